Background: an optimization exercise with open tools, aiming at small area. Do not read the settings as production practice.
In this exercise RTL edits were held to simulation tests only and were not proved equivalent to the original.
Runs are listed by start time; runs that overlapped did not see each other's results, and the first one shown may already differ from the original design.
Not every run is shown, and edits may drop behaviour that the tests do not exercise.
Power and IR drop assume default switching activity. The clock port is modelled as an ideal driver; clocking choices that lean on that would not hold on a real chip.

## flow/config.mk

```make
export PLATFORM = sky130hd
export DESIGN_NAME = zr_wheel
export DESIGN_NICKNAME = zr_wheel
export VERILOG_FILES = /design/flow/design.v
export SDC_FILE = /design/flow/constraint.sdc
export NUM_CORES = 4
export LEC_CHECK = 0
export CAP_MARGIN = 20
export CORE_MARGIN = 2
export CORE_UTILIZATION = 40
export SLEW_MARGIN = 20
```

## flow/constraint.sdc

```tcl
create_clock -name core_clock -period 15.0 [get_ports {clk}]
set_input_delay 3.0000 -clock core_clock [delete_from_list [all_inputs] [get_ports {clk}]]
set_output_delay 3.0000 -clock core_clock [all_outputs]
set_load 0.01 [all_outputs]
```

## flow/design.v

```verilog
module zr_wheel (
    input  wire        clk,
    input  wire        rst_n,           
    input  wire        tick,
    input  wire        lol,
    input  wire        abort,
    input  wire        retune,
    input  wire        cmd_start,
    input  wire        cmd_stop,
    input  wire        cmd_home,
    input  wire        cfg_we,
    input  wire [2:0]  cfg_addr,
    input  wire [31:0] cfg_wdata,
    input  wire        seg_we,
    input  wire [3:0]  seg_widx,
    input  wire [31:0] seg_wword0,
    input  wire [31:0] seg_wword1,
    input  wire        load_commit,
    input  wire [5:0]  load_nseg,
    output reg  [31:0] ofs,
    output reg  [1:0]  state,
    output reg         gliding,
    output reg         pend,
    output reg         home_pend,
    output reg  [3:0]  seg,
    output reg  [15:0] pcnt,
    output reg  [15:0] underrun_cnt,
    output reg  [15:0] clip_cnt,
    output reg         ev_clip,
    output reg         ev_empty,
    output reg         ev_done,
    output reg         ev_glide,
    output reg         ev_underrun,
    output reg         ev_pause,
    output reg         ev_resume,
    output reg         ev_abort,
    output reg         ev_poison,
    output reg         ev_nostart
);
    localparam NSEG_MAX = 16;
    localparam [1:0] ST_IDLE    = 2'b00;
    localparam [1:0] ST_RUNNING = 2'b01;
    localparam [1:0] ST_PAUSED  = 2'b10;
    localparam [1:0] ST_HELD    = 2'b11;
    localparam [1:0] PH_START = 2'd0;    
    localparam [1:0] PH_SEG   = 2'd1;    
    localparam [1:0] PH_HOME  = 2'd2;    
    localparam [29:0] LIM_MAX = 30'd687194767;
    reg        lol_pol;         
    reg [15:0] periods;
    reg [31:0] anchor;
    reg [29:0] lim_neg;
    reg [29:0] lim_pos;
    reg [30:0] glide;
    wire running = (state == ST_RUNNING) || (state == ST_PAUSED);
    wire signed [32:0] anchor_s  = {anchor[31], anchor};
    wire signed [32:0] neg_lim_s = -$signed({3'b000, lim_neg});
    wire signed [32:0] pos_lim_s = $signed({3'b000, lim_pos});
    wire signed [32:0] wdata_s    = {cfg_wdata[31], cfg_wdata};
    wire [29:0]        wlim       = cfg_wdata[29:0];
    wire signed [32:0] wlim_neg_s = -$signed({3'b000, wlim});
    wire signed [32:0] wlim_pos_s = $signed({3'b000, wlim});
    always @(posedge clk) begin
        if (!rst_n) begin
            lol_pol <= 1'b0;
            periods <= 16'd0;
            anchor  <= 32'd0;
            lim_neg <= 30'h147AE148;
            lim_pos <= 30'd0;
            glide   <= 31'h00100000;
        end else if (cfg_we) begin
            case (cfg_addr)
                3'd0: lol_pol <= cfg_wdata[1];
                3'd1: periods <= cfg_wdata[15:0];
                3'd2:
                    if (!running && wdata_s >= neg_lim_s && wdata_s <= pos_lim_s)
                        anchor <= cfg_wdata;
                3'd3:
                    if (!running && wlim <= LIM_MAX && anchor_s >= wlim_neg_s)
                        lim_neg <= wlim;
                3'd4:
                    if (!running && wlim <= LIM_MAX && anchor_s <= wlim_pos_s)
                        lim_pos <= wlim;
                3'd5:
                    if (cfg_wdata[30:0] != 31'd0)
                        glide <= cfg_wdata[30:0];
                default: ;
            endcase
        end
    end
    reg [15:0] seg_dur   [0:2*NSEG_MAX-1];
    reg [7:0]  seg_rep   [0:2*NSEG_MAX-1];
    reg [31:0] seg_slope [0:2*NSEG_MAX-1];
    reg        seg_rsv   [0:2*NSEG_MAX-1];
    reg        inuse;           
    reg        inuse_valid;     
    reg [4:0]  inuse_nseg;
    reg [4:0]  pend_nseg;
    always @(posedge clk) begin
        if (seg_we) begin
            seg_dur  [{~inuse, seg_widx}] <= seg_wword0[15:0];
            seg_rep  [{~inuse, seg_widx}] <= seg_wword0[23:16];
            seg_rsv  [{~inuse, seg_widx}] <= |seg_wword0[31:24];
            seg_slope[{~inuse, seg_widx}] <= seg_wword1;
        end
    end
    function [5:0] search;      
        input [4:0] k;
        integer j;
        reg found;
        reg [4:0] idx;
        begin
            found = 1'b0;
            idx   = 5'd0;
            for (j = NSEG_MAX - 1; j >= 0; j = j - 1) begin
                if (j >= k && j < inuse_nseg &&
                    (seg_rsv[{inuse, j[3:0]}] || seg_dur[{inuse, j[3:0]}] != 16'd0)) begin
                    found = 1'b1;
                    idx   = j[4:0];
                end
            end
            search = {found, 1'b0, idx[3:0]};
        end
    endfunction
    reg [1:0]  phase;
    reg        in_seg;          
    reg [15:0] dleft;           
    reg [7:0]  rleft;           
    reg        clipped;         
    reg [1:0]  n_state;
    reg [1:0]  n_phase;
    reg [31:0] n_ofs;
    reg        n_gliding;
    reg        n_home_pend;
    reg [3:0]  n_seg;
    reg        n_in_seg;
    reg [15:0] n_dleft;
    reg [7:0]  n_rleft;
    reg        n_clipped;
    reg [15:0] n_pcnt;
    reg [15:0] n_underrun_cnt;
    reg [15:0] n_clip_cnt;
    reg        swap_req;
    reg        e_clip, e_empty, e_done, e_glide, e_underrun;
    reg        e_pause, e_resume, e_abort, e_poison, e_nostart;
    reg [5:0]          srch;
    reg                starting;
    reg [3:0]          idx;
    reg                period_end;
    reg [15:0]         d;
    reg [7:0]          r;
    reg signed [32:0]  target;
    reg signed [32:0]  diff;
    reg [32:0]         gdist;
    reg signed [32:0]  sum;
    reg                landed;
    wire can_swap = pend && !seg_we && !load_commit;
    wire signed [32:0] ofs_s   = {ofs[31], ofs};
    wire signed [32:0] glide_s = {2'b00, glide};
    always @(*) begin
        n_state        = state;
        n_phase        = phase;
        n_ofs          = ofs;
        n_gliding      = gliding;
        n_home_pend    = home_pend;
        n_seg          = seg;
        n_in_seg       = in_seg;
        n_dleft        = dleft;
        n_rleft        = rleft;
        n_clipped      = clipped;
        n_pcnt         = pcnt;
        n_underrun_cnt = underrun_cnt;
        n_clip_cnt     = clip_cnt;
        swap_req       = 1'b0;
        e_clip = 1'b0; e_empty = 1'b0; e_done = 1'b0; e_glide = 1'b0; e_underrun = 1'b0;
        e_pause = 1'b0; e_resume = 1'b0; e_abort = 1'b0; e_poison = 1'b0; e_nostart = 1'b0;
        srch       = 6'd0;
        starting   = 1'b0;
        idx        = seg;
        period_end = 1'b0;
        d          = dleft;
        r          = rleft;
        target     = 33'sd0;
        diff       = 33'sd0;
        gdist       = 33'd0;
        sum        = 33'sd0;
        landed     = 1'b0;
        if (tick) begin
            case (state)
                ST_PAUSED:
                    if (!lol) begin
                        n_state = ST_RUNNING;
                        if (home_pend) begin
                            n_phase     = PH_HOME;
                            n_home_pend = 1'b0;
                            n_gliding   = 1'b0;
                        end else begin
                            e_resume = 1'b1;
                            if (lol_pol && phase != PH_HOME) begin
                                n_phase   = PH_START;
                                n_in_seg  = 1'b0;
                                n_gliding = 1'b0;
                                swap_req  = 1'b1;
                            end
                        end
                    end
                ST_RUNNING:
                    if (lol) begin
                        n_state = ST_PAUSED;
                        e_pause = 1'b1;
                    end else if (phase == PH_START || phase == PH_HOME) begin
                        target = (phase == PH_HOME) ? 33'sd0 : anchor_s;
                        if (ofs_s != target) begin
                            diff = target - ofs_s;
                            gdist = diff[32] ? -diff : diff;
                            if (!gliding)
                                e_glide = 1'b1;
                            if (gdist <= {2'b00, glide}) begin
                                n_ofs     = target[31:0];
                                n_gliding = 1'b0;
                                landed    = 1'b1;
                            end else begin
                                n_ofs     = diff[32] ? (ofs_s - glide_s) : (ofs_s + glide_s);
                                n_gliding = 1'b1;
                            end
                            if (phase == PH_HOME && landed) begin
                                n_state = ST_IDLE;
                                e_done  = 1'b1;
                            end
                        end else if (phase == PH_HOME) begin
                            n_state = ST_IDLE;
                            e_done  = 1'b1;
                        end else begin
                            srch = search(5'd0);
                            if (!srch[5]) begin
                                n_pcnt  = (pcnt == 16'hFFFF) ? pcnt : pcnt + 16'd1;
                                e_empty = 1'b1;
                                e_done  = 1'b1;
                                n_state = ST_HELD;
                            end else begin
                                starting = 1'b1;
                                idx      = srch[3:0];
                            end
                        end
                    end else begin
                        starting = !in_seg;
                        idx      = seg;
                    end
                default: ;
            endcase
        end
        if (tick && state == ST_RUNNING && !lol && (phase == PH_SEG || starting)) begin
            n_seg   = idx;
            n_phase = PH_SEG;
            if (starting && seg_rsv[{inuse, idx}]) begin
                e_underrun     = 1'b1;
                n_underrun_cnt = (underrun_cnt == 16'hFFFF) ? underrun_cnt : underrun_cnt + 16'd1;
                period_end     = 1'b1;
            end else begin
                if (starting) begin
                    d = seg_dur[{inuse, idx}];
                    r = seg_rep[{inuse, idx}];
                end
                n_in_seg  = 1'b1;
                n_clipped = starting ? 1'b0 : clipped;
                if (!n_clipped) begin
                    sum = ofs_s + {seg_slope[{inuse, idx}][31], seg_slope[{inuse, idx}]};
                    if (sum > pos_lim_s || sum < neg_lim_s) begin
                        n_ofs      = (sum > pos_lim_s) ? pos_lim_s[31:0] : neg_lim_s[31:0];
                        n_clipped  = 1'b1;
                        e_clip     = 1'b1;
                        n_clip_cnt = (clip_cnt == 16'hFFFF) ? clip_cnt : clip_cnt + 16'd1;
                    end else begin
                        n_ofs = sum[31:0];
                    end
                end
                if (d == 16'd1) begin
                    if (r == 8'd0) begin
                        srch = search({1'b0, idx} + 5'd1);
                        if (srch[5]) begin
                            n_seg    = srch[3:0];
                            n_in_seg = 1'b0;
                            n_phase  = PH_SEG;
                        end else begin
                            period_end = 1'b1;
                        end
                    end else begin
                        n_dleft = seg_dur[{inuse, idx}];
                        n_rleft = r - 8'd1;
                    end
                end else begin
                    n_dleft = d - 16'd1;
                    n_rleft = r;
                end
            end
            if (period_end) begin
                n_pcnt   = (pcnt == 16'hFFFF) ? pcnt : pcnt + 16'd1;
                n_in_seg = 1'b0;
                if (periods != 16'd0 && n_pcnt >= periods) begin
                    n_state = ST_HELD;
                    e_done  = 1'b1;
                end else begin
                    n_phase  = PH_START;
                    swap_req = 1'b1;
                end
            end
        end
        if (cmd_start && !cmd_stop) begin
            if ((n_state == ST_IDLE || n_state == ST_HELD) && !lol) begin
                if (inuse_valid || can_swap) begin
                    n_state     = ST_RUNNING;
                    n_phase     = PH_START;
                    n_pcnt      = 16'd0;
                    n_in_seg    = 1'b0;
                    n_gliding   = 1'b0;
                    n_home_pend = 1'b0;
                    n_seg       = 4'd0;
                    swap_req    = 1'b1;
                end else begin
                    e_nostart = 1'b1;
                end
            end
        end else if (cmd_stop && !cmd_start) begin
            if (n_state == ST_RUNNING) begin
                if (cmd_home) begin
                    if (n_phase != PH_HOME) begin
                        n_phase   = PH_HOME;
                        n_gliding = 1'b0;
                    end
                end else begin
                    n_state = ST_HELD;
                    e_done  = 1'b1;
                end
            end else if (n_state == ST_PAUSED) begin
                if (cmd_home) begin
                    n_home_pend = 1'b1;
                end else begin
                    n_state = ST_HELD;
                    e_done  = 1'b1;
                end
            end
        end
        if (retune && n_state == ST_HELD) begin
            n_state = ST_IDLE;
            n_ofs   = 32'd0;
        end
        if (abort && n_state != ST_IDLE) begin
            n_state = ST_IDLE;
            n_ofs   = 32'd0;
            e_abort = 1'b1;
        end
        if (n_state == ST_IDLE || n_state == ST_HELD) begin
            n_gliding   = 1'b0;
            n_home_pend = 1'b0;
        end
        if (state == ST_IDLE || state == ST_HELD)
            swap_req = 1'b1;
        if (load_commit && (load_nseg == 6'd0 || load_nseg > NSEG_MAX))
            e_poison = 1'b1;
    end
    wire do_swap = can_swap && swap_req;
    always @(posedge clk) begin
        if (!rst_n) begin
            state        <= ST_IDLE;
            phase        <= PH_START;
            ofs          <= 32'd0;
            gliding      <= 1'b0;
            home_pend    <= 1'b0;
            seg          <= 4'd0;
            in_seg       <= 1'b0;
            dleft        <= 16'd0;
            rleft        <= 8'd0;
            clipped      <= 1'b0;
            pcnt         <= 16'd0;
            underrun_cnt <= 16'd0;
            clip_cnt     <= 16'd0;
            pend         <= 1'b0;
            inuse        <= 1'b0;
            inuse_valid  <= 1'b0;
            inuse_nseg   <= 5'd0;
            pend_nseg    <= 5'd0;
            ev_clip      <= 1'b0;
            ev_empty     <= 1'b0;
            ev_done      <= 1'b0;
            ev_glide     <= 1'b0;
            ev_underrun  <= 1'b0;
            ev_pause     <= 1'b0;
            ev_resume    <= 1'b0;
            ev_abort     <= 1'b0;
            ev_poison    <= 1'b0;
            ev_nostart   <= 1'b0;
        end else begin
            state        <= n_state;
            phase        <= n_phase;
            ofs          <= n_ofs;
            gliding      <= n_gliding;
            home_pend    <= n_home_pend;
            seg          <= n_seg;
            in_seg       <= n_in_seg;
            dleft        <= n_dleft;
            rleft        <= n_rleft;
            clipped      <= n_clipped;
            pcnt         <= n_pcnt;
            underrun_cnt <= n_underrun_cnt;
            clip_cnt     <= n_clip_cnt;
            if (do_swap) begin
                inuse       <= ~inuse;
                inuse_valid <= 1'b1;
                inuse_nseg  <= pend_nseg;
            end
            if (load_commit) begin
                if (load_nseg != 6'd0 && load_nseg <= NSEG_MAX) begin
                    pend      <= 1'b1;
                    pend_nseg <= load_nseg[4:0];
                end else begin
                    pend      <= 1'b0;
                end
            end else if (seg_we || do_swap) begin
                pend <= 1'b0;
            end
            ev_clip      <= e_clip;
            ev_empty     <= e_empty;
            ev_done      <= e_done;
            ev_glide     <= e_glide;
            ev_underrun  <= e_underrun;
            ev_pause     <= e_pause;
            ev_resume    <= e_resume;
            ev_abort     <= e_abort;
            ev_poison    <= e_poison;
            ev_nostart   <= e_nostart;
        end
    end
endmodule
```

## flow/run.sh

```bash
#!/bin/bash
# synth_recipe.tcl (not shown) runs the flow's synth.tcl, then flattens the netlist and writes it again
# the make line also repeats each setting of config.mk as NAME=value (left out here)
make -C /OpenROAD-flow-scripts/flow DESIGN_CONFIG=/design/flow/config.mk WORK_HOME=/design/flow/orfs CLKGATE_MAP_FILE= SYNTH_SCRIPT=/design/flow/synth_recipe.tcl finish
```

==> notes.md, run 1 <==
- The worst reg2reg path endpoint is ofs[2].
- The slowest stage of the critical path is the nor4bb_1 cell.
- Clock tree synthesis found a total of 2104 sinks.
- The layout overhead on the synthesized area is 13.33%.
- The number of DRC markers in iteration 0 is 11100.
- Setup slack on the worst reg-to-reg path comes out at 1210 ps.
- The height of the die is 507.7 um.
- The wire length reported by the detailed router is 372.9 mm.
- Summed over all cells, the static leakage comes to 40.48 nW.
- The share of the core filled with cells is 45.66%.
- The die area is 0.2577 mm^2.
- For the worst setup path, the data required time is 15810 ps.
- On the worst path, the slowest cell contributes a delay of 870 ps.
- The total routing usage reported by global routing is 28.09%.
- The clock insertion delay at the later pin of the skew report is 920 ps.
- The count of yosys warnings during synthesis is 1.
- The flip-flop cell with the highest count after synthesis is edfxtp_1.
- The total clock buffers created by CTS is 216.
- The synthesized netlist contains 103 unique library cells.
- After routing, the total negative slack on setup checks comes to 0 ps.
- For the pin with the worst max-slew slack, the measured transition is 1191 ps.
- Per report_power, the clock group accounts for 42.5% of the total.
- Once the clock tree was built, the resizer swapped 0 gates to a different size.
- The area of placed instances is 0.1080 mm^2.
- The worst-case clock skew is 88.62 ps.
- The synthesized design contains 1824 enable-type register cells.
- The total of max-cap violations is 0.
- The final antenna-violating net count is 0.
- The root buffer cell chosen for the clock tree is clkbuf_16.
- Entering global routing, the biggest net connects 127 pins.
- The number of vias in the routed layout is 79730.
- The average cell area after synthesis is 10.80 um^2.
- Across the VDD grid, the largest voltage drop is 0.1174 mV.
- In the final layout, the share of cells above drive strength 1 is 7.231%.
- The synthesized flop and latch total is 2104.
- The worst setup path is launched from a flip-flop.
- The maximum fanout count along the critical path is 65.
- The cell family contributing the most delay on the critical path is simple AND/OR/NAND/NOR gates.
- For this design the total switching power over the nets is 0.003003 W.
- The initial antenna violation count is 28.
- The initial core utilization is 40.29%.
- Counting the fill cells in the layout gives 23160.
- At the end of the flow, the number of nets in the layout was 10020.
- Counting every net in the synthesized netlist gives 9869.
- The maximum clock frequency is 0.07252 GHz.
- The post-detailed-route wirelength per cell is 28.47 um.
- The worst hold path begins at glide[1].
- The total number of H-tree levels is 4.
- The final worst hold slack is 457.5 ps.
- The number of post-CTS setup repair buffers is 0.
- Before CTS, the worst setup slack after placement is 1013 ps.
- Among all cell types in the netlist, the one instantiated most often is nand2_1.
- For this design, the CTS-stage hold fixing added 0 buffers.
- The x dimension of the die is 507.7 um.
- The final critical path takes up 91.94% of the cycle.
- The signal arrival time at the worst endpoint is 14600 ps.
- Measured against its own limit, the worst slew margin works out to 20.42%.
- The final instance area is 0.1150 mm^2.
- The first global-routing pass estimated 532.0 mm of wire.
- The startpoint of the worst-slack reg-to-reg timing path is phase[1].
- Internal power comes to 0.009624 W.
- Sequential cells account for 50.9% of the total power.
- The worst hold path belongs to the class flip-flop to flip-flop.
- Combinational cells account for 6.6% of the total power.
- Together, buffers and inverters on the worst path number 9.
- The first detailed-routing pass took 6 iterations.
- STA classifies the critical path endpoint as a flip-flop.
- The ratio of total power to cell area is 109.8 mW/mm^2.
- Net switching is 23.78% of the power.
- The count of endpoints failing hold in the final timing report was 0.
- The clock passes through at most 3 buffers.
- The number of I/O port buffers is 219.
- Counting I/O delays and the setup requirement, the final critical path takes 13790 ps.
- The half-perimeter wire length after placement is 244.9 mm.
- Of all cell types, the one taking the most synthesized area is edfxtp_1.
- The detail-routed via count per cell is 6.087.
- The run finished with no timing, DRC or antenna violations.
- The critical path's most frequent cell is buf_4.
- Yosys attributes the largest share of cell area to edfxtp_1 (54%), nand2_1 (6.9%), dfxtp_1 (5.5%).
- The worst register-to-register path has a depth of 35.
- The worst min-delay path endpoint is glide[1].
- Row generation in the floorplan step produced 184 rows.
- Of the synthesized area, sequential elements account for 59.50%.
- Routability-driven placement finished with a final weighted congestion of 0.9793.
- The setup slack after layout is 1210 ps.
- The setup path with the least slack is of type flip-flop to flip-flop.
- The count of final max-slew check failures is 0.
- The placeable core area is 0.2519 mm^2.
- TritonCTS built the clock tree.
- After synthesis, the share of flip-flops with an asynchronous set or reset is 0%.
- Summing every instance area after synthesis gives 0.1015 mm^2.
- The total congestion overflow is 0.
- The post-CTS clock slew at the launch and capture registers of the worst setup and hold paths is 70 ps.
- The fraction of post-synthesis cell area in the top cell type by area is 53.98%.
- 220 I/O pins were placed.
- The worst hold path passes through 2 cells.
- The via count of the first global-routing pass was 74790.
- The DRC violations left is 0.
- Setup repair after global routing left no endpoint under its margin.
- The setup violation total in the final timing report is 0.
- Counting every instance in the synthesized netlist gives 9400.
- Sorting the synthesized cells by how often they occur yields nand2_1 (1876), edfxtp_1 (1824), nand3_1 (1070).
cell families after synthesis:
logic type                 Yosys count  share of synthesized area (%)
adders and majority gates          349                          4.323
and+or+nand+nor                   4281                          19.29
AOI/OAI and AO/OA                 1444                          9.390
muxes                              240                          2.401
DFF                               2104                          59.50
xor gates and xnor gates           236                          2.037
buffers and inverters              746                          3.063
flip-flops by register name, summed over array words and instances (netlist names), 2 cells and up, named ones only:
register / cells
rleft: 8
pend_nseg: 5
lim_pos: 30
seg: 4
phase: 2
seg_dur: 512
inuse_nseg: 5
periods: 16
glide: 31
ofs: 32
dleft: 16
clip_cnt: 16
state: 2
underrun_cnt: 16
seg_slope: 1024
pcnt: 16
lim_neg: 30
seg_rep: 256
seg_rsv: 32
anchor: 32
how the worst max path moves through the flow:
stage               startpoint  cells past startpoint  slack [ps]           to
floorplan                  lol                     51        2380  clip_cnt[5]
CTS                   phase[1]                     35        1690       ofs[2]
detailed placement         lol                     32        1010       ofs[2]
global route          phase[1]                     35         600       ofs[2]
finish                phase[1]                     35        1210       ofs[2]
global placement           lol                     34        1270      ofs[30]
layout by cell type, fill, tap and decap left out, types with 218 or more instances in the layout:
cell type	count
a21oi_1	414
buf_4	218
dfxtp_1	279
nand3_1	1070
mux2i_1	225
nand2_1	1875
inv_1	218
edfxtp_1	1824
o21ai_0	235
ha_1	345
nor2_1	493
cell type report:
class / count / area (um^2) / area share (%)
Sequential cell: 2104 / 60380 / 52.51
Timing Repair Buffer: 456 / 4071 / 3.541
Clock inverter: 153 / 1460 / 1.270
Inverter: 223 / 859.6 / 0.7475
Clock buffer: 250 / 5573 / 4.846
Tap cell: 3348 / 4189 / 3.643
Antenna cell: 13 / 32.53 / 0.02829
Multi-Input combinational cell: 6550 / 38430 / 33.42
power by group through the flow:
stage               clock (W)  combinational, W  sequential [W]
floorplan                   0          0.000454         0.00654
global placement            0          0.000797         0.00655
detailed placement          0          0.000810         0.00655
CTS                   0.00542          0.000814         0.00643
global route          0.00564          0.000890         0.00643
finish                0.00537          0.000832         0.00643
worst reg2reg max path: cells and delay by family (launching register included):
family                   cells  cell delay, ps
flip-flops                   1             520
adder cells (fa/ha/maj)      3             990
AND/OR/NAND/NOR             10            4860
AO/OA/AOI/OAI               11            3710
multiplexers                 2             990
buffers and inverters        9            2670
per-stage QoR:
step	instances	power, W
2_1_floorplan	9400	0.006998
3_3_place_gp	12680	0.007348
3_5_place_dp	12680	0.007362
4_1_cts	13080	0.01266
5_1_grt	13090	0.01296
6_report	13100	0.01263
per-layer routing:
layer / track usage (%) / part of all wire [%]
met3: 5.196 / 9.7
met4: 11.75 / 4.3
met5: 0 / 0.032
met2: 43.83 / 45
met1: 38.42 / 41
==> run 2: changes to the inputs <==
--- a/flow/design.v
+++ b/flow/design.v
@@ -52,14 +52,91 @@
     reg [29:0] lim_neg;
     reg [29:0] lim_pos;
     reg [30:0] glide;
-    wire running = (state == ST_RUNNING) || (state == ST_PAUSED);
-    wire signed [32:0] anchor_s  = {anchor[31], anchor};
-    wire signed [32:0] neg_lim_s = -$signed({3'b000, lim_neg});
-    wire signed [32:0] pos_lim_s = $signed({3'b000, lim_pos});
-    wire signed [32:0] wdata_s    = {cfg_wdata[31], cfg_wdata};
-    wire [29:0]        wlim       = cfg_wdata[29:0];
-    wire signed [32:0] wlim_neg_s = -$signed({3'b000, wlim});
-    wire signed [32:0] wlim_pos_s = $signed({3'b000, wlim});
+    wire running = state[0] ^ state[1];     
+    function ult32c;
+        input [31:0] a;
+        input [31:0] b;
+        input        c;
+        integer i;
+        reg bw;
+        begin
+            bw = c;
+            for (i = 0; i < 32; i = i + 1)
+                bw = (~a[i] & b[i]) | (~a[i] & bw) | (b[i] & bw);
+            ult32c = bw;
+        end
+    endfunction
+    function [32:0] add33;
+        input [32:0] a;
+        input [32:0] b;
+        input        c;
+        integer i, l;
+        reg [32:0] g, p, G, P;
+        begin
+            g = a & b;
+            p = a ^ b;
+            G = g;
+            P = p;
+            G[0] = g[0] | (p[0] & c);
+            for (l = 0; l < 6; l = l + 1)
+                for (i = 0; i < 33; i = i + 1)
+                    if (((i + 1) % (1 << (l + 1))) == 0) begin
+                        G[i] = G[i] | (P[i] & G[i - (1 << l)]);
+                        P[i] = P[i] & P[i - (1 << l)];
+                    end
+            for (l = 4; l >= 0; l = l - 1)
+                for (i = 0; i < 33; i = i + 1)
+                    if (((i + 1) % (1 << (l + 1))) == (1 << l) && i >= (1 << (l + 1))) begin
+                        G[i] = G[i] | (P[i] & G[i - (1 << l)]);
+                        P[i] = P[i] & P[i - (1 << l)];
+                    end
+            add33[0] = p[0] ^ c;
+            for (i = 1; i < 33; i = i + 1)
+                add33[i] = p[i] ^ G[i-1];
+        end
+    endfunction
+    function [15:0] sinc16;
+        input [15:0] a;
+        integer i;
+        reg cy;
+        begin
+            cy = ~&a;
+            for (i = 0; i < 16; i = i + 1) begin
+                sinc16[i] = a[i] ^ cy;
+                cy = cy & a[i];
+            end
+        end
+    endfunction
+    function [15:0] dec16;
+        input [15:0] a;
+        integer i;
+        reg bw;
+        begin
+            bw = 1'b1;
+            for (i = 0; i < 16; i = i + 1) begin
+                dec16[i] = a[i] ^ bw;
+                bw = bw & ~a[i];
+            end
+        end
+    endfunction
+    function [7:0] dec8;
+        input [7:0] a;
+        integer i;
+        reg bw;
+        begin
+            bw = 1'b1;
+            for (i = 0; i < 8; i = i + 1) begin
+                dec8[i] = a[i] ^ bw;
+                bw = bw & ~a[i];
+            end
+        end
+    endfunction
+    wire [29:0] wlim = cfg_wdata[29:0];
+    wire w_below_neg = cfg_wdata[31] & ~ult32c(~cfg_wdata, {2'b00, lim_neg}, 1'b0);
+    wire w_above_pos = ~cfg_wdata[31] & ult32c({2'b00, lim_pos}, cfg_wdata, 1'b0);
+    wire a_below_wneg = anchor[31] & ~ult32c(~anchor, {2'b00, wlim}, 1'b0);
+    wire a_above_wpos = ~anchor[31] & ult32c({2'b00, wlim}, anchor, 1'b0);
+    wire wlim_big     = ult32c({2'b00, LIM_MAX}, {2'b00, wlim}, 1'b0);
     always @(posedge clk) begin
         if (!rst_n) begin
             lol_pol <= 1'b0;
@@ -73,13 +150,13 @@
                 3'd0: lol_pol <= cfg_wdata[1];
                 3'd1: periods <= cfg_wdata[15:0];
                 3'd2:
-                    if (!running && wdata_s >= neg_lim_s && wdata_s <= pos_lim_s)
+                    if (!running && !w_below_neg && !w_above_pos)
                         anchor <= cfg_wdata;
                 3'd3:
-                    if (!running && wlim <= LIM_MAX && anchor_s >= wlim_neg_s)
+                    if (!running && !wlim_big && !a_below_wneg)
                         lim_neg <= wlim;
                 3'd4:
-                    if (!running && wlim <= LIM_MAX && anchor_s <= wlim_pos_s)
+                    if (!running && !wlim_big && !a_above_wpos)
                         lim_pos <= wlim;
                 3'd5:
                     if (cfg_wdata[30:0] != 31'd0)
@@ -88,41 +165,95 @@
             endcase
         end
     end
-    reg [15:0] seg_dur   [0:2*NSEG_MAX-1];
-    reg [7:0]  seg_rep   [0:2*NSEG_MAX-1];
-    reg [31:0] seg_slope [0:2*NSEG_MAX-1];
-    reg        seg_rsv   [0:2*NSEG_MAX-1];
+    reg [15:0] m_dur   [0:2*NSEG_MAX-1];
+    reg [7:0]  m_rep   [0:2*NSEG_MAX-1];
+    reg [31:0] m_slope [0:2*NSEG_MAX-1];
+    reg        m_act   [0:2*NSEG_MAX-1];
     reg        inuse;           
     reg        inuse_valid;     
     reg [4:0]  inuse_nseg;
     reg [4:0]  pend_nseg;
-    always @(posedge clk) begin
-        if (seg_we) begin
-            seg_dur  [{~inuse, seg_widx}] <= seg_wword0[15:0];
-            seg_rep  [{~inuse, seg_widx}] <= seg_wword0[23:16];
-            seg_rsv  [{~inuse, seg_widx}] <= |seg_wword0[31:24];
-            seg_slope[{~inuse, seg_widx}] <= seg_wword1;
+    wire        w_rsv = |seg_wword0[31:24];
+    wire [15:0] w_dur = w_rsv ? 16'd0 : seg_wword0[15:0];
+    wire        w_act = w_rsv | (|seg_wword0[15:0]);
+    genvar gk;
+    generate
+        for (gk = 0; gk < 2*NSEG_MAX; gk = gk + 1) begin : g_mem
+            wire we_k = seg_we && (gk / NSEG_MAX != inuse) && (seg_widx == gk % NSEG_MAX);
+            always @(posedge clk) begin
+                if (we_k) begin
+                    m_dur[gk]   <= w_dur;
+                    m_rep[gk]   <= seg_wword0[23:16];
+                    m_slope[gk] <= seg_wword1;
+                    m_act[gk]   <= w_act;
+                end
+            end
         end
-    end
-    function [5:0] search;      
-        input [4:0] k;
+    endgenerate
+    wire [15:0] act_u;
+    generate
+        for (gk = 0; gk < NSEG_MAX; gk = gk + 1) begin : g_act
+            assign act_u[gk] = (inuse ? m_act[NSEG_MAX + gk] : m_act[gk]) &&
+                               ult32c(gk, {27'd0, inuse_nseg}, 1'b0);
+        end
+    endgenerate
+    function [15:0] lowest;
+        input [15:0] v;
         integer j;
-        reg found;
-        reg [4:0] idx;
+        reg seen;
         begin
-            found = 1'b0;
-            idx   = 5'd0;
-            for (j = NSEG_MAX - 1; j >= 0; j = j - 1) begin
-                if (j >= k && j < inuse_nseg &&
-                    (seg_rsv[{inuse, j[3:0]}] || seg_dur[{inuse, j[3:0]}] != 16'd0)) begin
-                    found = 1'b1;
-                    idx   = j[4:0];
-                end
+            seen = 1'b0;
+            for (j = 0; j < 16; j = j + 1) begin
+                lowest[j] = v[j] & ~seen;
+                seen = seen | v[j];
             end
-            search = {found, 1'b0, idx[3:0]};
+        end
+    endfunction
+    wire [15:0] first_oh    = lowest(act_u);
+    wire        first_found = |act_u;
+    function [3:0] enc16;
+        input [15:0] oh;
+        integer j;
+        begin
+            enc16 = 4'd0;
+            for (j = 0; j < 16; j = j + 1)
+                if (oh[j]) enc16 = enc16 | j[3:0];
         end
     endfunction
     reg [1:0]  phase;
+    reg [15:0] seg_oh;
+    integer    sk;
+    always @(*)
+        for (sk = 0; sk < NSEG_MAX; sk = sk + 1)
+            seg_oh[sk] = (seg == sk);
+    wire [15:0] rsel   = (phase == PH_START) ? first_oh : seg_oh;
+    reg [15:0] rd_dur;
+    reg [7:0]  rd_rep;
+    reg [31:0] rd_slope;
+    integer    rk;
+    always @(*) begin
+        rd_dur   = 16'd0;
+        rd_rep   = 8'd0;
+        rd_slope = 32'd0;
+        for (rk = 0; rk < 2*NSEG_MAX; rk = rk + 1) begin
+            if (rsel[rk % NSEG_MAX] && (rk / NSEG_MAX == inuse)) begin
+                rd_dur   = rd_dur   | m_dur[rk];
+                rd_rep   = rd_rep   | m_rep[rk];
+                rd_slope = rd_slope | m_slope[rk];
+            end
+        end
+    end
+    wire rd_rsv = (rd_dur == 16'd0);
+    reg [15:0] above;
+    integer    ak;
+    always @(*) begin
+        above[0] = 1'b0;
+        for (ak = 1; ak < NSEG_MAX; ak = ak + 1)
+            above[ak] = above[ak-1] | rsel[ak-1];
+    end
+    wire [15:0] act_a      = act_u & above;
+    wire [15:0] next_oh    = lowest(act_a);
+    wire        next_found = |act_a;
     reg        in_seg;          
     reg [15:0] dleft;           
     reg [7:0]  rleft;           
@@ -143,20 +274,35 @@
     reg        swap_req;
     reg        e_clip, e_empty, e_done, e_glide, e_underrun;
     reg        e_pause, e_resume, e_abort, e_poison, e_nostart;
-    reg [5:0]          srch;
     reg                starting;
     reg [3:0]          idx;
     reg                period_end;
     reg [15:0]         d;
     reg [7:0]          r;
-    reg signed [32:0]  target;
-    reg signed [32:0]  diff;
-    reg [32:0]         gdist;
-    reg signed [32:0]  sum;
-    reg                landed;
     wire can_swap = pend && !seg_we && !load_commit;
-    wire signed [32:0] ofs_s   = {ofs[31], ofs};
-    wire signed [32:0] glide_s = {2'b00, glide};
+    wire        home   = (phase == PH_HOME);
+    wire [31:0] tgt    = home ? 32'd0 : anchor;
+    wire [32:0] diff   = add33({tgt[31], tgt}, ~{ofs[31], ofs}, 1'b1);
+    wire        at_tgt = (diff == 33'd0);
+    wire        up     = ~diff[32];
+    wire        landed = ult32c(diff[31:0] ^ {32{diff[32]}}, {1'b0, glide}, up);
+    wire        gmode  = (phase == PH_START || home) && !at_tgt;
+    wire [32:0] addend = gmode ? ({2'b00, glide} ^ {33{~up}}) : {rd_slope[31], rd_slope};
+    wire [32:0] sum    = add33({ofs[31], ofs}, addend, gmode & ~up);
+    wire        clip_hi = ~sum[32] & ult32c({2'b00, lim_pos}, sum[31:0], 1'b0);
+    wire        clip_lo = sum[32] & ~ult32c(~sum[31:0], {2'b00, lim_neg}, 1'b0);
+    reg [31:0] neg_lim;
+    reg        nl_cy;
+    integer    nk;
+    always @(*) begin
+        nl_cy = 1'b1;
+        for (nk = 0; nk < 32; nk = nk + 1) begin
+            neg_lim[nk] = ~(nk < 30 ? lim_neg[nk % 30] : 1'b0) ^ nl_cy;
+            nl_cy = nl_cy & (nk < 30 ? ~lim_neg[nk % 30] : 1'b1);
+        end
+    end
+    wire [15:0] pcnt_inc = sinc16(pcnt);
+    wire nseg_ok = (load_nseg != 6'd0) && !load_nseg[5] && (!load_nseg[4] || load_nseg[3:0] == 4'd0);
     always @(*) begin
         n_state        = state;
         n_phase        = phase;
@@ -174,17 +320,11 @@
         swap_req       = 1'b0;
         e_clip = 1'b0; e_empty = 1'b0; e_done = 1'b0; e_glide = 1'b0; e_underrun = 1'b0;
         e_pause = 1'b0; e_resume = 1'b0; e_abort = 1'b0; e_poison = 1'b0; e_nostart = 1'b0;
-        srch       = 6'd0;
         starting   = 1'b0;
         idx        = seg;
         period_end = 1'b0;
         d          = dleft;
         r          = rleft;
-        target     = 33'sd0;
-        diff       = 33'sd0;
-        gdist       = 33'd0;
-        sum        = 33'sd0;
-        landed     = 1'b0;
         if (tick) begin
             case (state)
                 ST_PAUSED:
@@ -209,37 +349,32 @@
                         n_state = ST_PAUSED;
                         e_pause = 1'b1;
                     end else if (phase == PH_START || phase == PH_HOME) begin
-                        target = (phase == PH_HOME) ? 33'sd0 : anchor_s;
-                        if (ofs_s != target) begin
-                            diff = target - ofs_s;
-                            gdist = diff[32] ? -diff : diff;
+                        if (!at_tgt) begin
                             if (!gliding)
                                 e_glide = 1'b1;
-                            if (gdist <= {2'b00, glide}) begin
-                                n_ofs     = target[31:0];
+                            if (landed) begin
+                                n_ofs     = tgt;
                                 n_gliding = 1'b0;
-                                landed    = 1'b1;
                             end else begin
-                                n_ofs     = diff[32] ? (ofs_s - glide_s) : (ofs_s + glide_s);
+                                n_ofs     = sum[31:0];
                                 n_gliding = 1'b1;
                             end
-                            if (phase == PH_HOME && landed) begin
+                            if (home && landed) begin
                                 n_state = ST_IDLE;
                                 e_done  = 1'b1;
                             end
-                        end else if (phase == PH_HOME) begin
+                        end else if (home) begin
                             n_state = ST_IDLE;
                             e_done  = 1'b1;
                         end else begin
-                            srch = search(5'd0);
-                            if (!srch[5]) begin
-                                n_pcnt  = (pcnt == 16'hFFFF) ? pcnt : pcnt + 16'd1;
+                            if (!first_found) begin
+                                n_pcnt  = pcnt_inc;
                                 e_empty = 1'b1;
                                 e_done  = 1'b1;
                                 n_state = ST_HELD;
                             end else begin
                                 starting = 1'b1;
-                                idx      = srch[3:0];
+                                idx      = enc16(first_oh);
                             end
                         end
                     end else begin
@@ -252,51 +387,49 @@
         if (tick && state == ST_RUNNING && !lol && (phase == PH_SEG || starting)) begin
             n_seg   = idx;
             n_phase = PH_SEG;
-            if (starting && seg_rsv[{inuse, idx}]) begin
+            if (starting && rd_rsv) begin
                 e_underrun     = 1'b1;
-                n_underrun_cnt = (underrun_cnt == 16'hFFFF) ? underrun_cnt : underrun_cnt + 16'd1;
+                n_underrun_cnt = sinc16(underrun_cnt);
                 period_end     = 1'b1;
             end else begin
                 if (starting) begin
-                    d = seg_dur[{inuse, idx}];
-                    r = seg_rep[{inuse, idx}];
+                    d = rd_dur;
+                    r = rd_rep;
                 end
                 n_in_seg  = 1'b1;
                 n_clipped = starting ? 1'b0 : clipped;
                 if (!n_clipped) begin
-                    sum = ofs_s + {seg_slope[{inuse, idx}][31], seg_slope[{inuse, idx}]};
-                    if (sum > pos_lim_s || sum < neg_lim_s) begin
-                        n_ofs      = (sum > pos_lim_s) ? pos_lim_s[31:0] : neg_lim_s[31:0];
+                    if (clip_hi || clip_lo) begin
+                        n_ofs      = clip_hi ? {2'b00, lim_pos} : neg_lim[31:0];
                         n_clipped  = 1'b1;
                         e_clip     = 1'b1;
-                        n_clip_cnt = (clip_cnt == 16'hFFFF) ? clip_cnt : clip_cnt + 16'd1;
+                        n_clip_cnt = sinc16(clip_cnt);
                     end else begin
                         n_ofs = sum[31:0];
                     end
                 end
                 if (d == 16'd1) begin
                     if (r == 8'd0) begin
-                        srch = search({1'b0, idx} + 5'd1);
-                        if (srch[5]) begin
-                            n_seg    = srch[3:0];
+                        if (next_found) begin
+                            n_seg    = enc16(next_oh);
                             n_in_seg = 1'b0;
                             n_phase  = PH_SEG;
                         end else begin
                             period_end = 1'b1;
                         end
                     end else begin
-                        n_dleft = seg_dur[{inuse, idx}];
-                        n_rleft = r - 8'd1;
+                        n_dleft = rd_dur;
+                        n_rleft = dec8(r);
                     end
                 end else begin
-                    n_dleft = d - 16'd1;
+                    n_dleft = dec16(d);
                     n_rleft = r;
                 end
             end
             if (period_end) begin
-                n_pcnt   = (pcnt == 16'hFFFF) ? pcnt : pcnt + 16'd1;
+                n_pcnt   = pcnt_inc;
                 n_in_seg = 1'b0;
-                if (periods != 16'd0 && n_pcnt >= periods) begin
+                if (periods != 16'd0 && !ult32c({16'd0, pcnt_inc}, {16'd0, periods}, 1'b0)) begin
                     n_state = ST_HELD;
                     e_done  = 1'b1;
                 end else begin
@@ -355,7 +488,7 @@
         end
         if (state == ST_IDLE || state == ST_HELD)
             swap_req = 1'b1;
-        if (load_commit && (load_nseg == 6'd0 || load_nseg > NSEG_MAX))
+        if (load_commit && !nseg_ok)
             e_poison = 1'b1;
     end
     wire do_swap = can_swap && swap_req;
@@ -409,7 +542,7 @@
                 inuse_nseg  <= pend_nseg;
             end
             if (load_commit) begin
-                if (load_nseg != 6'd0 && load_nseg <= NSEG_MAX) begin
+                if (nseg_ok) begin
                     pend      <= 1'b1;
                     pend_nseg <= load_nseg[4:0];
                 end else begin
==> flow/flow/run.sh (new file) <==
#!/bin/bash
# Standard ORFS layout with three changes:
#  - Yosys's ABC step uses flow/abc_area.script (area-oriented mapping with
#    choices) instead of ORFS's abc_area.script; nothing else in synthesis
#    changes, so the registers are those of the standard synthesis;
#  - ports are buffered with the smallest buffer;
#  - clock tree synthesis uses larger sink clusters and no dummy loads.
set -euo pipefail
here=$(pwd)
rm -rf "$here/scripts_local"
cp -r "$FLOW_HOME/scripts" "$here/scripts_local"
cp "$here/flow/abc_area.script" "$here/scripts_local/abc_area.script"
export SCRIPTS_DIR="$here/scripts_local"
export BUFFER_PORTS_ARGS="-buffer_cell sky130_fd_sc_hd__buf_1"
export CTS_ARGS="-sink_clustering_enable -repair_clock_nets -dont_use_dummy_load -sink_clustering_size 30 -sink_clustering_max_diameter 100"
bash standard.sh > "$here/standard.log" 2>&1
==> flow/flow/abc_area.script (new file) <==
strash
dch -f
map -a
&get -n
&dch -f
&nf -R 1000
&put
topo
stime -c
buffer -c
upsize -c
dnsize -c
==> flow/standard.sh (new file) <==
#!/bin/bash
# synth_recipe.tcl (not shown) runs the flow's synth.tcl, then flattens the netlist and writes it again
# the make line also repeats each setting of config.mk as NAME=value (left out here)
make -C /OpenROAD-flow-scripts/flow DESIGN_CONFIG=/design/flow/config.mk WORK_HOME=/design/flow/orfs CLKGATE_MAP_FILE= SYNTH_SCRIPT=/design/flow/synth_recipe.tcl "${@:-finish}"
--- a/flow/config.mk
+++ b/flow/config.mk
@@ -5,7 +5,8 @@
 export SDC_FILE = /design/flow/constraint.sdc
 export NUM_CORES = 4
 export LEC_CHECK = 0
+export ABC_AREA = 1
 export CAP_MARGIN = 20
 export CORE_MARGIN = 2
-export CORE_UTILIZATION = 40
+export CORE_UTILIZATION = 60
 export SLEW_MARGIN = 20
removed: flow/run.sh
==> run 2 against run 1 <==
Compared with the run above: clock-buffer cell count is 168 lower; utilization is 19 points higher; wire length is 35% lower; synthesized cell count is 36% lower; hold slack better by 0.94 ps; power is 22% lower; largest cell class unchanged.
==> notes.md, run 2 <==
- The maximum ir drop on the vdd rail is 0.09948 mV.
- The category of the critical setup timing path is flip-flop to flip-flop.
- The hold-fix buffer count after cts is 0.
- The wire length reported by the detailed router is 243.3 mm.
- In this run the worst path has a maximum fanout of 32.
- The sequential power share is 64.6%.
- The library cell used most frequently in the layout, excluding fill and tap cells, is edfxtp_1.
- Using the TritonRoute via totals, the vias-per-cell ratio works out to 6.926.
- The transition time of the tightest slew-check pin is 1192 ps.
- A synthesized cell averages 14.26 um^2.
- TritonCTS created 82 clock buffers.
- The required arrival time at the worst endpoint is 15620 ps.
- The synthesized flop and latch total is 2103.
- The wire-length estimate of the detail-placed layout is 151.8 mm.
- For this run, the total global-route usage over all layers was measured as 33.05%.
- The synthesized design contains 1824 enable-type register cells.
- The most used flip-flop cell after synthesis is edfxtp_1.
- The flip-flop count of the largest register after layout is 1024.
- The setup violation total in the final timing report is 0.
- The tightest min-delay check is of the flip-flop to flip-flop type.
- Counting stages on the worst path, the most repeated cell is nand3_1.
- The number of cells after detailed placement is 7957.
- After layout, the minimum clock period comes to 13910 ps.
- The largest single stage delay on the critical path is 760 ps.
- The critical path starts at phase[0].
- The commonest cells after synthesis are edfxtp_1 (1824), a21oi_1 (460), nand2_1 (319).
- STA classifies the critical path endpoint as a flip-flop.
- Entering global routing, the biggest net connects 89 pins.
- Setup repair after global routing left no endpoint under its margin.
- The library cell occupying the most area in the post-synthesis netlist is edfxtp_1.
- For the worst-skew pair, the clock arrives at the later sink with an insertion delay of 750 ps.
- The clock root buffer is clkbuf_16.
- Across the run, the number of max-cap violations was 0.
- After detailed routing, the average wire length per cell comes to 30.25 um.
- Among all cell types in the netlist, the one instantiated most often is edfxtp_1.
- The height of the die is 382.4 um.
- The final antenna-violating net count is 0.
- The number of vias in the routed layout is 55700.
- The count of final max-slew check failures is 0.
- The portion of the post-synthesis area used by sequential elements is 70.26%.
- The total congestion overflow is 0.
- The number of DRC markers in iteration 0 is 7741.
- The worst-case clock skew is 94.12 ps.
- From synthesis to final layout, the design area changed by 6.349%.
- In this run, post-CTS repair resized a total of 0 instances.
- After synthesis, the cell types taking the most area are edfxtp_1 (64%), dfxtp_1 (6.5%), a222oi_1 (2.8%).
- In the final layout, the registers with the most flip-flops are m_slope (1024), m_dur (512), m_rep (256).
- The net switching power is 0.002278 W.
- The x dimension of the die is 382.4 um.
- The first-pass GRT wire length is 358.3 mm.
- The number of filler instances in the final layout is 10460.
- After layout, the worst path uses 92.73% of the clock period.
- The floorplan step defined a die boundary enclosing 0.1462 mm^2.
- The top-level I/O count is 220.
- Of all flip-flops after synthesis, the portion carrying an async set or reset was 0%.
- The share of the core filled with cells is 64.44%.
- Summed over all failing endpoints, the final setup total negative slack is 0 ps.
- The count of yosys warnings during synthesis is 5.
- In this run the static leakage power is 30.50 nW.
- The final standard cell count with taps included and fillers excluded is 8043.
- The clock passes through at most 3 buffers.
- The initial antenna violation count was 7.
- The placeable core area is 0.1418 mm^2.
- The count of endpoints failing hold in the final timing report was 0.
- At the end of the flow, the number of nets in the layout was 6465.
- The slowest stage of the critical path is the nor3_1 cell.
- The ratio of total power to cell area is 108.3 mW/mm^2.
- The DRC violations left is 0.
- For this run, the top clock speed supported by timing is 0.07189 GHz.
- The clock tree from TritonCTS is built.
- The count of buffers added on input and output ports is 219.
- The distinct cell type count of the synthesized netlist is 95.
- The flow ran to the end and the layout has no timing, DRC or antenna violations.
- The initial core utilization is 60.60%.
- The startpoint identified for the worst register-to-register timing path is phase[0].
- The library cells used most frequently in the layout, excluding fill and tap cells, are edfxtp_1 (1824), a21oi_1 (458), nand2_1 (316).
- The fraction of post-synthesis cell area in the top cell type by area is 63.76%.
- The H-tree was split into 3 levels.
- CTS saw 2103 sinks.
- The design internal power is 0.007618 W.
- In this run the tightest slew margin relative to its limit is 19.91%.
- The post-CTS clock slew at the launch and capture registers of the worst setup and hold paths is 110 ps.
- At the end of routability-driven placement, the weighted congestion stood at 0.9376.
- Data arrives at the worst endpoint at 14530 ps.
- The via count of the first global-routing pass came to 53190.
- The launch instance of the worst min-delay path is pend_nseg[1].
- Net switching is 23.02% of the power.
- The combinational share of power is 8.7%.
- The number of post-CTS setup repair buffers is 0.
- The top register by number of flip-flops is m_slope.
- OpenSTA, run right after detailed placement, puts the worst setup slack at 1305 ps.
- Once routing completed, OpenROAD measured the worst setup slack at 1090 ps.
- Synthesis handed over a netlist of 6025 instances.
- The element type at the critical path start is a flip-flop.
- The floorplan has 138 rows.
- The first-pass iteration count of the detailed router is 9.
- The clock network fraction of total power is 26.8%.
- The synthesized net count is 6339.
- The fraction of final layout cells sized beyond drive strength 1 is 7.139%.
- The mapped netlist covers 0.08590 mm^2.
run 2: changes by cell type after synthesis, moves of 72 or more:
cell | previous run | this run
buf_2 | 123 | 35
a22oi_1 | 34 | 312
xnor2_1 | 155 | 38
mux2i_1 | 225 | 32
a221oi_1 | 25 | 182
o211ai_1 | 94 | 22
nor4_1 | 145 | 38
nand2_1 | 1876 | 319
nand3_1 | 1070 | 130
ha_1 | 345 | 160
a222oi_1 | 23 | 242
clkbuf_1 | 327 | 213
nor2_1 | 532 | 240
a31oi_1 | 101 | 10
run 2: final timing paths:
kind                  endpoint  slack (ps)  cells after the start
setup reg to reg  clip_cnt[15]        1090                     59
hold / removal    pend_nseg[1]         460                      2
setup / recovery  clip_cnt[15]        1090                     59
hold reg to reg   pend_nseg[1]         460                      2
run 2: area by class of cell:
| class | count | area, um^2 | share of cell area [%] |
|---|---|---|---|
| Tap cell | 1890 | 2365 | 2.589 |
| Inverter | 212 | 795.8 | 0.8711 |
| Multi-Input combinational cell | 3352 | 23530 | 25.75 |
| Timing Repair Buffer | 400 | 2247 | 2.460 |
| Sequential cell | 2103 | 60360 | 66.07 |
| Antenna cell | 4 | 10.01 | 0.01096 |
| Clock buffer | 82 | 2052 | 2.246 |
run 2: logic make-up after synthesis:
| family | count (synthesis) | synth area share [%] |
|---|---|---|
| compound gates | 1844 | 15.34 |
| flops | 2103 | 70.26 |
| mux | 41 | 0.4952 |
| simple gates | 1163 | 6.747 |
| xor+xnor | 109 | 1.129 |
| fa+ha+maj | 195 | 3.123 |
| buf+inv | 570 | 2.899 |
run 2: through the flow:
| step | cell area (um^2) | hold slack, ps | power, W |
|---|---|---|---|
| 6_report | 91360 | 458.4 | 0.009897 |
| 5_1_grt | 91350 | 477.5 | 0.01017 |
| 4_1_cts | 91320 | 460.1 | 0.009907 |
| 3_5_place_dp | 89270 | 446.7 | 0.007362 |
| 3_3_place_gp | 89230 | 446.4 | 0.007354 |
| 2_1_floorplan | 85900 | 429.7 | 0.007053 |
run 2: power groups by stage:
stage	Clock, W	Combinational [W]	Sequential (W)
floorplan	0	0.000535	0.00652
global placement	0	0.000834	0.00652
detailed placement	0	0.000841	0.00652
CTS	0.00267	0.000844	0.00639
global route	0.00285	0.000932	0.00639
finish	0.00265	0.000859	0.00639
run 2: worst max-delay path: cells and delay by family, from the launching register on:
kind / cells / cell delay, ps
compound gates: 24 / 4970
buf+inv: 4 / 810
flops: 1 / 560
fa+ha+maj: 4 / 1650
simple gates: 27 / 5780
run 2: routing by layer:
metal	GRT usage [%]	up-vias	routed length (um)
li1	-	24290	-
met1	48.76	28130	100000
met2	52.54	2983	113100
met3	4.882	292	24430
met4	7.561	6	5757
met5	0	-	42
==> run 3: changes to the inputs <==
==> flow/flow/run.sh (replaced) <==
#!/bin/bash
# Standard ORFS layout with two changes: ports are buffered with the smallest
# buffer, and clock tree synthesis uses larger sink clusters and no dummy loads.
set -euo pipefail
export BUFFER_PORTS_ARGS="-buffer_cell sky130_fd_sc_hd__buf_1"
export CTS_ARGS="-sink_clustering_enable -repair_clock_nets -dont_use_dummy_load -sink_clustering_size 30 -sink_clustering_max_diameter 100"
bash standard.sh > standard.log 2>&1
removed: flow/flow/abc_area.script
==> run 3 against run 2 <==
Compared with the run above: still clean; sequential share of layout area fell by 3.2 points; register-to-register slack improved by 1200 ps; fmax up 9.6%; first-iteration DRC count is 7.8% higher; worst setup slack improved by 1200 ps; critical endpoint is now ofs[7]; largest cell class unchanged; largest power group unchanged; highest routed layer unchanged.
==> notes.md, run 3 <==
- The flow ran to the end and the layout has no timing, DRC or antenna violations.
- The pin count of the biggest net entering global routing is 83.
- The largest registers in the layout are m_slope (1024), m_dur (512), m_rep (256).
- The die is 392.0 um wide.
- The total clock buffers created by CTS is 82.
- VDD sags by at most 0.09540 mV.
- TritonCTS built the clock tree.
- By instance count, the cell type seen most on the critical path is nand2_1.
- Setup repair after global routing left no endpoint under its margin.
- The most frequent cell after synthesis is edfxtp_1.
- The element type at the critical path start is a flip-flop.
- The number of different library cells used by synthesis comes to 87.
- The number of filler instances in the final layout is 11590.
- Grouping stages by cell kind, the critical path spends the most delay in simple AND/OR/NAND/NOR gates.
- The average cell area after synthesis is 11.85 um^2.
- The largest family of logic cells by synthesized area is simple AND/OR/NAND/NOR gates.
- The leakage power total is 34.76 nW.
- Of the total synthesized cell area, the portion taken by AND, OR, NAND and NOR gates is 13.66%.
- The fraction of post-synthesis cell area in the top cell type by area is 60.64%.
- For this configuration, the core starts out at a cell density of 60.38%.
- Synthesis handed over a netlist of 7625 instances.
- The maximum clock frequency is 0.07880 GHz.
- The clock drives 2103 sinks.
- The initialized floorplan defines 142 standard-cell rows.
- The synthesized net count is 7939.
- The post-cts gate resize count is 0.
- The parity-gate share of the synthesized area counting xor and xnor cells is 0.6690%.
- The number of I/O port buffers is 219.
- The clock insertion delay at the later pin of the skew report is 760 ps.
- Ranked by total cell area, the synthesized netlist is headed by edfxtp_1 (61%), nand2_1 (6.4%), dfxtp_1 (6.2%).
- The maximum fanout count along the critical path is 37.
- Leaving out fill and tap cells, the most frequent cell in the layout is edfxtp_1.
- In the layout the commonest cells are edfxtp_1 (1824), nand2_1 (1532), inv_1 (678).
- The top-level I/O count is 220.
- After clock tree synthesis, the flow added hold-fix buffers numbering 0.
- The worst pin sits at a relative slew slack of 19.10%.
- m_slope holds more flip-flops than any other register.
- The biggest area contributor in the post-synthesis netlist is edfxtp_1.
- The DRC violations left is 0.
- Synthesis inferred 2103 register bits.
- The half-perimeter wire length after placement is 169.8 mm.
- The final antenna-violating net count is 0.
- The floorplan step defined a core boundary enclosing 0.1496 mm^2.
- The signal arrival time at the worst endpoint is 13300 ps.
- The path type of the worst min-delay path is flip-flop to flip-flop.
- The setup violation total in the final timing report is 0.
- The register with the most flip-flops in the layout has 1024 of them.
- After detailed routing, the total wire length is 270.0 mm.
- The final worst hold slack is 466.0 ps.
- The count of buffer and inverter cells on the critical path is 9.
- The summed instance area of the synthesized netlist is 0.09033 mm^2.
- At the end of the flow the core is filled with cells to 64.20%.
- Buffers added to address setup during post-CTS repair amount to 0.
- The floorplan step defined a die boundary enclosing 0.1537 mm^2.
- The height of the die is 392.0 um.
- The synthesized netlist devotes 10.93% of its cell area to compound gates.
- The worst-case clock buffer depth is 3.
- Dividing the detail-routed via count by the number of cells gives 6.353.
- From synthesis to final layout, the design area changed by 6.321%.
- In this design, the stage delay of the slowest critical-path cell is 790 ps.
- The clock root buffer is clkbuf_16.
- On the final layout, the worst clock skew is 100.0 ps.
- The required arrival time at the worst endpoint is 15610 ps.
- The first detailed-routing pass ran for 6 iterations.
- The post-detailed-route wirelength per cell is 27.63 um.
- The total of max-cap violations is 0.
- The Yosys step of the flow raised 5 warnings.
- Across all layers, the routed design uses 62060 vias.
- The via count of the first global-routing pass came to 57950.
- The summed negative setup slack over all endpoints is 0 ps.
- The count of flip-flops with a built-in enable after synthesis is 1824.
- The multiplexer fraction of the synthesized cell area is 0.05956%.
- The flip-flop cell with the highest count after synthesis is edfxtp_1.
- The slowest stage cell on the critical path is nor2_4.
- The count of endpoints failing hold in the final timing report is 0.
- The category of the critical setup timing path is flip-flop to flip-flop.
- The initial antenna violation count is 5.
- In the finished design, the share of the clock period the worst path needs comes to 84.60%.
- The number of nets in the layout is 8068.
- The worst path needs 12690 ps of the cycle, external delays included.
- The total routing usage reported by global routing is 35.06%.
- After the first detailed-routing iteration, the DRC count stood at 8344.
- The transition time of the tightest slew-check pin is 1214 ps.
- The synthesized netlist devotes 2.970% of its cell area to adder and majority cells.
- After clock tree synthesis, the clock-pin slew on the worst setup and hold paths is 120 ps.
- The count of final max-slew check failures is 0.
- The congestion estimate from routability-driven global placement came to 0.9212.
- In the synthesized netlist the async set-or-reset flop fraction comes to 0%.
- In the synthesized netlist, the cells that appear most often are edfxtp_1 (1824), nand2_1 (1535), inv_1 (683).
- In this run the number of H-tree levels came out at 3.
- For this run, the register share of the synthesized area comes to 66.82%.
- Dividing total power by cell area gives a power density of 102.7 mW/mm^2.
- The kind of end point of the critical path is a flip-flop.
- In the final layout, the share of cells above drive strength 1 is 7.147%.
- The first global-routing pass estimated 393.2 mm of wire.
- The total congestion overflow is 0.
## run 3: changes by cell type in the layout (fill, tap and decap cells not counted), sizes merged, moves of 35 or more
cell	change
a211oi	+35
a21oi	-164
a222oi	-242
a22o	+102
a22oi	-300
and2	-62
and3	-53
inv	+500
nand2	+1243
nand3	+330
nor2	+225
o21a	-42
o221ai	+54
o22ai	+49
## run 3: power by group
part	internal (W)	leakage, nW	total, W	switching [W]
Combinational	0.000232	13.6	0.000808	0.000576
Clock	0.000990	1.01	0.00268	0.00169
Sequential	0.00635	20.1	0.00637	0.0000188
Total	0.00758	34.8	0.00986	0.00229
## run 3: metal layers
metal / vias up / wire length (um) / part of all wire (%) / GRT usage (%)
met4: 2 / 8016 / 3.0 / 9.259
met2: 3295 / 124200 / 46 / 55.48
met3: 406 / 27510 / 10 / 4.976
met1: 30650 / 110300 / 41 / 51.36
met5: - / 8 / 0.0030 / 0
li1: 27710 / - / - / -
## run 3: cell type report
type	count	area, um^2	share of cell area (%)
Inverter	736	2765	2.879
Multi-Input combinational cell	4436	26060	27.13
Tap cell	2016	2522	2.627
Clock buffer	82	2052	2.137
Antenna cell	1	2.502	0.002606
Sequential cell	2103	60360	62.85
Timing Repair Buffer	395	2277	2.371
## run 3: tightest hold or removal path, cell delays in order (launching register included)
cell     delay (ps)
dfxtp_1         300
inv_1            60
a21oi_1          60
## run 3: path summary, 6_finish.rpt
path | depth (start not counted) | slack [ps] | startpoint | to
worst min-delay path | 2 | 470 | inuse_valid | inuse_valid
worst max register to register | 69 | 2310 | phase[1] | ofs[7]
worst min register to register | 2 | 470 | inuse_valid | inuse_valid
worst max-delay path | 69 | 2310 | phase[1] | ofs[7]
## run 3: stage by stage
stage / std cells / power (W) / instance area [um^2] / setup slack [ps]
floorplan: 7625 / 0.007016 / 90330 / 4668
global placement: 9684 / 0.007279 / 93910 / 2682
finish: 9769 / 0.009864 / 96040 / 2310
CTS: 9768 / 0.009862 / 96010 / 2497
global route: 9768 / 0.01014 / 96030 / 1255
detailed placement: 9686 / 0.007294 / 93960 / 2560
## run 3: kinds of logic after synthesis
family / Yosys count
flops: 2103
xor+xnor: 69
fa+ha+maj: 195
mux: 5
buf+inv: 1086
compound gates: 1374
simple gates: 2793
==> run 4: changes to the inputs <==
==> flow/flow/run.sh (replaced) <==
#!/bin/bash
# Standard ORFS layout with three changes:
#  - Yosys's ABC step uses flow/abc_area.script (area-oriented mapping with
#    choices) instead of ORFS's abc_area.script; nothing else in synthesis
#    changes, so the registers are those of the standard synthesis;
#  - ports are buffered with the smallest buffer;
#  - clock tree synthesis uses larger sink clusters and no dummy loads.
set -euo pipefail
here=$(pwd)
rm -rf "$here/scripts_local"
cp -r "$FLOW_HOME/scripts" "$here/scripts_local"
cp "$here/flow/abc_area.script" "$here/scripts_local/abc_area.script"
export SCRIPTS_DIR="$here/scripts_local"
export BUFFER_PORTS_ARGS="-buffer_cell sky130_fd_sc_hd__buf_1"
export CTS_ARGS="-sink_clustering_enable -repair_clock_nets -dont_use_dummy_load -sink_clustering_size 30 -sink_clustering_max_diameter 70"
bash standard.sh > "$here/standard.log" 2>&1
==> flow/flow/abc_area.script (new file) <==
strash
dch -f
map -a
&get -n
&dch -f
&nf -R 1000
&put
topo
stime -c
buffer -c
upsize -c
dnsize -c
--- a/flow/config.mk
+++ b/flow/config.mk
@@ -6,7 +6,7 @@
 export NUM_CORES = 4
 export LEC_CHECK = 0
 export ABC_AREA = 1
-export CAP_MARGIN = 20
+export CAP_MARGIN = 10
 export CORE_MARGIN = 2
 export CORE_UTILIZATION = 60
-export SLEW_MARGIN = 20
+export SLEW_MARGIN = 10
==> run 4 against run 3 <==
Compared with the run above: still clean; sequential share of layout area up 2.5 points; non-clock buffer count up 5; final cell count down 17%.
==> notes.md, run 4 <==
- The flow ran to the end and the layout has no timing, DRC or antenna violations.
- The library cell used most frequently in the layout, excluding fill and tap cells, is edfxtp_1.
- The number of setup buffers added after CTS is 0.
- The clock passes through at most 3 buffers.
- The height of the die is 382.4 um.
- The synthesized design contains 2103 register bits.
- The most critical setup path has its startpoint at phase[0].
- The pin count of the biggest net entering global routing is 89.
- At the end of routability-driven placement, the weighted congestion stood at 0.9376.
- The post-cts gate resize count is 0.
- Synthesis produced 6025 cells.
- The worst register-to-register path begins at phase[0].
- The register with the most flip-flops in the layout has 1024 of them.
- Clock tree synthesis selected as its root buffer the cell clkbuf_16.
- The multiplexer fraction of the synthesized cell area is 0.4952%.
- Summing the areas of all compound-gate instances in the mapped netlist gives 15.34% of the synthesized area.
- The slowest stage cell on the critical path is nor2_2.
- The setup check on the worst reg-to-reg path leaves a slack of 1130 ps.
- The H-tree was split into 3 levels.
- The synthesized design spends more area on one cell type than any other, namely edfxtp_1.
- The fraction of final layout cells sized beyond drive strength 1 is 7.531%.
- The distinct cell type count of the synthesized netlist is 95.
- Global routing finished with a remaining overflow of 0.
- The first-pass GRT wire length is 358.4 mm.
- The first-pass iteration count of the detailed router is 9.
- For this block, the via count after detailed routing is 55860.
- In this design, the stage delay of the slowest critical-path cell is 710 ps.
- The ratio of total power to cell area is 112.8 mW/mm^2.
- The largest registers in the layout are m_slope (1024), m_dur (512), m_rep (256).
- The cell family with the largest share of critical-path delay is simple AND/OR/NAND/NOR gates.
- The initial utilization of the core area, before any placement, comes to 60.60%.
- TritonCTS built the clock tree.
- 220 I/O pins were placed.
- Leaving out fill and tap cells, the most frequent cells in the layout are edfxtp_1 (1824), a21oi_1 (458), nand2_1 (316).
- The required arrival time at the worst endpoint is 15680 ps.
- The share of async-settable or async-resettable flops after synthesis is 0%.
- Setup repair after global routing left no endpoint under its margin.
- Clock skew on the completed layout was measured at 119.4 ps.
- The half-perimeter wire length after placement is 151.7 mm.
- The area share of and/or/nand/nor cells after synthesis is 6.747%.
- The count of final max-slew check failures is 0.
- The flip-flop cell with the highest count after synthesis is edfxtp_1.
- The count of endpoints failing hold in the final timing report was 0.
- The sink count of the clock tree is 2103.
- The wire length reported by the detailed router is 243.9 mm.
- The layout overhead on the synthesized area is 7.459%.
- The floorplan has 138 rows.
- The parity-gate share of the synthesized area counting xor and xnor cells is 1.129%.
- Max-cap violations in this run came to 0.
- The number of nets in the synthesized netlist is 6339.
- STA classifies the critical path endpoint as a flip-flop.
- The commonest cells after synthesis are edfxtp_1 (1824), a21oi_1 (460), nand2_1 (319).
- For this run, the post-layout net count is 6504.
- In this design, the critical path's most frequently occurring cell is nand3_1.
- The average cell area after synthesis is 14.26 um^2.
- The DRC violations left is 0.
- During placement, the flow inserted port buffers numbering 219.
- At the later pin of the worst-skew pair, clock insertion delay measures 790 ps.
- Static timing analysis puts the maximum clock frequency at 0.07209 GHz.
- The count of buffer and inverter cells on the critical path is 5.
- The summed negative setup slack over all endpoints is 0 ps.
- The most frequent cell after synthesis is edfxtp_1.
- For the pin with the worst max-slew slack, the measured transition is 1336 ps.
- In the post-synthesis netlist, the biggest area contributors are edfxtp_1 (64%), dfxtp_1 (6.5%), a222oi_1 (2.8%).
- The worst setup path is launched from a flip-flop.
- The signal arrival time at the worst endpoint is 14550 ps.
- After clock tree synthesis, the clock-pin slew on the worst setup and hold paths is 90 ps.
- In this run the tightest slew margin relative to its limit is 10.94%.
- The die covers 0.1462 mm^2.
- The top register by number of flip-flops is m_slope.
- Across the VDD grid, the largest voltage drop is 0.1049 mV.
- The path type of the worst min-delay path is flip-flop to flip-flop.
- The placeable core area is 0.1418 mm^2.
- In this run the worst setup path terminates at clip_cnt[15].
- The number of hold buffers added after CTS was 0.
- The x dimension of the die is 382.4 um.
- In this run, the number of DRC markers left after iteration 0 of detailed routing was 7244.
- By area, the combinational part of the netlist is dominated by compound AO/OA/AOI/OAI gates.
- The count of flip-flops with a built-in enable after synthesis is 1824.
- The worst reg2reg path endpoint is clip_cnt[15].
- After layout, the minimum clock period comes to 13870 ps.
- After detailed routing, the number of vias per cell comes to 6.910.
- Summing the areas of all fa, ha and maj instances in the mapped netlist gives 3.123% of the synthesized area.
- The instance count along the most critical hold path is 2.
- The setup violation total in the final timing report is 0.
- The analysis attributes to cell leakage a power of 30.97 nW.
- Dividing the detail-routed wire length by the instance count gives 30.17 um.
- Buffers inserted during clock tree synthesis total 121.
- The critical path runs through a total of 61 cells.
- The count of yosys warnings during synthesis is 5.
- The number of cells on the worst reg-to-reg path is 61.
- The category of the critical setup timing path is flip-flop to flip-flop.
- After layout, the worst path uses 92.48% of the clock period.
- The portion of the post-synthesis area used by sequential elements is 70.26%.
- The via count of the first global-routing pass is 53400.
- The initial antenna violation count is 9.
- The final total power is 0.01041 W.
- The total routing usage reported by global routing is 33.08%.
- In this run the biggest area consumer among cell types represents 63.76% of the synthesized area.
- In this run the cell area of the synthesized design comes to 0.08590 mm^2.
- In this run the worst path has a maximum fanout of 32.
- The detail route stage leaves a number of antenna-violating nets equal to 0.
run 4: cell count changes in the layout (fill, tap and decap cells not counted), sizes merged, moves of 38 or more:
cell,before,now
nand2,1568,325
inv,708,208
nand3,464,134
a22oi,16,316
a222oi,0,242
nor2,474,249
a21oi,296,460
a22o,153,51
and2,1,63
o221ai,91,37
and3,2,55
o22ai,105,56
o21a,5,47
clkbuf,87,125
run 4: cell families after synthesis:
kind of cell,count (synthesis)
flip-flops,2103
AO/OA/AOI/OAI,1844
AND/OR/NAND/NOR,1163
buffers and inverters,570
adder cells (fa/ha/maj),195
XOR/XNOR,109
multiplexers,41
run 4: tightest hold or removal path: stages, from the launching register on:
cell,delay (ps)
dfxtp_1,300
inv_1,60
a21oi_1,60
run 4: per-layer routing:
metal	share of wire, %	up-vias	global-route usage [%]
met3	10	315	4.798
li1	-	24370	-
met5	0.012	-	0
met4	2.4	4	8.632
met2	46	3092	52.68
met1	41	28070	48.33
run 4: stage by stage:
step,worst slack [ps],area (um^2),utilization [%],instances,hold slack [ps]
after floorplan,4243,85900,-,6025,429.7
after global placement,1525,89230,62.94,7955,446.4
after detailed placement,1309,89230,62.94,7955,447.3
after CTS,1315,92260,65.08,8076,456.8
after global routing,299.8,92300,65.11,8079,474.2
final,1129,92310,65.12,8083,458.1
run 4: how the worst min path moves through the flow:
stage	start	endpoint	slack, ps
after global placement	pend_nseg[0]	pend_nseg[0]	450
after detailed placement	pend_nseg[0]	pend_nseg[0]	450
after CTS	pend_nseg[0]	pend_nseg[0]	460
after global routing	pend_nseg[1]	pend_nseg[1]	470
after floorplan	pend_nseg[0]	inuse_nseg[0]	430
final	pend_nseg[1]	pend_nseg[1]	460
run 4: final cells by class:
cell class,count,area (um^2)
flip-flops and latches,2103,60360
repair buffers,400,2246
multi-input cells,3352,23500
inverters,212,795.8
well taps,1890,2365
clock buffers,121,3028
diodes,5,12.51
fillers,10310,49450
run 4: where the power goes:
part	switching, W	internal, W
Clock	0.00174	0.00142
Combinational	0.000597	0.000264
Sequential	0.0000229	0.00637
Total	0.00236	0.00805
==> run 5: changes to the inputs <==
--- a/flow/flow/run.sh
+++ b/flow/flow/run.sh
@@ -12,5 +12,5 @@
 cp "$here/flow/abc_area.script" "$here/scripts_local/abc_area.script"
 export SCRIPTS_DIR="$here/scripts_local"
 export BUFFER_PORTS_ARGS="-buffer_cell sky130_fd_sc_hd__buf_1"
-export CTS_ARGS="-sink_clustering_enable -repair_clock_nets -dont_use_dummy_load -sink_clustering_size 30 -sink_clustering_max_diameter 70"
+export CTS_ARGS="-sink_clustering_enable -repair_clock_nets -dont_use_dummy_load -sink_clustering_size 25 -sink_clustering_max_diameter 100"
 bash standard.sh > "$here/standard.log" 2>&1
==> run 5 against run 4 <==
Compared with the run above: combinational power about the same; via count down 0.48%; clock-buffer cell count down 26; clock power down about 10%; synthesized cell count unchanged; power down 3.2%; cell area down 0.71%; clock skew down 27 ps; flip-flop and latch count unchanged; final cell count down 0.36%; utilization down 0.46 points; area after synthesis unchanged; critical endpoint unchanged; largest power group unchanged.
==> notes.md, run 5 <==
- The flow ran to the end and the layout has no timing, DRC or antenna violations.
- The die area is 0.1462 mm^2.
- The first routing iteration left 7448 violations.
- The height of the die is 382.4 um.
- The post-cts gate resize count is 0.
- The met2 track demand over resource in global routing is 52.68%.
- In this run the critical register-to-register path is launched from phase[0].
- The top-level I/O count is 220.
- The library cell used most frequently in the layout, excluding fill and tap cells, is edfxtp_1.
- Before CTS, the worst setup slack after placement is 1309 ps.
- The count of flip-flops with a built-in enable after synthesis is 1824.
- The pin count of the biggest net entering global routing is 89.
- The final worst-path cycle share is 92.83%.
- The number of vias in the routed layout is 55590.
- The cell count after synthesis came out at 6025.
- The layout overhead on the synthesized area is 6.693%.
- The top register by number of flip-flops is m_slope.
- At the end of routability-driven placement, the weighted congestion stood at 0.9376.
- After clock tree synthesis, the clock-pin slew on the worst setup and hold paths is 100 ps.
- The x dimension of the die is 382.4 um.
- The distinct cell type count of the synthesized netlist is 95.
- The worst reg2reg path endpoint is clip_cnt[15].
- The global-route track usage on met1 is 48.51%.
- The count of final max-slew check failures is 0.
- The finished layout holds 8054 standard cells, fillers aside.
- The time the final worst path needs with I/O delays and setup is 13920 ps.
- The final worst hold slack is 460.9 ps.
- In the synthesized netlist the async set-or-reset flop fraction comes to 0%.
- The via count of the first global-routing pass is 53040.
- The tree is rooted in a clkbuf_16.
- After global routing, the most crowded layer is met2.
- The clock insertion delay at the later pin of the skew report is 770 ps.
- The maximum single-stage delay on the critical path is 720 ps.
- Global routing consumed, over all layers together, 33.07% of the routing resources.
- The total number of H-tree levels is 3.
- The most frequent cell after synthesis is edfxtp_1.
- Once detail routing completed, the nets flagged for antenna violations numbered 0.
- Setup repair after global routing left no endpoint under its margin.
- IR analysis of the VDD net gives a maximum drop of 0.1167 mV.
- Data on the critical path arrives at its endpoint at 14560 ps.
- The maximum clock frequency is 0.07182 GHz.
- Summing every instance area after synthesis gives 0.08590 mm^2.
- The number of I/O port buffers is 219.
- The launch instance of the worst min-delay path is pend_nseg[1].
- The total of max-cap violations is 0.
- The biggest area contributor in the post-synthesis netlist is edfxtp_1.
- The first-pass iteration count of the detailed router is 9.
- The element type at the critical path start is a flip-flop.
- The worst-case clock buffer depth is 3.
- STA puts the critical path data required time at 15640 ps.
- The most used flip-flop cell after synthesis is edfxtp_1.
- The path type of the worst min-delay path is flip-flop to flip-flop.
- Of the cells placed in the final design, the portion with a size suffix greater than 1 is 7.141%.
- For this run, global-route usage on met3 was measured as 4.746%.
- The first-pass GRT wire length is 358.1 mm.
- Counting instances, the worst hold path has a depth of 2.
- The count of endpoints failing hold in the final timing report was 0.
- Once the clock tree was built, the setup fixing pass inserted 0 buffers.
- By count the netlist is led by edfxtp_1 (1824), a21oi_1 (460), nand2_1 (319).
- The number of clock buffers added by TritonCTS is 95.
- Among all stages on the critical path, the largest delay is contributed by nor3_1.
- The number of cells after detailed placement is 7955.
- The depth of the most critical reg-to-reg path is 61.
- Ranked by total cell area, the synthesized netlist is headed by edfxtp_1 (64%), dfxtp_1 (6.5%), a222oi_1 (2.8%).
- The kind of end point of the critical path is a flip-flop.
- The synthesized net count is 6339.
- Across all setup checks in the final design, the least slack found is 1076 ps.
- In the routed design, unresolved DRC markers number 0.
- The initial antenna violation count was 8.
- The count of yosys warnings during synthesis is 5.
- The sink count of the clock tree is 2103.
- The total congestion overflow is 0.
- The initial core utilization is 60.60%.
- Of all nets on the critical path, the largest fanout is 32.
- The largest registers in the layout are m_slope (1024), m_dur (512), m_rep (256).
- The register-to-register setup slack is 1080 ps.
- Setup total negative slack on the finished layout was measured at 0 ps.
- The half-perimeter wire length after placement is 151.7 mm.
- Averaged over all synthesized cells, the footprint is 14.26 um^2.
- The setup violation total in the final timing report is 0.
- The clock arrives with 92.03 ps of skew.
- In the layout the commonest cells are edfxtp_1 (1824), a21oi_1 (458), nand2_1 (316).
- After floorplanning, the core was divided into 138 placement rows.
- The flip-flop count of the largest register after layout is 1024.
- The share of synthesized area in the top cell type comes to 63.76%.
- The ratio of total power to cell area is 110.0 mW/mm^2.
- The worst min-delay path endpoint is pend_nseg[1].
- Summed over all layers, the routed wires come to 243.8 mm.
- The hold-fix buffer count after cts is 0.
- TritonCTS built the clock tree.
- The post-detailed-route wirelength per cell is 30.27 um.
- The final layout contains 6478 nets.
- Summed over all cells, the static leakage comes to 30.65 nW.
- The placeable core area is 0.1418 mm^2.
- For the pin with the worst max-slew slack, the measured transition is 1359 ps.
- Sequential cells were found to cover 70.26% of the synthesized design area.
- In this run, synthesis produced a sequential element count of 2103.
- Counting stages on the worst path, the most repeated cell is nand3_1.
- The relative max-transition margin is 9.403%.
- The worst setup path is of the flip-flop to flip-flop kind.
- Using the TritonRoute via totals, the vias-per-cell ratio works out to 6.902.
-- run 5: cells by family after synthesis --
family          share of synthesized area [%]
flops                                   70.26
buf+inv                                 2.899
compound gates                          15.34
simple gates                            6.747
fa+ha+maj                               3.123
mux                                    0.4952
xor+xnor                                1.129
-- run 5: worst max-delay path by stage --
stage	endpoint	cells past startpoint	slack, ps	startpoint
floorplan	clip_cnt[10]	64	4240	phase[0]
global placement	clip_cnt[15]	61	1530	phase[0]
detailed placement	clip_cnt[0]	61	1310	phase[0]
CTS	clip_cnt[15]	61	1260	phase[0]
global route	clip_cnt[15]	61	280	phase[0]
finish	clip_cnt[15]	61	1080	phase[0]
-- run 5: layer usage --
metal	up-vias	part of all wire [%]
met3	329	10
met4	6	2.6
met1	28020	41
met5	-	0.018
met2	2945	46
li1	24290	-
-- run 5: worst max-delay path: cells and delay by family, from the launching register on --
family,cells,cell delay [ps]
AOI/OAI and AO/OA,24,5020
adders and majority gates,5,1930
buffers and inverters,5,810
DFF,1,440
and+or+nand+nor,27,5610
-- run 5: through the flow --
stage | area [um^2] | total power [W] | util (%)
floorplan | 85900 | 0.007053 | -
global placement | 89230 | 0.007354 | 62.94
detailed placement | 89230 | 0.007364 | 62.94
CTS | 91610 | 0.01009 | 64.62
global route | 91650 | 0.01036 | 64.65
finish | 91650 | 0.01008 | 64.65
-- run 5: final cells by class --
cell class / count / area (um^2)
Antenna cell: 2 / 5.005
Clock buffer: 95 / 2377
Fill cell: 10390 / 50110
Inverter: 212 / 795.8
Multi-Input combinational cell: 3352 / 23500
Sequential cell: 2103 / 60360
Tap cell: 1890 / 2365
Timing Repair Buffer: 400 / 2246
-- run 5: report_power, final --
part	total [W]	switching (W)	internal (W)
Sequential	0.00639	0.0000230	0.00637
Combinational	0.000860	0.000596	0.000264
Clock	0.00283	0.00170	0.00113
==> run 6: changes to the inputs <==
--- a/flow/flow/run.sh
+++ b/flow/flow/run.sh
@@ -12,5 +12,5 @@
 cp "$here/flow/abc_area.script" "$here/scripts_local/abc_area.script"
 export SCRIPTS_DIR="$here/scripts_local"
 export BUFFER_PORTS_ARGS="-buffer_cell sky130_fd_sc_hd__buf_1"
-export CTS_ARGS="-sink_clustering_enable -repair_clock_nets -dont_use_dummy_load -sink_clustering_size 25 -sink_clustering_max_diameter 100"
+export CTS_ARGS="-sink_clustering_enable -repair_clock_nets -dont_use_dummy_load -sink_clustering_size 30 -sink_clustering_max_diameter 100"
 bash standard.sh > "$here/standard.log" 2>&1
--- a/flow/config.mk
+++ b/flow/config.mk
@@ -8,5 +8,5 @@
 export ABC_AREA = 1
 export CAP_MARGIN = 10
 export CORE_MARGIN = 2
-export CORE_UTILIZATION = 60
+export CORE_UTILIZATION = 70
 export SLEW_MARGIN = 10
==> run 6 against run 5 <==
Compared with the run above: wire length decreased by 3.5%; hold slack better by 1.2 ps; still clean on timing, DRC and antenna; critical path type unchanged; via count grew 1.7%; global-route usage grew 4.1 points; clock power fell by 8.1%; sequential share of layout area grew 0.54 points; worst setup slack improved by 170 ps; non-clock buffer count fell by 16; largest power group unchanged; utilization increased by 10 points; highest routed layer unchanged; die area is 14% lower; critical path depth shrank 1.
==> notes.md, run 6 <==
- The synthesized net count is 6339.
- For this run, design rule violations remaining after detail routing come to 0.
- The path with the worst hold slack has its endpoint at pend_nseg[3].
- The first detailed-routing pass took 9 iterations.
- The detailed router finished its first iteration with 9299 violations.
- The count of final max-slew check failures came to 0.
- The total congestion overflow is 0.
- The fraction of final layout cells sized beyond drive strength 1 is 6.768%.
- The congestion estimate from routability-driven global placement came to 0.9164.
- The clock reaches the later pin of the worst-skew pair after 730 ps.
- In the final design database the tool counted 6448 nets.
- The sequential standard cell area is 0.06036 mm^2.
- The maximum ir drop on the vdd rail is 0.1207 mV.
- Counting the fill cells in the layout gives 7592.
- In the post-synthesis netlist, the biggest area contributors are edfxtp_1 (64%), dfxtp_1 (6.5%), a222oi_1 (2.8%).
- A synthesized cell averages 14.26 um^2.
- The top-level I/O count is 220.
- The signal arrival time at the worst endpoint is 14340 ps.
- The worst setup path is launched from a flip-flop.
- The summed negative setup slack over all endpoints is 0 ps.
- The total routing usage reported by global routing is 37.13%.
- The library cells used most frequently in the layout, excluding fill and tap cells, are edfxtp_1 (1824), a21oi_1 (458), nand2_1 (315).
- STA puts the critical path data required time at 15580 ps.
- The core region is 0.1217 mm^2.
- STA classifies the critical path endpoint as a flip-flop.
- Setup repair after global routing left no endpoint under its margin.
- The worst register-to-register path has a depth of 60.
- The critical path's most frequent cell is nand3_1.
- The initial antenna violation count came to 5.
- After synthesis, the most frequently instantiated cells are edfxtp_1 (1824), a21oi_1 (460), nand2_1 (319).
- In the final layout, the registers with the most flip-flops are m_slope (1024), m_dur (512), m_rep (256).
- The maximum fanout count along the critical path is 32.
- The register-to-register setup slack is 1240 ps.
- After layout, the minimum clock period comes to 13760 ps.
- Dividing the detail-routed wire length by the instance count gives 30.30 um.
- The relative max-transition margin is 7.663%.
- Synthesis handed over a netlist of 6025 instances.
- The final worst hold slack is 462.1 ps.
- The detail-routed via count per cell is 7.285.
- The first global-routing pass estimated 346.5 mm of wire.
- Compared with the post-synthesis result, the final layout area differs by 5.822%.
- The worst-case clock buffer depth is 3.
- The run finished with no timing, DRC or antenna violations.
- More flip-flops sit in one register than any other, and that register is m_slope.
- The most frequent cell after synthesis is edfxtp_1.
- The number of post-CTS setup repair buffers is 0.
- The commonest non-fill, non-tap cell in the layout is edfxtp_1.
- The distinct cell type count of the synthesized netlist is 95.
- The library cell occupying the most area in the post-synthesis netlist is edfxtp_1.
- The flip-flop cell with the highest count after synthesis is edfxtp_1.
- In this run, synthesis produced a sequential element count of 2103.
- The critical path launch point is phase[0].
- Summed over all cells, the static leakage comes to 30.42 nW.
- In the final layout, the multi-input gates occupy 0.02350 mm^2.
- The clock drives 2103 sinks.
- The cell area that synthesis handed to floorplanning was 0.08590 mm^2.
- The site row count is 128.
- The category of the critical setup timing path is flip-flop to flip-flop.
- For this design, the slowest cell found on the critical path is nor3_1.
- The synthesized design contains 1824 enable-type register cells.
- At the pin with the least slew margin, the transition time is 1366 ps.
- After layout, the worst setup slack is 1245 ps.
- From left edge to right edge, the die measures 354.3 um.
- The maximum clock frequency is 0.07270 GHz.
- Timing analysis after detailed placement gives a worst setup slack of 1018 ps.
- The instance count along the most critical hold path is 2.
- The register with the most flip-flops in the layout has 1024 of them.
- The fraction of post-synthesis cell area in the top cell type by area is 63.76%.
- The initial utilization of the core area, before any placement, comes to 70.57%.
- The die area is 0.1255 mm^2.
- The final antenna-violating net count is 0.
- The endpoint identified for the worst register-to-register timing path is clip_cnt[0].
- The number of vias in the routed layout is 56540.
- The total number of H-tree levels is 3.
- The clock tree from TritonCTS is built.
- Setup violations remaining at the end of the flow were counted as 0.
- The post-CTS clock slew at the launch and capture registers of the worst setup and hold paths is 90 ps.
- The share of async-settable or async-resettable flops after synthesis is 0%.
- The number of I/O port buffers is 219.
- The tree is rooted in a clkbuf_16.
- The share of the core filled with cells is 74.68%.
- The total of max-cap violations is 0.
- The launch instance of the worst min-delay path is pend_nseg[3].
- From bottom edge to top edge, the die measures 354.3 um.
- Buffers inserted during clock tree synthesis total 81.
- The wire length reported by the detailed router is 235.2 mm.
- The path type of the worst min-delay path is flip-flop to flip-flop.
- On the worst path, the slowest cell contributes a delay of 620 ps.
- Power spread over the standard cell area amounts to 108.2 mW/mm^2.
- The count of endpoints failing hold in the final timing report is 0.
- The Yosys step of the flow raised 5 warnings.
- The portion of the post-synthesis area used by sequential elements is 70.26%.
- The startpoint of the worst-slack reg-to-reg timing path is phase[0].
- Entering global routing, the biggest net connects 81 pins.
- The worst-case clock skew is 90.17 ps.
- The via count of the first global-routing pass is 53280.
- Summed over all nets, the half-perimeter wirelength after detailed placement is 145.7 mm.
- In the finished design, the share of the clock period the worst path needs comes to 91.70%.
[run 6: how the worst max path moves through the flow]
| stage | endpoint | slack (ps) | cells past startpoint |
|---|---|---|---|
| after floorplan | clip_cnt[10] | 4240 | 64 |
| after global placement | clip_cnt[10] | 1480 | 60 |
| after detailed placement | clip_cnt[3] | 1020 | 60 |
| after CTS | clip_cnt[0] | 1000 | 60 |
| after global routing | clip_cnt[1] | 140 | 60 |
| final | clip_cnt[0] | 1240 | 60 |
[run 6: logic make-up (layout without fill, tap and decap cells)]
family	Yosys count	after routing	synth area share (%)
mux	41	41	0.4952
other cells	0	4	0
xor+xnor	109	109	1.129
compound gates	1844	1844	15.34
buf+inv	570	677	2.899
fa+ha+maj	195	195	3.123
flops	2103	2103	70.26
simple gates	1163	1163	6.747
[run 6: final cells by class]
class	count	area share, %
flip-flops and latches	2103	66.40
multi-input cells	3352	25.85
repair buffers	384	2.396
well taps	1625	2.237
clock buffers	81	2.230
inverters	212	0.8754
diodes	4	0.01101
[run 6: timing repair]
item,4_1_cts,5_1_grt
hold buffers,0,0
gates resized for setup,0,1
endpoints found under the setup margin,0,18
[run 6: per-layer routing]
| layer | GRT usage (%) | vias to the layer above | part of all wire [%] |
|---|---|---|---|
| met5 | 0 | - | 0.0055 |
| met4 | 11.30 | 2 | 3.0 |
| met3 | 6.036 | 425 | 13 |
| met2 | 58.34 | 3990 | 46 |
| met1 | 54.39 | 27870 | 38 |
| li1 | - | 24250 | - |
[run 6: per-stage QoR]
stage | std cells | power, W | cell area [um^2]
global route | 7760 | 0.01008 | 90900
finish | 7761 | 0.009838 | 90900
detailed placement | 7672 | 0.007350 | 88790
CTS | 7753 | 0.009819 | 90820
global placement | 7672 | 0.007333 | 88790
floorplan | 6025 | 0.007053 | 85900
[run 6: critical path, delay by kind of cell, from the launching register on]
kind	cells	cell delay [ps]
AO/OA/AOI/OAI	24	5070
adder cells (fa/ha/maj)	5	1930
buffers and inverters	4	570
flip-flops	1	430
AND/OR/NAND/NOR	27	5620
[run 6: where the power goes]
group,switching [W],internal [W]
clock network,0.00162,0.000977
registers,0.0000240,0.00637
logic,0.000587,0.000262
==> run 7: changes to the inputs <==
--- a/flow/flow/run.sh
+++ b/flow/flow/run.sh
@@ -12,5 +12,5 @@
 cp "$here/flow/abc_area.script" "$here/scripts_local/abc_area.script"
 export SCRIPTS_DIR="$here/scripts_local"
 export BUFFER_PORTS_ARGS="-buffer_cell sky130_fd_sc_hd__buf_1"
-export CTS_ARGS="-sink_clustering_enable -repair_clock_nets -dont_use_dummy_load -sink_clustering_size 30 -sink_clustering_max_diameter 100"
+export CTS_ARGS="-sink_clustering_enable -repair_clock_nets -dont_use_dummy_load -sink_clustering_size 25 -sink_clustering_max_diameter 100"
 bash standard.sh > "$here/standard.log" 2>&1
==> run 7 against run 6 <==
Compared with the run above: area after synthesis did not move; sequential share of layout area fell by 0.22 points; flip-flop and latch count did not move; critical path type unchanged; highest routed layer unchanged.
==> notes.md, run 7 <==
- The critical path's most frequent cell is nand3_1.
- The top register by number of flip-flops is m_slope.
- After synthesis, the netlist uses 95 different library cells.
- Of the available clock period, the critical path in the final layout requires 91.51%.
- During synthesis, Yosys emitted a total of 5 warnings.
- The signal arrival time at the worst endpoint is 14350 ps.
- Of the total synthesized cell area, the portion taken by XOR and XNOR cells is 1.129%.
- The kind of end point of the critical path is a flip-flop.
- The post-CTS clock slew at the launch and capture registers of the worst setup and hold paths is 100 ps.
- The synthesized net count is 6339.
- The worst-case clock buffer depth is 3.
- Measured against its own limit, the worst slew margin works out to 8.279%.
- TritonCTS built the clock tree.
- By count the netlist is led by edfxtp_1 (1824), a21oi_1 (460), nand2_1 (319).
- The wire length reported by the detailed router is 236.2 mm.
- The total number of H-tree levels is 3.
- Routability-driven placement finished with a final weighted congestion of 0.9164.
- The library cells used most frequently in the layout, excluding fill and tap cells, are edfxtp_1 (1824), a21oi_1 (458), nand2_1 (315).
- The fraction of post-synthesis cell area in the top cell type by area is 63.76%.
- The initialized floorplan defines 128 standard-cell rows.
- In the final timing run, aggregate negative setup slack is 0 ps.
- The fraction of the mapped netlist area in adder cells is 3.123%.
- For this design the top-level I/O count stands at 220.
- The worst hold path was traced through 2 stages.
- Global routing finished with a remaining overflow of 0.
- Counting flops with a built-in enable in the synthesized netlist gives 1824.
- The library cell occupying the most area in the post-synthesis netlist is edfxtp_1.
- The maximum single-stage delay on the critical path is 570 ps.
- The count of endpoints failing hold in the final timing report came to 0.
- The run finished with no timing, DRC or antenna violations.
- The via count of the first global-routing pass is 53590.
- The fraction of final layout cells sized beyond drive strength 1 is 6.967%.
- The height of the die is 354.3 um.
- Summing every instance area after synthesis gives 0.08590 mm^2.
- The number of nets in the layout is 6459.
- The clock root buffer is clkbuf_16.
- The average instance in the mapped netlist occupies 14.26 um^2.
- Overall power consumption after layout is estimated at 0.01004 W.
- Derived from the worst setup path, the maximum achievable clock frequency is 0.07285 GHz.
- The area growth from synthesis to layout is 6.177%.
- The area share of and/or/nand/nor cells after synthesis is 6.747%.
- The first global-routing pass estimated 347.9 mm of wire.
- The final antenna-violating net count is 0.
- The synthesized instance count is 6025.
- Among all flip-flop cells after synthesis, the most frequent one is edfxtp_1.
- Sequential elements use 70.26% of the synthesized area.
- The ratio of total power to cell area is 110.0 mW/mm^2.
- The synthesized netlist devotes 15.34% of its cell area to compound gates.
- Global routing consumed, over all layers together, 37.30% of the routing resources.
- The die is 354.3 um wide.
- The element type at the critical path start is a flip-flop.
- Input and output buffers added on the ports amount to 219.
- The initial core utilization is 70.57%.
- The startpoint of the worst-slack reg-to-reg timing path is phase[0].
- The share of the core filled with cells is 74.93%.
- In the post-synthesis netlist, the cell with the most instances is edfxtp_1.
- Yosys attributes the largest share of cell area to edfxtp_1 (64%), dfxtp_1 (6.5%), a222oi_1 (2.8%).
- The leakage power total is 30.57 nW.
- The largest family of logic cells by synthesized area is compound AO/OA/AOI/OAI gates.
- The number of DRC markers in iteration 0 is 9566.
- The category of the critical setup timing path is flip-flop to flip-flop.
- The setup check on the worst reg-to-reg path leaves a slack of 1270 ps.
- The register with the most flip-flops in the layout has 1024 of them.
- The later pin in the worst-skew pair is clocked with a latency of 740 ps.
- The floorplan step defined a die boundary enclosing 0.1255 mm^2.
- For the worst setup path, the data required time is 15620 ps.
- The first detailed-routing pass took 9 iterations.
- Counting the buffers created by CTS gives 95.
- The library cell used most frequently in the layout, excluding fill and tap cells, is edfxtp_1.
- The slowest stage of the critical path belongs to the cell fa_1.
- The total of max-cap violations is 0.
- The worst min-delay path endpoint is inuse_nseg[4].
- For this run, asynchronously set or reset flops after synthesis account for 0%.
- Synthesis inferred 2103 register bits.
- Dividing the detail-routed wire length by the instance count gives 30.40 um.
- Setup repair after global routing left no endpoint under its margin.
- For this design, the sink count on the clock tree is 2103.
- The maximum fanout count along the critical path is 32.
- The depth of the most critical reg-to-reg path is 60.
- The initial antenna violation count is 5.
- The detailed router placed 56620 vias in this run.
- The multiplexer fraction of the synthesized cell area is 0.4952%.
- The worst reg2reg path endpoint is clip_cnt[12].
- The maximum ir drop on the vdd rail is 0.1379 mV.
- The count of final max-slew check failures is 0.
- The smallest clock period supported by the final layout is computed as 13730 ps.
- Setup violations remaining at the end of the flow were counted as 0.
- In the routed design, unresolved DRC markers number 0.
- At the pin with the least slew margin, the transition time is 1357 ps.
- The detail-routed via count per cell is 7.285.
- The clock arrives with 63.54 ps of skew.
- The core region is 0.1217 mm^2.
- After legalization and detailed placement, the total HPWL measured 145.7 mm.
- Entering global routing, the biggest net connects 81 pins.
- The largest registers in the layout are m_slope (1024), m_dur (512), m_rep (256).
- In this run the most critical hold path is launched from pend_nseg[4].
- The path type of the worst min-delay path is flip-flop to flip-flop.
run 7: cell counts after synthesis:
No cell type changed its count.
run 7: critical path: cells and delay by family (launching register included):
family	cells	cell delay, ps
buffers and inverters	4	580
AOI/OAI and AO/OA	24	5080
adders and majority gates	5	1930
DFF	1	430
and+or+nand+nor	27	5590
run 7: area by class of cell:
| cell class | count | area [um^2] |
|---|---|---|
| sequential | 2103 | 60360 |
| fill | 7552 | 30510 |
| multi-input combinational | 3352 | 23500 |
| clock buffer | 95 | 2377 |
| timing repair buffer | 381 | 2133 |
| tap | 1625 | 2033 |
| inverter | 212 | 795.8 |
| antenna | 3 | 7.507 |
run 7: per-layer routing:
layer | part of all wire [%] | track usage, % | vias to the layer above
li1 | - | - | 24270
met1 | 37 | 54.43 | 27840
met2 | 46 | 58.55 | 4024
met3 | 13 | 6.324 | 473
met4 | 3.2 | 11.52 | 4
met5 | 0.011 | 0 | -
run 7: worst max-delay path by stage:
stage	cells past startpoint	endpoint	start
6_report	60	clip_cnt[12]	phase[0]
2_1_floorplan	64	clip_cnt[10]	phase[0]
5_1_grt	60	clip_cnt[6]	phase[0]
4_1_cts	60	clip_cnt[3]	phase[0]
3_3_place_gp	60	clip_cnt[10]	phase[0]
3_5_place_dp	60	clip_cnt[3]	phase[0]
run 7: logic make-up (layout without fill, tap and decap cells):
| logic type | after synthesis | in the layout |
|---|---|---|
| flops | 2103 | 2103 |
| compound gates | 1844 | 1844 |
| simple gates | 1163 | 1163 |
| buf+inv | 570 | 688 |
| fa+ha+maj | 195 | 195 |
| xor+xnor | 109 | 109 |
| mux | 41 | 41 |
| other cells | 0 | 3 |
run 7: what timing repair did:
action / CTS / global route
gates resized for setup: 0 / 1
hold buffers: 0 / 0
setup endpoints to repair: 0 / 18
setup buffers: 0 / 0
run 7: through the flow:
step	instance area [um^2]	setup slack, ps	std cells	hold WS, ps
floorplan	85900	4243	6025	429.7
global placement	88790	1479	7672	444.7
detailed placement	88790	1018	7672	447.4
CTS	91170	1001	7767	458.5
global route	91210	143.7	7770	495.9
finish	91210	1273	7771	459.8
run 7: power breakdown:
group	total (W)	internal [W]	switching (W)	leakage, nW
clock	0.00280	0.00113	0.00167	1.17
combinational	0.000850	0.000262	0.000588	9.88
sequential	0.00639	0.00637	0.0000242	19.5
total	0.0100	0.00776	0.00228	30.6

==> afterwards: timing with drivers on the ports <==
The flow's constraints put no driver on any port. The routed layouts listed below were extracted and timed again, unchanged, in two steps.
Step 1 sets driving cells, clkbuf_16 on the clock port and buf_2 on the other inputs (assumed; they add their load-dependent delay and slew).
Step 2, shift: input delay + t, output delay - t, t = (earliest + latest rising clock arrival at the registers) / 2. This alone moves slack from input paths to output paths.
Slacks: no drivers / after step 1 / after step 2; pairs: no drivers / after step 1.
run | shift t [ns] | slack for setup (ns) | hold WS [ns]
run 1 | 0.970 | 1.210 / 1.210 / 0.562 | 0.457 / 0.457 / 0.457
run 2 | 0.788 | 1.090 / 1.090 / 1.090 | 0.458 / 0.458 / 0.458
run 3 | 0.791 | 2.310 / 2.310 / 2.310 | 0.466 / 0.466 / 0.466
run 4 | 0.814 | 1.129 / 1.129 / 1.129 | 0.458 / 0.458 / 0.458
run 5 | 0.807 | 1.076 / 1.076 / 1.076 | 0.461 / 0.461 / 0.461
run 6 | 0.765 | 1.245 / 1.245 / 1.245 | 0.462 / 0.462 / 0.462
run 7 | 0.787 | 1.273 / 1.273 / 1.273 | 0.460 / 0.460 / 0.460
After both steps setup and hold are still met in every run listed. For run 1, which loses most, drivers alone change the setup slack by 0.000 ns; drivers and shift together by -0.648 ns.
